What follows belongs to an exercise in optimizing a design on an open flow for a short achievable clock period and few clock cycles; a production flow would make more cautious choices. The RTL was checked by simulation tests, not by an equivalence proof against the original design. Runs are listed by start time; runs that overlapped did not see each other's results, and the first one shown may already differ from the original design. The series may have gaps, and a smaller design here may also do less where the tests do not look.

### flow/config.mk
export PLATFORM = sky130hd
export DESIGN_NAME = fuller_engine
export DESIGN_NICKNAME = fuller_engine
export VERILOG_FILES = /design/flow/design.v
export SDC_FILE = /design/flow/constraint.sdc
export NUM_CORES = 4
export LEC_CHECK = 0
export CAP_MARGIN = 20
export CORE_MARGIN = 2
export CORE_UTILIZATION = 40
export SLEW_MARGIN = 20
### flow/constraint.sdc
create_clock -name core_clock -period 25.0 [get_ports {clk}]
set_input_delay 5.0000 -clock core_clock [delete_from_list [all_inputs] [get_ports {clk}]]
set_output_delay 5.0000 -clock core_clock [all_outputs]
set_load 0.01 [all_outputs]
### flow/design.v
module fuller_engine (
    input  wire        clk,
    input  wire        rst,
    input  wire [5:0]  engine_id,
    output wire [12:0] imem_addr,
    input  wire [31:0] imem_rdata,
    output reg         dmem_en,
    output reg  [3:0]  dmem_we,
    output reg  [12:0] dmem_addr,
    output reg  [31:0] dmem_wdata,
    input  wire [31:0] dmem_rdata,
    output wire        halted,
    output wire        faulted,
    output reg  [3:0]  fault_cause,
    output reg  [31:0] fault_pc
);
    localparam [5:0] OP_ALU   = 6'h01, OP_ADDK  = 6'h02, OP_ANDK = 6'h03,
                     OP_ORK   = 6'h04, OP_XORK  = 6'h05, OP_CLTK = 6'h06,
                     OP_KHI   = 6'h07, OP_SHLK  = 6'h08, OP_SHRK = 6'h09,
                     OP_SHAK  = 6'h0A,
                     OP_LDW   = 6'h10, OP_LDH   = 6'h11, OP_LDHU = 6'h12,
                     OP_LDB   = 6'h13, OP_LDBU  = 6'h14,
                     OP_STW   = 6'h15, OP_STH   = 6'h16, OP_STB  = 6'h17,
                     OP_CALL  = 6'h2E, OP_JMP   = 6'h2F,
                     OP_RDC   = 6'h31, OP_WRC   = 6'h32,
                     OP_CRCB  = 6'h33, OP_CRCW  = 6'h34, OP_HALT = 6'h3F;
    localparam [3:0] C_NONE = 4'h0, C_ILLEGAL = 4'h1, C_FETCH = 4'h2,
                     C_ALIGN = 4'h3, C_DRANGE = 4'h4;
    reg [31:0] regs [0:31];
    reg [1:0]  crc_sel;
    reg        halt_r;
    reg        fault_r;
    reg [5:0]  eid_q;
    assign halted  = halt_r;
    assign faulted = fault_r;
    wire stopped = halt_r | fault_r;
    always @(posedge clk) eid_q <= engine_id;
    reg [31:0] fpc;              
    reg        f2_v;             
    reg [31:0] f2_pc;
    reg        f2_pred;
    reg        ir_v, ir_pred;
    reg [31:0] ir, ir_pc;
    reg        sk_v, sk_pred;
    reg [31:0] sk, sk_pc;
    assign imem_addr = fpc[14:2];
    reg [3:0]  btb_v;
    reg [12:0] btb_pc0, btb_pc1, btb_pc2, btb_pc3;
    reg [12:0] btb_tg0, btb_tg1, btb_tg2, btb_tg3;
    reg [1:0]  btb_ptr;
    wire [3:0] btb_m = {btb_v[3] && btb_pc3 == fpc[14:2],
                        btb_v[2] && btb_pc2 == fpc[14:2],
                        btb_v[1] && btb_pc1 == fpc[14:2],
                        btb_v[0] && btb_pc0 == fpc[14:2]};
    wire        btb_hit = |btb_m;
    wire [12:0] btb_tgt = ({13{btb_m[0]}} & btb_tg0) | ({13{btb_m[1]}} & btb_tg1) |
                          ({13{btb_m[2]}} & btb_tg2) | ({13{btb_m[3]}} & btb_tg3);
    wire [31:0] fpc_pred = btb_hit ? {17'd0, btb_tgt, 2'b00} : fpc + 32'd4;
    reg        e_v;              
    reg        e_fault, e_halt;
    reg [3:0]  e_cause;
    reg [31:0] e_pc;
    reg        e_wen;            
    reg        e_late;           
    reg [4:0]  e_rd;
    reg        e_mul, e_mulhi;
    reg [2:0]  e_ldk;            
    reg [1:0]  e_off;
    reg        e_wrc;
    reg [31:0] opA, opB;
    reg        fwdA, fwdB;       
    reg s_add, s_sub, s_and, s_or, s_xor, s_shl, s_shr, s_sha, s_clt, s_cltu,
        s_khi, s_passb, s_csr, s_crcb, s_crcw;
    reg        m_v;
    reg [4:0]  m_rd;
    reg        m_mul, m_mulhi;
    reg [2:0]  m_ldk;
    reg [1:0]  m_off;
    reg [31:0] pp0, pp1, pp2, pp3;
    reg        w_v;
    reg [4:0]  w_rd;
    reg [31:0] lr;
    wire [31:0] e_res;
    wire [5:0]  op    = ir[5:0];
    wire [4:0]  fd    = ir[10:6];
    wire [4:0]  fa    = ir[15:11];
    wire [4:0]  fb    = ir[23:19];
    wire [7:0]  fn    = ir[31:24];
    wire [31:0] imm_s = {{16{ir[31]}}, ir[31:16]};
    wire [31:0] imm_z = {16'h0000, ir[31:16]};
    wire        r_ok  = (ir[18:16] == 3'b000);
    wire d_alu   = (op == OP_ALU);
    wire d_alu_ok = d_alu && r_ok && (fn <= 8'h0B);
    wire d_mul   = d_alu && (fn == 8'h0A || fn == 8'h0B);
    wire d_kop   = (op >= OP_ADDK) && (op <= OP_SHAK);
    wire d_ld    = (op >= OP_LDW) && (op <= OP_LDBU);
    wire d_st    = (op >= OP_STW) && (op <= OP_STB);
    wire d_br    = (op >= 6'h28) && (op <= 6'h2D);
    wire d_call  = (op == OP_CALL);
    wire d_jmp   = (op == OP_JMP);
    wire d_jmp_ok = d_jmp && r_ok && (fn[7:1] == 7'd0);
    wire d_rdc   = (op == OP_RDC);
    wire d_wrc   = (op == OP_WRC);
    wire d_csr_ok = (ir[23:16] == 8'h05) || (ir[23:16] == 8'h07);
    wire d_crcb  = (op == OP_CRCB);
    wire d_crcw  = (op == OP_CRCW);
    wire d_r0ok  = r_ok && (fn == 8'd0);
    wire d_halt  = (op == OP_HALT);
    wire d_illegal = !( d_alu_ok || d_kop || d_ld || d_st || d_br || d_call ||
                        d_jmp_ok || ((d_rdc || d_wrc) && d_csr_ok) ||
                        ((d_crcb || d_crcw || d_halt) && d_r0ok));
    wire d_pc_bad  = (ir_pc[1:0] != 2'b00) || (ir_pc[31:15] != 17'd0);
    wire d_efault  = d_pc_bad || d_illegal;
    wire useA_E = d_alu || d_kop || d_crcb || d_crcw || d_wrc;
    wire useB_E = d_alu || d_crcb || d_crcw;
    wire useA_D = d_ld || d_st || d_br || d_jmp;
    wire useD_D = d_st || d_br;
    wire d_wen_alu = (d_alu && !d_mul) || d_kop || d_call || (d_jmp && fn[0]) ||
                     d_rdc || d_crcb || d_crcw;
    wire d_late    = d_ld || d_mul;
    wire hitE_a = e_wen && (e_rd == fa);
    wire hitE_b = e_wen && (e_rd == fb);
    wire hitE_d = e_wen && (e_rd == fd);
    wire hitW_a = w_v && (w_rd == fa);
    wire hitW_b = w_v && (w_rd == fb);
    wire hitW_d = w_v && (w_rd == fd);
    wire lateE_a = e_late && (e_rd == fa);
    wire lateE_b = e_late && (e_rd == fb);
    wire lateE_d = e_late && (e_rd == fd);
    wire lateM_a = m_v && (m_rd == fa) && !hitE_a;
    wire lateM_b = m_v && (m_rd == fb) && !hitE_b;
    wire lateM_d = m_v && (m_rd == fd) && !hitE_d;
    wire [31:0] rf_a = regs[fa];
    wire [31:0] rf_b = regs[fb];
    wire [31:0] rf_d = regs[fd];
    wire [31:0] va = hitE_a ? e_res : hitW_a ? lr : rf_a;
    wire [31:0] vb = hitE_b ? e_res : hitW_b ? lr : rf_b;
    wire [31:0] vd = hitE_d ? e_res : hitW_d ? lr : rf_d;
    wire stall = ir_v && (
                 ((useA_E || useA_D) && lateE_a) ||
                 (useB_E && lateE_b) ||
                 (useD_D && lateE_d) ||
                 (useA_D && lateM_a) ||
                 (useD_D && lateM_d));
    wire e_stop = e_v && (e_fault || e_halt);
    wire d_go   = ir_v && !stall && !stopped && !e_stop;
    wire [31:0] maddr   = va + imm_s;
    wire        m_range = (maddr[31:15] != 17'd0);
    wire        m_align = ((op == OP_LDW || op == OP_STW) && maddr[1:0] != 2'b00) ||
                          ((op == OP_LDH || op == OP_LDHU || op == OP_STH) && maddr[0]);
    wire        d_mfault = (d_ld || d_st) && (m_range || m_align);
    wire [32:0] bdiff = {1'b0, va} - {1'b0, vd};
    wire        b_eq  = (va == vd);
    wire        b_ltu = bdiff[32];
    wire        b_lt  = (va[31] ^ vd[31]) ? va[31] : b_ltu;
    reg         b_cond;
    always @* begin
        case (op[2:0])
            3'd0: b_cond = b_eq;
            3'd1: b_cond = !b_eq;
            3'd2: b_cond = b_lt;
            3'd3: b_cond = !b_lt;
            3'd4: b_cond = b_ltu;
            default: b_cond = !b_ltu;
        endcase
    end
    wire [31:0] br_tgt  = ir_pc + {imm_s[29:0], 2'b00};
    wire [31:0] pc4     = ir_pc + 32'd4;
    wire        br_take = d_br && b_cond;
    wire        d_taken = br_take || d_call || d_jmp_ok;
    wire        to_tgt  = d_taken && !(ir_pred && d_br);
    wire        to_seq  = ir_pred && !br_take;
    wire        redirect = d_go && !d_efault && (to_tgt || to_seq);
    wire [31:0] redir_pc = to_tgt ? (d_jmp ? va : br_tgt) : pc4;
    wire        btb_ins  = d_go && !d_efault && br_take && !ir_pred &&
                           (br_tgt[31:15] == 17'd0);
    wire d_adv   = ir_v && !stall;
    wire ir_free = !ir_v || d_adv;
    always @(posedge clk) begin
        if (rst) begin
            fpc     <= 32'd0;
            f2_v    <= 1'b0;
            f2_pc   <= 32'd0;
            f2_pred <= 1'b0;
            ir_v    <= 1'b0;
            sk_v    <= 1'b0;
            btb_v   <= 4'd0;
            btb_ptr <= 2'd0;
        end else begin
            fpc     <= fpc_pred;
            f2_v    <= 1'b1;
            f2_pc   <= fpc;
            f2_pred <= btb_hit;
            if (redirect) begin
                fpc  <= redir_pc;
                f2_v <= 1'b0;
                ir_v <= 1'b0;
                sk_v <= 1'b0;
            end else if (ir_free) begin
                if (sk_v) begin
                    ir      <= sk;
                    ir_pc   <= sk_pc;
                    ir_pred <= sk_pred;
                    ir_v    <= 1'b1;
                    sk      <= imem_rdata;
                    sk_pc   <= f2_pc;
                    sk_pred <= f2_pred;
                    sk_v    <= f2_v;
                end else begin
                    ir      <= imem_rdata;
                    ir_pc   <= f2_pc;
                    ir_pred <= f2_pred;
                    ir_v    <= f2_v;
                end
            end else if (!sk_v) begin
                sk      <= imem_rdata;
                sk_pc   <= f2_pc;
                sk_pred <= f2_pred;
                sk_v    <= f2_v;
            end else if (f2_v) begin
                fpc  <= f2_pc;
                f2_v <= 1'b0;
            end
            if (btb_ins) begin
                btb_v[btb_ptr] <= 1'b1;
                case (btb_ptr)
                    2'd0: begin btb_pc0 <= ir_pc[14:2]; btb_tg0 <= br_tgt[14:2]; end
                    2'd1: begin btb_pc1 <= ir_pc[14:2]; btb_tg1 <= br_tgt[14:2]; end
                    2'd2: begin btb_pc2 <= ir_pc[14:2]; btb_tg2 <= br_tgt[14:2]; end
                    default: begin btb_pc3 <= ir_pc[14:2]; btb_tg3 <= br_tgt[14:2]; end
                endcase
                btb_ptr <= btb_ptr + 2'd1;
            end
        end
    end
    wire [3:0] st_be = (op == OP_STW) ? 4'b1111 :
                       (op == OP_STH) ? (maddr[1] ? 4'b1100 : 4'b0011) :
                       (4'b0001 << maddr[1:0]);
    always @(posedge clk) begin
        if (rst) begin
            dmem_en <= 1'b0;
            dmem_we <= 4'b0000;
        end else begin
            dmem_en <= d_go && !d_pc_bad && (d_ld || d_st);
            dmem_we <= (d_go && !d_pc_bad && d_st && !m_range && !m_align) ? st_be : 4'b0000;
        end
        dmem_addr  <= maddr[14:2];
        dmem_wdata <= (op == OP_STW) ? vd :
                      (op == OP_STH) ? {vd[15:0], vd[15:0]} :
                      {vd[7:0], vd[7:0], vd[7:0], vd[7:0]};
    end
    wire d_fault = d_efault || d_mfault;
    reg [3:0] d_cause;
    always @* begin
        if (d_pc_bad)       d_cause = C_FETCH;
        else if (d_illegal) d_cause = C_ILLEGAL;
        else if (m_range)   d_cause = C_DRANGE;
        else                d_cause = C_ALIGN;
    end
    always @(posedge clk) begin
        if (rst) begin
            e_v    <= 1'b0;
            e_wen  <= 1'b0;
            e_late <= 1'b0;
            e_fault <= 1'b0;
            e_halt <= 1'b0;
            e_wrc  <= 1'b0;
        end else begin
            e_v     <= d_go;
            e_fault <= d_go && d_fault;
            e_halt  <= d_go && !d_fault && d_halt;
            e_wen   <= d_go && !d_fault && d_wen_alu;
            e_late  <= d_go && !d_fault && d_late;
            e_wrc   <= d_go && !d_fault && d_wrc && (ir[23:16] == 8'h05);
        end
        e_cause <= d_cause;
        e_pc    <= ir_pc;
        e_rd    <= fd;
        e_mul   <= d_mul;
        e_mulhi <= fn[0];
        e_ldk   <= op[2:0];
        e_off   <= maddr[1:0];
        opA     <= va;
        fwdA    <= lateM_a;
        fwdB    <= d_alu && lateM_b || (d_crcb || d_crcw) && lateM_b;
        if (d_alu || d_crcb || d_crcw)
            opB <= vb;
        else if (op == OP_ADDK || op == OP_CLTK)
            opB <= imm_s;
        else if (op == OP_KHI)
            opB <= {ir[31:16], 16'h0000};
        else if (d_kop)
            opB <= imm_z;
        else if (d_rdc)
            opB <= {26'd0, eid_q};
        else
            opB <= pc4;
        s_add  <= (d_alu && fn == 8'h00) || op == OP_ADDK;
        s_sub  <= d_alu && fn == 8'h01;
        s_and  <= (d_alu && fn == 8'h02) || op == OP_ANDK;
        s_or   <= (d_alu && fn == 8'h03) || op == OP_ORK;
        s_xor  <= (d_alu && fn == 8'h04) || op == OP_XORK;
        s_shl  <= (d_alu && fn == 8'h05) || op == OP_SHLK;
        s_shr  <= (d_alu && fn == 8'h06) || op == OP_SHRK;
        s_sha  <= (d_alu && fn == 8'h07) || op == OP_SHAK;
        s_clt  <= (d_alu && fn == 8'h08) || op == OP_CLTK;
        s_cltu <= d_alu && fn == 8'h09;
        s_khi  <= op == OP_KHI;
        s_passb <= d_call || d_jmp || (d_rdc && ir[23:16] == 8'h07);
        s_csr  <= d_rdc && ir[23:16] == 8'h05;
        s_crcb <= d_crcb;
        s_crcw <= d_crcw;
    end
    wire [31:0] A = fwdA ? lr : opA;
    wire [31:0] B = fwdB ? lr : opB;
    wire [31:0] sum   = A + (s_sub ? ~B : B) + {31'd0, s_sub};
    wire [32:0] cdiff = {1'b0, A} - {1'b0, B};
    wire        c_ltu = cdiff[32];
    wire        c_lt  = (A[31] ^ B[31]) ? A[31] : c_ltu;
    wire [4:0]  sh    = B[4:0];
    wire [31:0] shl_r = A << sh;
    wire [31:0] shr_r = A >> sh;
    wire [31:0] sha_r = $signed(A) >>> sh;
    wire [63:0] crc_in = {B, A};
    wire [31:0] crcb0, crcb1, crcb2, crcb3, crcw0, crcw1, crcw2, crcw3;
    assign crcb0[0] = ^(crc_in & 64'h0000001100000111);
    assign crcb0[1] = ^(crc_in & 64'h0000002200000222);
    assign crcb0[2] = ^(crc_in & 64'h0000004400000444);
    assign crcb0[3] = ^(crc_in & 64'h0000008900000889);
    assign crcb0[4] = ^(crc_in & 64'h0000000200001002);
    assign crcb0[5] = ^(crc_in & 64'h0000000400002004);
    assign crcb0[6] = ^(crc_in & 64'h0000000800004008);
    assign crcb0[7] = ^(crc_in & 64'h0000001100008011);
    assign crcb0[8] = ^(crc_in & 64'h0000002300000023);
    assign crcb0[9] = ^(crc_in & 64'h0000004600000046);
    assign crcb0[10] = ^(crc_in & 64'h0000008c0000008c);
    assign crcb0[11] = ^(crc_in & 64'h0000000800000008);
    assign crcb0[12] = ^(crc_in & 64'h0000001100000011);
    assign crcb0[13] = ^(crc_in & 64'h0000002200000022);
    assign crcb0[14] = ^(crc_in & 64'h0000004400000044);
    assign crcb0[15] = ^(crc_in & 64'h0000008800000088);
    assign crcb0[16] = 1'b0;
    assign crcb0[17] = 1'b0;
    assign crcb0[18] = 1'b0;
    assign crcb0[19] = 1'b0;
    assign crcb0[20] = 1'b0;
    assign crcb0[21] = 1'b0;
    assign crcb0[22] = 1'b0;
    assign crcb0[23] = 1'b0;
    assign crcb0[24] = 1'b0;
    assign crcb0[25] = 1'b0;
    assign crcb0[26] = 1'b0;
    assign crcb0[27] = 1'b0;
    assign crcb0[28] = 1'b0;
    assign crcb0[29] = 1'b0;
    assign crcb0[30] = 1'b0;
    assign crcb0[31] = 1'b0;
    assign crcb1[0] = ^(crc_in & 64'h0000000400000104);
    assign crcb1[1] = ^(crc_in & 64'h0000000900000209);
    assign crcb1[2] = ^(crc_in & 64'h0000001300000413);
    assign crcb1[3] = ^(crc_in & 64'h0000002600000826);
    assign crcb1[4] = ^(crc_in & 64'h0000004d0000104d);
    assign crcb1[5] = ^(crc_in & 64'h0000009a0000209a);
    assign crcb1[6] = ^(crc_in & 64'h0000003000004030);
    assign crcb1[7] = ^(crc_in & 64'h0000006100008061);
    assign crcb1[8] = ^(crc_in & 64'h000000c2000100c2);
    assign crcb1[9] = ^(crc_in & 64'h0000008000020080);
    assign crcb1[10] = ^(crc_in & 64'h0000000400040004);
    assign crcb1[11] = ^(crc_in & 64'h0000000800080008);
    assign crcb1[12] = ^(crc_in & 64'h0000001100100011);
    assign crcb1[13] = ^(crc_in & 64'h0000002300200023);
    assign crcb1[14] = ^(crc_in & 64'h0000004600400046);
    assign crcb1[15] = ^(crc_in & 64'h0000008c0080008c);
    assign crcb1[16] = ^(crc_in & 64'h0000001d0100001d);
    assign crcb1[17] = ^(crc_in & 64'h0000003b0200003b);
    assign crcb1[18] = ^(crc_in & 64'h0000007704000077);
    assign crcb1[19] = ^(crc_in & 64'h000000ee080000ee);
    assign crcb1[20] = ^(crc_in & 64'h000000d8100000d8);
    assign crcb1[21] = ^(crc_in & 64'h000000b4200000b4);
    assign crcb1[22] = ^(crc_in & 64'h0000006c4000006c);
    assign crcb1[23] = ^(crc_in & 64'h000000d8800000d8);
    assign crcb1[24] = ^(crc_in & 64'h000000b5000000b5);
    assign crcb1[25] = ^(crc_in & 64'h0000006f0000006f);
    assign crcb1[26] = ^(crc_in & 64'h000000df000000df);
    assign crcb1[27] = ^(crc_in & 64'h000000ba000000ba);
    assign crcb1[28] = ^(crc_in & 64'h0000007100000071);
    assign crcb1[29] = ^(crc_in & 64'h000000e3000000e3);
    assign crcb1[30] = ^(crc_in & 64'h000000c3000000c3);
    assign crcb1[31] = ^(crc_in & 64'h0000008200000082);
    assign crcb2[0] = ^(crc_in & 64'h0000001f0000011f);
    assign crcb2[1] = ^(crc_in & 64'h0000003f0000023f);
    assign crcb2[2] = ^(crc_in & 64'h0000007e0000047e);
    assign crcb2[3] = ^(crc_in & 64'h000000fc000008fc);
    assign crcb2[4] = ^(crc_in & 64'h000000e6000010e6);
    assign crcb2[5] = ^(crc_in & 64'h000000d2000020d2);
    assign crcb2[6] = ^(crc_in & 64'h000000ba000040ba);
    assign crcb2[7] = ^(crc_in & 64'h0000006a0000806a);
    assign crcb2[8] = ^(crc_in & 64'h000000d5000100d5);
    assign crcb2[9] = ^(crc_in & 64'h000000b5000200b5);
    assign crcb2[10] = ^(crc_in & 64'h0000007400040074);
    assign crcb2[11] = ^(crc_in & 64'h000000e8000800e8);
    assign crcb2[12] = ^(crc_in & 64'h000000ce001000ce);
    assign crcb2[13] = ^(crc_in & 64'h0000008200200082);
    assign crcb2[14] = ^(crc_in & 64'h0000001a0040001a);
    assign crcb2[15] = ^(crc_in & 64'h0000003500800035);
    assign crcb2[16] = ^(crc_in & 64'h0000006b0100006b);
    assign crcb2[17] = ^(crc_in & 64'h000000d7020000d7);
    assign crcb2[18] = ^(crc_in & 64'h000000b0040000b0);
    assign crcb2[19] = ^(crc_in & 64'h0000007f0800007f);
    assign crcb2[20] = ^(crc_in & 64'h000000fe100000fe);
    assign crcb2[21] = ^(crc_in & 64'h000000e3200000e3);
    assign crcb2[22] = ^(crc_in & 64'h000000d9400000d9);
    assign crcb2[23] = ^(crc_in & 64'h000000ac800000ac);
    assign crcb2[24] = ^(crc_in & 64'h0000004600000046);
    assign crcb2[25] = ^(crc_in & 64'h0000008d0000008d);
    assign crcb2[26] = ^(crc_in & 64'h0000000400000004);
    assign crcb2[27] = ^(crc_in & 64'h0000000800000008);
    assign crcb2[28] = ^(crc_in & 64'h0000001100000011);
    assign crcb2[29] = ^(crc_in & 64'h0000002300000023);
    assign crcb2[30] = ^(crc_in & 64'h0000004700000047);
    assign crcb2[31] = ^(crc_in & 64'h0000008f0000008f);
    assign crcb3[0] = ^(crc_in & 64'h000000c1000000c1);
    assign crcb3[1] = ^(crc_in & 64'h0000004300000043);
    assign crcb3[2] = ^(crc_in & 64'h0000004700000047);
    assign crcb3[3] = ^(crc_in & 64'h0000008e0000008e);
    assign crcb3[4] = ^(crc_in & 64'h0000001c0000001c);
    assign crcb3[5] = ^(crc_in & 64'h0000003800000038);
    assign crcb3[6] = ^(crc_in & 64'h0000007000000070);
    assign crcb3[7] = ^(crc_in & 64'h000000e0000000e0);
    assign crcb3[8] = 1'b0;
    assign crcb3[9] = 1'b0;
    assign crcb3[10] = 1'b0;
    assign crcb3[11] = 1'b0;
    assign crcb3[12] = 1'b0;
    assign crcb3[13] = 1'b0;
    assign crcb3[14] = 1'b0;
    assign crcb3[15] = 1'b0;
    assign crcb3[16] = 1'b0;
    assign crcb3[17] = 1'b0;
    assign crcb3[18] = 1'b0;
    assign crcb3[19] = 1'b0;
    assign crcb3[20] = 1'b0;
    assign crcb3[21] = 1'b0;
    assign crcb3[22] = 1'b0;
    assign crcb3[23] = 1'b0;
    assign crcb3[24] = 1'b0;
    assign crcb3[25] = 1'b0;
    assign crcb3[26] = 1'b0;
    assign crcb3[27] = 1'b0;
    assign crcb3[28] = 1'b0;
    assign crcb3[29] = 1'b0;
    assign crcb3[30] = 1'b0;
    assign crcb3[31] = 1'b0;
    assign crcw0[0] = ^(crc_in & 64'h1130347100003471);
    assign crcw0[1] = ^(crc_in & 64'h226068e3000068e3);
    assign crcw0[2] = ^(crc_in & 64'h44c0d1c60000d1c6);
    assign crcw0[3] = ^(crc_in & 64'h8981a38d0000a38d);
    assign crcw0[4] = ^(crc_in & 64'h0233736b0000736b);
    assign crcw0[5] = ^(crc_in & 64'h0466e6d70000e6d7);
    assign crcw0[6] = ^(crc_in & 64'h08cdcdae0000cdae);
    assign crcw0[7] = ^(crc_in & 64'h119b9b5d00009b5d);
    assign crcw0[8] = ^(crc_in & 64'h233736ba000036ba);
    assign crcw0[9] = ^(crc_in & 64'h466e6d7400006d74);
    assign crcw0[10] = ^(crc_in & 64'h8cdcdae90000dae9);
    assign crcw0[11] = ^(crc_in & 64'h088981a3000081a3);
    assign crcw0[12] = ^(crc_in & 64'h1113034700000347);
    assign crcw0[13] = ^(crc_in & 64'h2226068e0000068e);
    assign crcw0[14] = ^(crc_in & 64'h444c0d1c00000d1c);
    assign crcw0[15] = ^(crc_in & 64'h88981a3800001a38);
    assign crcw0[16] = 1'b0;
    assign crcw0[17] = 1'b0;
    assign crcw0[18] = 1'b0;
    assign crcw0[19] = 1'b0;
    assign crcw0[20] = 1'b0;
    assign crcw0[21] = 1'b0;
    assign crcw0[22] = 1'b0;
    assign crcw0[23] = 1'b0;
    assign crcw0[24] = 1'b0;
    assign crcw0[25] = 1'b0;
    assign crcw0[26] = 1'b0;
    assign crcw0[27] = 1'b0;
    assign crcw0[28] = 1'b0;
    assign crcw0[29] = 1'b0;
    assign crcw0[30] = 1'b0;
    assign crcw0[31] = 1'b0;
    assign crcw1[0] = ^(crc_in & 64'h04d101df04d101df);
    assign crcw1[1] = ^(crc_in & 64'h09a203be09a203be);
    assign crcw1[2] = ^(crc_in & 64'h1344077d1344077d);
    assign crcw1[3] = ^(crc_in & 64'h26880efa26880efa);
    assign crcw1[4] = ^(crc_in & 64'h4d101df44d101df4);
    assign crcw1[5] = ^(crc_in & 64'h9a203be99a203be9);
    assign crcw1[6] = ^(crc_in & 64'h3091760d3091760d);
    assign crcw1[7] = ^(crc_in & 64'h6122ec1a6122ec1a);
    assign crcw1[8] = ^(crc_in & 64'hc245d835c245d835);
    assign crcw1[9] = ^(crc_in & 64'h805ab1b5805ab1b5);
    assign crcw1[10] = ^(crc_in & 64'h046462b5046462b5);
    assign crcw1[11] = ^(crc_in & 64'h08c8c56a08c8c56a);
    assign crcw1[12] = ^(crc_in & 64'h11918ad411918ad4);
    assign crcw1[13] = ^(crc_in & 64'h232315a9232315a9);
    assign crcw1[14] = ^(crc_in & 64'h46462b5346462b53);
    assign crcw1[15] = ^(crc_in & 64'h8c8c56a68c8c56a6);
    assign crcw1[16] = ^(crc_in & 64'h1dc9ac921dc9ac92);
    assign crcw1[17] = ^(crc_in & 64'h3b9359243b935924);
    assign crcw1[18] = ^(crc_in & 64'h7726b2497726b249);
    assign crcw1[19] = ^(crc_in & 64'hee4d6493ee4d6493);
    assign crcw1[20] = ^(crc_in & 64'hd84bc8f9d84bc8f9);
    assign crcw1[21] = ^(crc_in & 64'hb446902db446902d);
    assign crcw1[22] = ^(crc_in & 64'h6c5c21846c5c2184);
    assign crcw1[23] = ^(crc_in & 64'hd8b84309d8b84309);
    assign crcw1[24] = ^(crc_in & 64'hb5a187ccb5a187cc);
    assign crcw1[25] = ^(crc_in & 64'h6f920e466f920e46);
    assign crcw1[26] = ^(crc_in & 64'hdf241c8cdf241c8c);
    assign crcw1[27] = ^(crc_in & 64'hba9938c7ba9938c7);
    assign crcw1[28] = ^(crc_in & 64'h71e3705171e37051);
    assign crcw1[29] = ^(crc_in & 64'he3c6e0a3e3c6e0a3);
    assign crcw1[30] = ^(crc_in & 64'hc35cc098c35cc098);
    assign crcw1[31] = ^(crc_in & 64'h826880ef826880ef);
    assign crcw2[0] = ^(crc_in & 64'h1f91caf61f91caf6);
    assign crcw2[1] = ^(crc_in & 64'h3f2395ec3f2395ec);
    assign crcw2[2] = ^(crc_in & 64'h7e472bd87e472bd8);
    assign crcw2[3] = ^(crc_in & 64'hfc8e57b1fc8e57b1);
    assign crcw2[4] = ^(crc_in & 64'he68d6595e68d6595);
    assign crcw2[5] = ^(crc_in & 64'hd28b01ddd28b01dd);
    assign crcw2[6] = ^(crc_in & 64'hba87c94cba87c94c);
    assign crcw2[7] = ^(crc_in & 64'h6a9e586f6a9e586f);
    assign crcw2[8] = ^(crc_in & 64'hd53cb0ded53cb0de);
    assign crcw2[9] = ^(crc_in & 64'hb5e8ab4bb5e8ab4b);
    assign crcw2[10] = ^(crc_in & 64'h74409c6074409c60);
    assign crcw2[11] = ^(crc_in & 64'he88138c1e88138c1);
    assign crcw2[12] = ^(crc_in & 64'hce93bb74ce93bb74);
    assign crcw2[13] = ^(crc_in & 64'h82b6bc1f82b6bc1f);
    assign crcw2[14] = ^(crc_in & 64'h1afcb2c81afcb2c8);
    assign crcw2[15] = ^(crc_in & 64'h35f9659135f96591);
    assign crcw2[16] = ^(crc_in & 64'h6bf2cb236bf2cb23);
    assign crcw2[17] = ^(crc_in & 64'hd7e59646d7e59646);
    assign crcw2[18] = ^(crc_in & 64'hb05ae67bb05ae67b);
    assign crcw2[19] = ^(crc_in & 64'h7f2406007f240600);
    assign crcw2[20] = ^(crc_in & 64'hfe480c00fe480c00);
    assign crcw2[21] = ^(crc_in & 64'he301d2f6e301d2f6);
    assign crcw2[22] = ^(crc_in & 64'hd9926f1bd9926f1b);
    assign crcw2[23] = ^(crc_in & 64'hacb514c0acb514c0);
    assign crcw2[24] = ^(crc_in & 64'h46fbe37746fbe377);
    assign crcw2[25] = ^(crc_in & 64'h8df7c6ee8df7c6ee);
    assign crcw2[26] = ^(crc_in & 64'h047e472b047e472b);
    assign crcw2[27] = ^(crc_in & 64'h08fc8e5708fc8e57);
    assign crcw2[28] = ^(crc_in & 64'h11f91caf11f91caf);
    assign crcw2[29] = ^(crc_in & 64'h23f2395e23f2395e);
    assign crcw2[30] = ^(crc_in & 64'h47e472bd47e472bd);
    assign crcw2[31] = ^(crc_in & 64'h8fc8e57b8fc8e57b);
    assign crcw3[0] = ^(crc_in & 64'hc151add0000000d0);
    assign crcw3[1] = ^(crc_in & 64'h43f2f77100000071);
    assign crcw3[2] = ^(crc_in & 64'h47b5423300000033);
    assign crcw3[3] = ^(crc_in & 64'h8e6a856600000066);
    assign crcw3[4] = ^(crc_in & 64'h1cd50acd000000cd);
    assign crcw3[5] = ^(crc_in & 64'h38aa159a0000009a);
    assign crcw3[6] = ^(crc_in & 64'h70542b3400000034);
    assign crcw3[7] = ^(crc_in & 64'he0a8566800000068);
    assign crcw3[8] = 1'b0;
    assign crcw3[9] = 1'b0;
    assign crcw3[10] = 1'b0;
    assign crcw3[11] = 1'b0;
    assign crcw3[12] = 1'b0;
    assign crcw3[13] = 1'b0;
    assign crcw3[14] = 1'b0;
    assign crcw3[15] = 1'b0;
    assign crcw3[16] = 1'b0;
    assign crcw3[17] = 1'b0;
    assign crcw3[18] = 1'b0;
    assign crcw3[19] = 1'b0;
    assign crcw3[20] = 1'b0;
    assign crcw3[21] = 1'b0;
    assign crcw3[22] = 1'b0;
    assign crcw3[23] = 1'b0;
    assign crcw3[24] = 1'b0;
    assign crcw3[25] = 1'b0;
    assign crcw3[26] = 1'b0;
    assign crcw3[27] = 1'b0;
    assign crcw3[28] = 1'b0;
    assign crcw3[29] = 1'b0;
    assign crcw3[30] = 1'b0;
    assign crcw3[31] = 1'b0;
    wire [31:0] crcb_r = (crc_sel == 2'd0) ? crcb0 : (crc_sel == 2'd1) ? crcb1 :
                         (crc_sel == 2'd2) ? crcb2 : crcb3;
    wire [31:0] crcw_r = (crc_sel == 2'd0) ? crcw0 : (crc_sel == 2'd1) ? crcw1 :
                         (crc_sel == 2'd2) ? crcw2 : crcw3;
    assign e_res = ({32{s_add | s_sub}} & sum) |
                   ({32{s_and}} & (A & B)) |
                   ({32{s_or}}  & (A | B)) |
                   ({32{s_xor}} & (A ^ B)) |
                   ({32{s_shl}} & shl_r) |
                   ({32{s_shr}} & shr_r) |
                   ({32{s_sha}} & sha_r) |
                   {31'd0, (s_clt & c_lt) | (s_cltu & c_ltu)} |
                   ({32{s_khi}} & {B[31:16], A[15:0]}) |
                   ({32{s_passb}} & B) |
                   {30'd0, {2{s_csr}} & crc_sel} |
                   ({32{s_crcb}} & crcb_r) |
                   ({32{s_crcw}} & crcw_r);
    always @(posedge clk) begin
        if (rst) begin
            crc_sel     <= 2'd0;
            halt_r      <= 1'b0;
            fault_r     <= 1'b0;
            fault_cause <= C_NONE;
            fault_pc    <= 32'd0;
        end else if (e_v && !stopped) begin
            if (e_fault) begin
                fault_r     <= 1'b1;
                fault_cause <= e_cause;
                fault_pc    <= e_pc;
            end else if (e_halt) begin
                halt_r <= 1'b1;
            end
            if (e_wrc) crc_sel <= A[1:0];
        end
    end
    always @(posedge clk) begin
        if (e_mul) begin
            pp0 <= A[15:0]  * B[15:0];
            pp1 <= A[15:0]  * B[31:16];
            pp2 <= A[31:16] * B[15:0];
            pp3 <= A[31:16] * B[31:16];
        end
    end
    always @(posedge clk) begin
        if (rst) m_v <= 1'b0;
        else     m_v <= e_v && e_late && !stopped;
        m_rd    <= e_rd;
        m_mul   <= e_mul;
        m_mulhi <= e_mulhi;
        m_ldk   <= e_ldk;
        m_off   <= e_off;
    end
    wire [63:0] prod = {pp3, pp0} + {16'd0, pp1, 16'd0} + {16'd0, pp2, 16'd0};
    reg  [31:0] ld_val;
    always @* begin
        case (m_ldk)
            3'd1: ld_val = m_off[1] ? {{16{dmem_rdata[31]}}, dmem_rdata[31:16]}
                                    : {{16{dmem_rdata[15]}}, dmem_rdata[15:0]};
            3'd2: ld_val = m_off[1] ? {16'd0, dmem_rdata[31:16]}
                                    : {16'd0, dmem_rdata[15:0]};
            3'd3, 3'd4: begin
                case (m_off)
                    2'd0: ld_val = {24'd0, dmem_rdata[7:0]};
                    2'd1: ld_val = {24'd0, dmem_rdata[15:8]};
                    2'd2: ld_val = {24'd0, dmem_rdata[23:16]};
                    default: ld_val = {24'd0, dmem_rdata[31:24]};
                endcase
                if (m_ldk == 3'd3)
                    ld_val[31:8] = {24{ld_val[7]}};
            end
            default: ld_val = dmem_rdata;
        endcase
    end
    always @(posedge clk) begin
        if (rst) w_v <= 1'b0;
        else     w_v <= m_v && !(e_wen && !stopped && e_rd == m_rd);
        w_rd <= m_rd;
        lr   <= m_mul ? (m_mulhi ? prod[63:32] : prod[31:0]) : ld_val;
    end
    always @(posedge clk) begin
        if (w_v)
            regs[w_rd] <= lr;
        if (e_v && e_wen && !stopped)
            regs[e_rd] <= e_res;
    end
endmodule
### flow/run.sh
#!/bin/bash
# synth_recipe.tcl (not shown) runs the flow's synth.tcl, then flattens the netlist and writes it again
# the make line also repeats each setting of config.mk as NAME=value (left out here)
make -C /OpenROAD-flow-scripts/flow DESIGN_CONFIG=/design/flow/config.mk WORK_HOME=/design/flow/orfs CLKGATE_MAP_FILE= SYNTH_SCRIPT=/design/flow/synth_recipe.tcl finish
==> summary.txt, run 1 <==
Synthesis
  • Post-synth top flop: edfxtp_1
  • Post-synthesis sequential area ratio: between 30% and 40%
  • Synth area leaders: edfxtp_1 (27%), mux4_2 (14%), fa_1 (10%)
  • Syn Inst Count: 14620
  • Most common cell in the netlist: nand2_1
  • Synth top cells by count: nand2_1 (1669), edfxtp_1 (1386), nor2_1 (1146), inv_1 (1060), mux4_2 (989)
  • Yosys reg bits: around 1800
  • Syn_area_per_cell: ~11 um2
  • Synthesized area: about 0.16 mm2
  • Yosys warning total: 1
  • Synth unique cells: 113
  • Ys async rst share: 0%
  • Post-Syn Nets: 16180
  • Cell taking the most area after synthesis: edfxtp_1
  • Post-synth EDFFs: between 1000 and 1500
  • Post-synth top area share: a little over a quarter

Place
  • Routability Congestion: approximately 1
  • DP HPWL: 474.2 mm
  • Number of port buffers: 171

Clocking
  • Hold buffer count at CTS: 0
  • Post-CTS Setup Bufs: 0
  • Clock latency (worst-skew pair): 0.96 ns
  • Post-CTS resize count: 0
  • CTS root buffer: clkbuf_16
  • H-tree levels: 4
  • Clock sink count: 1755
  • Clock Tree Buf Depth: 4
  • CTS clk-pin slew, worst paths: 0.06 ns
  • Num CTS Buffers: 194
  • CTS tree: done

Critical path
  • Critical path class: flop to flop
  • Startpoint Class: flop
  • FF-to-FF End: ir_pc[19]
  • Crit-path most repeated cell: buf_4
  • Highest cell delay on the worst timing path: 0.84 ns
  • CP required: about 25 ns
  • Crit. End Element: flop
  • R2R Path Start: fwdA
  • Reg2reg path depth: 34
  • Worst path slowest cell: a2111oi_0
  • Crit path max fanout: 61
  • Reg2reg setup slack: 12.35 ns
  • WP data arrival: 13.13 ns

Drt
  • Vias per Instance: 6.351
  • Starting DRT DRC Count: 19150
  • DRC violations left: 0
  • Via count: between 100k and 150k
  • Avg WL per Cell: 34.75 um
  • Detailed Routing Iterations Pass 1: 7
  • ANT nets after route: 0
  • Routed wire length: 682.7 mm

Worst hold path
  • Worst-case hold path end point: m_mulhi
  • Hold Startpoint: e_mulhi
  • Hold Crit Class: flop to flop
  • Hold depth: 0

STA
  • Max-slew violations: 0
  • Max Clock Skew: ~0.11 ns
  • Final Cycle Share: approximately half
  • RSZ-0062 raised after global routing: false
  • Fmax: 0.07905 GHz
  • Setup TNS: 0 ns
  • Relative slew slack: 13.59%
  • Final Hold Viols: 0
  • # setup viols final: 0
  • Worst slew pin tran: 1.260 ns
  • Fin crit period: 12.65 ns

Die
  • Core ar.: approximately 0.39 mm2
  • Num rows: 229
  • Chip width: 628.2 um
  • Die area: 0.3946 mm2
  • Die Y: around 630 um
  • Initial core utilization: about two fifths
  • Ports: around 170

Global routing
  • First-pass GRT wire length: roughly 940 mm
  • Largest net degree at the start of global routing: 110
  • GRT Overall Usage: 33.61%
  • Vias in the first global route: 119100
  • Residual overflow from global routing: 0
  • Antenna violations before repair: between 60 and 70

Outcome
  • Status: no timing/DRC/antenna violations

Cells and area
  • Layout cell share with drive strength beyond 1: 17.21%
  • Synth-to-Final Area Change: 9.523%
  • Layout Nets: around 16000

Flow run
  • Max-Cap Viols: 0
placed cells by master, fill, tap and decap left out, types with 196 or more instances in the layout:
| master | Yosys | layout |
|---|---|---|
| a21oi_1 | 873 | 870 |
| buf_4 | 21 | 464 |
| clkbuf_16 | 0 | 196 |
| dfxtp_1 | 369 | 315 |
| edfxtp_1 | 1386 | 1386 |
| fa_1 | 812 | 812 |
| ha_1 | 674 | 674 |
| inv_1 | 1060 | 1056 |
| mux2_2 | 361 | 361 |
| mux2i_1 | 319 | 285 |
| mux4_2 | 989 | 989 |
| nand2_1 | 1669 | 1654 |
| nor2_1 | 1146 | 1130 |
| o21ai_0 | 825 | 804 |
| xnor2_1 | 750 | 741 |
| xor2_1 | 250 | 250 |
layout make-up:
cell class                      count  area (um2)
Clock inverter                    107        1060
Tap cell                         5197        6502
Antenna cell                       86       215.2
Multi-Input combinational cell  10510       99150
Sequential cell                  1755       49120
Inverter                         1100        4131
Timing Repair Buffer              643        5334
Fill cell                       36540      217900
Clock buffer                      247        5156
sequential cells by signal, indices dropped and copies added (netlist names), 32 cells and up, named ones only:
name	cells
regs	1024
sk_pc	32
e_pc	32
opA	32
lr	32
f2_pc	32
ir_pc	32
opB	32
ir	32
pp0	32
sk	32
pp1	32
pp3	32
fault_pc	32
fpc	32
dmem_wdata	32
pp2	32
metal layers:
metal	vias up	part of all wire, %	GRT usage (%)
met5	-	0.027	0
met2	8901	43	50.37
met1	62340	36	41.90
li1	51270	-	-
met4	28	9.4	25.28
met3	2237	12	8.447
how the worst max path moves through the flow:
| stage | start | endpoint | cells after the start |
|---|---|---|---|
| after floorplan | fwdB | sk[0] | 35 |
| after global placement | fwdA | ir_pc[3] | 35 |
| after detailed placement | fwdA | btb_pc0[10] | 32 |
| after CTS | fwdA | ir_pc[19] | 34 |
| after global routing | fwdA | ir_pc[19] | 34 |
| final | fwdA | ir_pc[19] | 34 |
critical path, delay by kind of cell, from the launching register on:
family | cells | cell delay [ns]
adder cells (fa/ha/maj) | 2 | 0.95
buffers and inverters | 10 | 4.30
AO/OA/AOI/OAI | 14 | 4.01
AND/OR/NAND/NOR | 6 | 1.76
flip-flops | 1 | 0.33
multiplexers | 2 | 0.64
kinds of logic (layout without fill, tap and decap cells):
logic type | count (synthesis) | after routing | synth area share [%]
buffers and inverters | 2355 | 2097 | 5.826
multiplexers | 1709 | 1709 | 19.40
AO/OA/AOI/OAI | 2623 | 2623 | 10.28
AND/OR/NAND/NOR | 3553 | 3553 | 9.671
adder cells (fa/ha/maj) | 1486 | 1486 | 15.84
flip-flops | 1755 | 1755 | 31.45
other | 1 | 87 | 0.002407
XOR/XNOR | 1138 | 1138 | 7.532
through the flow:
stage | area, um2 | worst slack, ns | utilization (%) | std cells | hold WS, ns
2_1_floorplan | 155800 | 13.97 | - | 14620 | 0.3096
3_3_place_gp | 164200 | 12.80 | 42.26 | 19200 | 0.3119
3_5_place_dp | 164200 | 12.76 | 42.26 | 19200 | 0.3157
4_1_cts | 170400 | 12.75 | 43.86 | 19560 | 0.3284
5_1_grt | 170600 | 11.98 | 43.92 | 19630 | 0.3311
6_report | 170700 | 12.35 | 43.93 | 19650 | 0.3271
Testbench counts, summed over its fixed seeds: cycles 215,158.
Power of run 1 is not shown: the default activity estimate is doubtful for this run.
==> run 2, diff against run 1 <==
--- a/flow/design.v
+++ b/flow/design.v
@@ -44,4 +44,8 @@
     reg        sk_v, sk_pred;
     reg [31:0] sk, sk_pc;
+    reg [31:0] ir_oa, ir_ob, ir_od, sk_oa, sk_ob, sk_od;
+    wire [31:0] in_oa = 32'd1 << imem_rdata[15:11];
+    wire [31:0] in_ob = 32'd1 << imem_rdata[23:19];
+    wire [31:0] in_od = 32'd1 << imem_rdata[10:6];
     assign imem_addr = fpc[14:2];
     reg [3:0]  btb_v;
@@ -65,9 +69,13 @@
     reg [4:0]  e_rd;
     reg        e_mul, e_mulhi;
+    reg        e_def, e_defA, e_defB;    
     reg [2:0]  e_ldk;            
     reg [1:0]  e_off;
     reg        e_wrc;
-    reg [31:0] opA, opB;
-    reg        fwdA, fwdB;       
+    reg [31:0] opA, opB;         
+    reg [31:0] shA;              
+    reg [4:0]  shB;
+    reg [31:0] cA, cB;           
+    reg [31:0] mA, mB;           
     reg s_add, s_sub, s_and, s_or, s_xor, s_shl, s_shr, s_sha, s_clt, s_cltu,
         s_khi, s_passb, s_csr, s_crcb, s_crcw;
@@ -75,11 +83,19 @@
     reg [4:0]  m_rd;
     reg        m_mul, m_mulhi;
+    reg        m_def, m_defA, m_defB;
+    reg [31:0] m_xa, m_xb;
+    reg        ms_add, ms_sub, ms_and, ms_or, ms_xor, ms_shl, ms_shr, ms_sha,
+               ms_clt, ms_cltu, ms_khi;
     reg [2:0]  m_ldk;
     reg [1:0]  m_off;
-    reg [31:0] pp0, pp1, pp2, pp3;
+    reg [23:0] pp00, pp01, pp02, pp03, pp10, pp11, pp12, pp13;
     reg        w_v;
     reg [4:0]  w_rd;
     reg [31:0] lr;
-    wire [31:0] e_res;
+    wire [31:0] e_res, e_fast;
+    wire [31:0] lr_n;            
+    reg        e_slow;           
+    reg        e_addsub;         
+    wire [31:0] e_log;           
     wire [5:0]  op    = ir[5:0];
     wire [4:0]  fd    = ir[10:6];
@@ -131,27 +147,59 @@
     wire lateM_b = m_v && (m_rd == fb) && !hitE_b;
     wire lateM_d = m_v && (m_rd == fd) && !hitE_d;
-    wire [31:0] rf_a = regs[fa];
-    wire [31:0] rf_b = regs[fb];
-    wire [31:0] rf_d = regs[fd];
-    wire [31:0] va = hitE_a ? e_res : hitW_a ? lr : rf_a;
-    wire [31:0] vb = hitE_b ? e_res : hitW_b ? lr : rf_b;
-    wire [31:0] vd = hitE_d ? e_res : hitW_d ? lr : rf_d;
+    reg [31:0] rf_a, rf_b, rf_d;
+    integer ri;
+    always @* begin
+        rf_a = 32'd0;
+        rf_b = 32'd0;
+        rf_d = 32'd0;
+        for (ri = 0; ri < 32; ri = ri + 1) begin
+            rf_a = rf_a | ({32{ir_oa[ri]}} & regs[ri]);
+            rf_b = rf_b | ({32{ir_ob[ri]}} & regs[ri]);
+            rf_d = rf_d | ({32{ir_od[ri]}} & regs[ri]);
+        end
+    end
+    wire [31:0] rw_a = hitW_a ? lr : rf_a;
+    wire [31:0] rw_b = hitW_b ? lr : rf_b;
+    wire [31:0] rw_d = hitW_d ? lr : rf_d;
+    wire [31:0] va   = hitE_a ? e_fast : rw_a;
+    wire [31:0] vd   = hitE_d ? e_fast : rw_d;
+    wire [31:0] va_l = hitE_a ? e_log : rw_a;
+    wire [31:0] vd_l = hitE_d ? e_log : rw_d;
+    wire [31:0] va_e = hitE_a ? e_res : rw_a;
+    wire [31:0] vb_e = hitE_b ? e_res : rw_b;
+    wire d_defok = (d_alu && !d_mul) || d_kop;
+    wire d_defer = d_defok && ((useA_E && lateE_a) || (useB_E && lateE_b));
     wire stall = ir_v && (
-                 ((useA_E || useA_D) && lateE_a) ||
-                 (useB_E && lateE_b) ||
+                 (useA_D && lateE_a) ||
+                 (useA_E && lateE_a && !d_defok) ||
+                 (useB_E && lateE_b && !d_defok) ||
                  (useD_D && lateE_d) ||
                  (useA_D && lateM_a) ||
-                 (useD_D && lateM_d));
+                 (useD_D && lateM_d) ||
+                 (useA_D && hitE_a && e_slow) ||
+                 (useD_D && hitE_d && e_slow) ||
+                 ((d_ld || d_st) && hitE_a && e_addsub) ||
+                 (d_br && (op[2:1] != 2'b00) && (fa != fd) && (hitE_a || hitE_d) && e_addsub));
     wire e_stop = e_v && (e_fault || e_halt);
     wire d_go   = ir_v && !stall && !stopped && !e_stop;
-    wire [31:0] maddr   = va + imm_s;
-    wire        m_range = (maddr[31:15] != 17'd0);
+    wire [15:0] mlo     = {1'b0, va_l[14:0]} + {1'b0, ir[30:16]};
+    wire [31:0] maddr   = {17'd0, mlo[14:0]};
+    wire        va_h0   = (va_l[31:15] == 17'd0);
+    wire        va_h1   = (va_l[31:15] == 17'd1);
+    wire        va_hf   = (va_l[31:15] == 17'h1FFFF);
+    wire        m_range = ir[31] ? !((va_h1 && !mlo[15]) || (va_h0 && mlo[15]))
+                                 : !((va_h0 && !mlo[15]) || (va_hf && mlo[15]));
     wire        m_align = ((op == OP_LDW || op == OP_STW) && maddr[1:0] != 2'b00) ||
                           ((op == OP_LDH || op == OP_LDHU || op == OP_STH) && maddr[0]);
     wire        d_mfault = (d_ld || d_st) && (m_range || m_align);
-    wire [32:0] bdiff = {1'b0, va} - {1'b0, vd};
-    wire        b_eq  = (va == vd);
-    wire        b_ltu = bdiff[32];
-    wire        b_lt  = (va[31] ^ vd[31]) ? va[31] : b_ltu;
+    wire [31:0] q_y   = hitE_a ? rw_d : rw_a;
+    wire [31:0] q_t   = A ^ B ^ q_y;
+    wire [31:0] q_k   = (A & B) | ((A ^ B) & ~q_y);
+    wire        q_eq  = (q_t == {q_k[30:0], s_sub});
+    wire        b_eq  = (fa == fd) ? 1'b1 :
+                        ((hitE_a || hitE_d) && e_addsub) ? q_eq : (va_l == vd_l);
+    wire [32:0] bdiff = {1'b0, va_l} - {1'b0, vd_l};
+    wire        b_ltu = (fa != fd) && bdiff[32];
+    wire        b_lt  = (fa != fd) && ((va_l[31] ^ vd_l[31]) ? va_l[31] : bdiff[32]);
     reg         b_cond;
     always @* begin
@@ -177,60 +225,64 @@
     wire d_adv   = ir_v && !stall;
     wire ir_free = !ir_v || d_adv;
+    wire [31:0] dflt_next = drop ? f2_pc : fpc_pred;
+    wire        rd_ok     = d_go && !d_efault;
+    wire [31:0] br_next_t = ir_pred ? dflt_next : br_tgt;
+    wire [31:0] br_next_f = ir_pred ? pc4 : dflt_next;
+    wire [31:0] nb_next   = (rd_ok && (d_call || d_jmp_ok)) ? (d_jmp ? va : br_tgt) :
+                            (rd_ok && ir_pred) ? pc4 : dflt_next;
+    wire [31:0] fpc_n     = (rd_ok && d_br) ? (b_cond ? br_next_t : br_next_f) : nb_next;
+    always @(posedge clk) begin
+        if (ir_free) begin
+            ir      <= sk_v ? sk      : imem_rdata;
+            ir_pc   <= sk_v ? sk_pc   : f2_pc;
+            ir_pred <= sk_v ? sk_pred : f2_pred;
+            ir_oa   <= sk_v ? sk_oa   : in_oa;
+            ir_ob   <= sk_v ? sk_ob   : in_ob;
+            ir_od   <= sk_v ? sk_od   : in_od;
+        end
+        if (ir_free ? sk_v : !sk_v) begin
+            sk      <= imem_rdata;
+            sk_pc   <= f2_pc;
+            sk_pred <= f2_pred;
+            sk_oa   <= in_oa;
+            sk_ob   <= in_ob;
+            sk_od   <= in_od;
+        end
+        f2_pc   <= fpc;
+        f2_pred <= btb_hit;
+    end
+    wire drop = !ir_free && sk_v && f2_v;
+    reg        bi_v;
+    reg [12:0] bi_pc, bi_tg;
     always @(posedge clk) begin
+        bi_pc <= ir_pc[14:2];
+        bi_tg <= br_tgt[14:2];
         if (rst) begin
             fpc     <= 32'd0;
             f2_v    <= 1'b0;
-            f2_pc   <= 32'd0;
-            f2_pred <= 1'b0;
             ir_v    <= 1'b0;
             sk_v    <= 1'b0;
             btb_v   <= 4'd0;
             btb_ptr <= 2'd0;
+            bi_v    <= 1'b0;
         end else begin
-            fpc     <= fpc_pred;
-            f2_v    <= 1'b1;
-            f2_pc   <= fpc;
-            f2_pred <= btb_hit;
-            if (redirect) begin
-                fpc  <= redir_pc;
-                f2_v <= 1'b0;
-                ir_v <= 1'b0;
-                sk_v <= 1'b0;
-            end else if (ir_free) begin
-                if (sk_v) begin
-                    ir      <= sk;
-                    ir_pc   <= sk_pc;
-                    ir_pred <= sk_pred;
-                    ir_v    <= 1'b1;
-                    sk      <= imem_rdata;
-                    sk_pc   <= f2_pc;
-                    sk_pred <= f2_pred;
-                    sk_v    <= f2_v;
-                end else begin
-                    ir      <= imem_rdata;
-                    ir_pc   <= f2_pc;
-                    ir_pred <= f2_pred;
-                    ir_v    <= f2_v;
-                end
-            end else if (!sk_v) begin
-                sk      <= imem_rdata;
-                sk_pc   <= f2_pc;
-                sk_pred <= f2_pred;
-                sk_v    <= f2_v;
-            end else if (f2_v) begin
-                fpc  <= f2_pc;
-                f2_v <= 1'b0;
-            end
-            if (btb_ins) begin
+            fpc  <= fpc_n;
+            f2_v <= !(redirect || drop);
+            ir_v <= !redirect && (ir_free ? (sk_v || f2_v) : 1'b1);
+            sk_v <= !redirect && (ir_free ? (sk_v && f2_v) : (sk_v || f2_v));
+            bi_v <= btb_ins;
+            if (bi_v) begin
                 btb_v[btb_ptr] <= 1'b1;
-                case (btb_ptr)
-                    2'd0: begin btb_pc0 <= ir_pc[14:2]; btb_tg0 <= br_tgt[14:2]; end
-                    2'd1: begin btb_pc1 <= ir_pc[14:2]; btb_tg1 <= br_tgt[14:2]; end
-                    2'd2: begin btb_pc2 <= ir_pc[14:2]; btb_tg2 <= br_tgt[14:2]; end
-                    default: begin btb_pc3 <= ir_pc[14:2]; btb_tg3 <= br_tgt[14:2]; end
-                endcase
                 btb_ptr <= btb_ptr + 2'd1;
             end
         end
+        if (bi_v) begin
+            case (btb_ptr)
+                2'd0: begin btb_pc0 <= bi_pc; btb_tg0 <= bi_tg; end
+                2'd1: begin btb_pc1 <= bi_pc; btb_tg1 <= bi_tg; end
+                2'd2: begin btb_pc2 <= bi_pc; btb_tg2 <= bi_tg; end
+                default: begin btb_pc3 <= bi_pc; btb_tg3 <= bi_tg; end
+            endcase
+        end
     end
     wire [3:0] st_be = (op == OP_STW) ? 4'b1111 :
@@ -250,4 +302,24 @@
                       {vd[7:0], vd[7:0], vd[7:0], vd[7:0]};
     end
+    wire s_cmp_n = (d_alu && (fn == 8'h08 || fn == 8'h09)) || op == OP_CLTK;
+    wire d_sub   = d_alu && fn == 8'h01;
+    wire d_shift = (d_alu && (fn == 8'h05 || fn == 8'h06 || fn == 8'h07)) ||
+                   op == OP_SHLK || op == OP_SHRK || op == OP_SHAK;
+    wire [31:0] opA_n = lateM_a ? lr_n : va_e;
+    reg  [31:0] opB_n;
+    always @* begin
+        if (d_alu || d_crcb || d_crcw)
+            opB_n = lateM_b ? lr_n : vb_e;
+        else if (op == OP_ADDK || op == OP_CLTK)
+            opB_n = imm_s;
+        else if (op == OP_KHI)
+            opB_n = {ir[31:16], 16'h0000};
+        else if (d_kop)
+            opB_n = imm_z;
+        else if (d_rdc)
+            opB_n = {26'd0, eid_q};
+        else
+            opB_n = pc4;
+    end
     wire d_fault = d_efault || d_mfault;
     reg [3:0] d_cause;
@@ -270,6 +342,6 @@
             e_fault <= d_go && d_fault;
             e_halt  <= d_go && !d_fault && d_halt;
-            e_wen   <= d_go && !d_fault && d_wen_alu;
-            e_late  <= d_go && !d_fault && d_late;
+            e_wen   <= d_go && !d_fault && d_wen_alu && !d_defer;
+            e_late  <= d_go && !d_fault && (d_late || d_defer);
             e_wrc   <= d_go && !d_fault && d_wrc && (ir[23:16] == 8'h05);
         end
@@ -278,22 +350,24 @@
         e_rd    <= fd;
         e_mul   <= d_mul;
+        e_def   <= d_defer;
+        e_defA  <= lateE_a;
+        e_defB  <= d_alu && lateE_b;
         e_mulhi <= fn[0];
         e_ldk   <= op[2:0];
         e_off   <= maddr[1:0];
-        opA     <= va;
-        fwdA    <= lateM_a;
-        fwdB    <= d_alu && lateM_b || (d_crcb || d_crcw) && lateM_b;
-        if (d_alu || d_crcb || d_crcw)
-            opB <= vb;
-        else if (op == OP_ADDK || op == OP_CLTK)
-            opB <= imm_s;
-        else if (op == OP_KHI)
-            opB <= {ir[31:16], 16'h0000};
-        else if (d_kop)
-            opB <= imm_z;
-        else if (d_rdc)
-            opB <= {26'd0, eid_q};
-        else
-            opB <= pc4;
+        opA     <= opA_n;
+        opB     <= d_sub ? ~opB_n : opB_n;
+        if (d_shift) begin
+            shA <= opA_n;
+            shB <= opB_n[4:0];
+        end
+        if (d_crcb || d_crcw) begin
+            cA <= opA_n;
+            cB <= opB_n;
+        end
+        if (d_mul) begin
+            mA <= opA_n;
+            mB <= opB_n;
+        end
         s_add  <= (d_alu && fn == 8'h00) || op == OP_ADDK;
         s_sub  <= d_alu && fn == 8'h01;
@@ -311,16 +385,17 @@
         s_crcb <= d_crcb;
         s_crcw <= d_crcw;
+        e_slow <= d_crcb || d_crcw || d_shift || s_cmp_n;
+        e_addsub <= (d_alu && (fn == 8'h00 || fn == 8'h01)) || op == OP_ADDK;
     end
-    wire [31:0] A = fwdA ? lr : opA;
-    wire [31:0] B = fwdB ? lr : opB;
-    wire [31:0] sum   = A + (s_sub ? ~B : B) + {31'd0, s_sub};
+    wire [31:0] A = opA;
+    wire [31:0] B = opB;
+    wire [31:0] sum   = A + B + {31'd0, s_sub};
     wire [32:0] cdiff = {1'b0, A} - {1'b0, B};
     wire        c_ltu = cdiff[32];
     wire        c_lt  = (A[31] ^ B[31]) ? A[31] : c_ltu;
-    wire [4:0]  sh    = B[4:0];
-    wire [31:0] shl_r = A << sh;
-    wire [31:0] shr_r = A >> sh;
-    wire [31:0] sha_r = $signed(A) >>> sh;
-    wire [63:0] crc_in = {B, A};
+    wire [31:0] shl_r = shA << shB;
+    wire [31:0] shr_r = shA >> shB;
+    wire [31:0] sha_r = $signed(shA) >>> shB;
+    wire [63:0] crc_in = {cB, cA};
     wire [31:0] crcb0, crcb1, crcb2, crcb3, crcw0, crcw1, crcw2, crcw3;
     assign crcb0[0] = ^(crc_in & 64'h0000001100000111);
@@ -584,15 +659,22 @@
     wire [31:0] crcw_r = (crc_sel == 2'd0) ? crcw0 : (crc_sel == 2'd1) ? crcw1 :
                          (crc_sel == 2'd2) ? crcw2 : crcw3;
-    assign e_res = ({32{s_add | s_sub}} & sum) |
-                   ({32{s_and}} & (A & B)) |
-                   ({32{s_or}}  & (A | B)) |
-                   ({32{s_xor}} & (A ^ B)) |
+    assign e_log  = ({32{s_and}} & (A & B)) |
+                    ({32{s_or}}  & (A | B)) |
+                    ({32{s_xor}} & (A ^ B)) |
+                    ({32{s_khi}} & {B[31:16], A[15:0]}) |
+                    ({32{s_passb}} & B) |
+                    {30'd0, {2{s_csr}} & crc_sel};
+    assign e_fast = ({32{s_add | s_sub}} & sum) |
+                    ({32{s_and}} & (A & B)) |
+                    ({32{s_or}}  & (A | B)) |
+                    ({32{s_xor}} & (A ^ B)) |
+                    {31'd0, (s_clt & c_lt) | (s_cltu & c_ltu)} |
+                    ({32{s_khi}} & {B[31:16], A[15:0]}) |
+                    ({32{s_passb}} & B) |
+                    {30'd0, {2{s_csr}} & crc_sel};
+    assign e_res = e_fast |
                    ({32{s_shl}} & shl_r) |
                    ({32{s_shr}} & shr_r) |
                    ({32{s_sha}} & sha_r) |
-                   {31'd0, (s_clt & c_lt) | (s_cltu & c_ltu)} |
-                   ({32{s_khi}} & {B[31:16], A[15:0]}) |
-                   ({32{s_passb}} & B) |
-                   {30'd0, {2{s_csr}} & crc_sel} |
                    ({32{s_crcb}} & crcb_r) |
                    ({32{s_crcw}} & crcw_r);
@@ -614,11 +696,17 @@
             if (e_wrc) crc_sel <= A[1:0];
         end
+        if (!rst && d_go && d_halt && !d_efault)
+            halt_r <= 1'b1;
     end
     always @(posedge clk) begin
         if (e_mul) begin
-            pp0 <= A[15:0]  * B[15:0];
-            pp1 <= A[15:0]  * B[31:16];
-            pp2 <= A[31:16] * B[15:0];
-            pp3 <= A[31:16] * B[31:16];
+            pp00 <= mA[15:0]  * mB[7:0];
+            pp01 <= mA[15:0]  * mB[15:8];
+            pp02 <= mA[15:0]  * mB[23:16];
+            pp03 <= mA[15:0]  * mB[31:24];
+            pp10 <= mA[31:16] * mB[7:0];
+            pp11 <= mA[31:16] * mB[15:8];
+            pp12 <= mA[31:16] * mB[23:16];
+            pp13 <= mA[31:16] * mB[31:24];
         end
     end
@@ -629,8 +717,28 @@
         m_mul   <= e_mul;
         m_mulhi <= e_mulhi;
+        m_def   <= e_def;
+        if (e_def) begin
+            m_defA  <= e_defA;
+            m_defB  <= e_defB;
+            m_xa    <= opA;
+            m_xb    <= opB;
+            ms_add  <= s_add;
+            ms_sub  <= s_sub;
+            ms_and  <= s_and;
+            ms_or   <= s_or;
+            ms_xor  <= s_xor;
+            ms_shl  <= s_shl;
+            ms_shr  <= s_shr;
+            ms_sha  <= s_sha;
+            ms_clt  <= s_clt;
+            ms_cltu <= s_cltu;
+            ms_khi  <= s_khi;
+        end
         m_ldk   <= e_ldk;
         m_off   <= e_off;
     end
-    wire [63:0] prod = {pp3, pp0} + {16'd0, pp1, 16'd0} + {16'd0, pp2, 16'd0};
+    wire [63:0] prod = {40'd0, pp00} + {32'd0, pp01, 8'd0} + {24'd0, pp02, 16'd0} +
+                       {16'd0, pp03, 24'd0} + {24'd0, pp10, 16'd0} + {16'd0, pp11, 24'd0} +
+                       {8'd0, pp12, 32'd0} + {pp13, 40'd0};
     reg  [31:0] ld_val;
     always @* begin
@@ -653,9 +761,26 @@
         endcase
     end
+    wire [31:0] LA = m_defA ? lr : m_xa;
+    wire [31:0] LB = m_defB ? lr : m_xb;
+    wire [31:0] l_sum   = LA + (m_defB ? (ms_sub ? ~lr : lr) : m_xb) + {31'd0, ms_sub};
+    wire [32:0] l_diff  = {1'b0, LA} - {1'b0, LB};
+    wire        l_ltu   = l_diff[32];
+    wire        l_lt    = (LA[31] ^ LB[31]) ? LA[31] : l_ltu;
+    wire [31:0] l_sha   = $signed(LA) >>> LB[4:0];
+    wire [31:0] l_res = ({32{ms_add | ms_sub}} & l_sum) |
+                        ({32{ms_and}} & (LA & LB)) |
+                        ({32{ms_or}}  & (LA | LB)) |
+                        ({32{ms_xor}} & (LA ^ LB)) |
+                        ({32{ms_shl}} & (LA << LB[4:0])) |
+                        ({32{ms_shr}} & (LA >> LB[4:0])) |
+                        ({32{ms_sha}} & l_sha) |
+                        {31'd0, (ms_clt & l_lt) | (ms_cltu & l_ltu)} |
+                        ({32{ms_khi}} & {LB[31:16], LA[15:0]});
+    assign lr_n = m_def ? l_res : m_mul ? (m_mulhi ? prod[63:32] : prod[31:0]) : ld_val;
     always @(posedge clk) begin
         if (rst) w_v <= 1'b0;
         else     w_v <= m_v && !(e_wen && !stopped && e_rd == m_rd);
         w_rd <= m_rd;
-        lr   <= m_mul ? (m_mulhi ? prod[63:32] : prod[31:0]) : ld_val;
+        lr   <= lr_n;
     end
     always @(posedge clk) begin
==> flow/flow/run.sh (new file) <==
#!/bin/bash
# Layout flow: the standard flow (standard synthesis, floorplan,
# placement, CTS, routing) unchanged, except that the resizer's
# repair_timing is asked for setup slack beyond the clock period's need
# (SETUP_SLACK_MARGIN), so that it keeps shortening the critical paths.
# The clock period, I/O constraints and every other setting stay the standard flow's.
set -euo pipefail
bash standard.sh finish SETUP_SLACK_MARGIN=19 > flow_make.log 2>&1
==> flow/standard.sh (new file) <==
#!/bin/bash
# synth_recipe.tcl (not shown) runs the flow's synth.tcl, then flattens the netlist and writes it again
# the make line also repeats each setting of config.mk as NAME=value (left out here)
make -C /OpenROAD-flow-scripts/flow DESIGN_CONFIG=/design/flow/config.mk WORK_HOME=/design/flow/orfs CLKGATE_MAP_FILE= SYNTH_SCRIPT=/design/flow/synth_recipe.tcl "${@:-finish}"
--- a/flow/config.mk
+++ b/flow/config.mk
@@ -8,4 +8,5 @@
 export CAP_MARGIN = 20
 export CORE_MARGIN = 2
-export CORE_UTILIZATION = 40
+export CORE_UTILIZATION = 30
+export PLACE_DENSITY = 0.35
 export SLEW_MARGIN = 20
removed: flow/run.sh
==> run 2 against run 1 <==
Non-clock buffer count grew 656; area after synthesis up 11%; register-to-register slack improved by 6.3 ns; count of clock-buffer cells in the layout is 136 higher; worst hold slack lost 0.0050 ns; worst setup slack gained 5.8 ns; synthesized cell count rose by 23%; critical path depth is 18 lower; routed wire length is 66% higher; die area rose by 47%; critical path type is now input port to flop; highest routed layer unchanged.
==> summary.txt, run 2 <==
Drt
  • Via count: 165100 (+32%)
  • Starting DRT DRC Count: 29050 (+52%)
  • Vias per Instance: 6.337 (-0.23%)
  • DRC violations left: 0 (unchanged)
  • Detailed Routing Iterations Pass 1: 10 (+3)
  • Avg WL per Cell: 43.54 um (+25%)
  • Routed wire length: 1134 mm (+66%)
  • ANT nets after route: 0 (unchanged)

Critical path
  • Worst path slowest cell: mux4_2
  • CP required: 25.66 ns (+0.18 ns)
  • Critical path class: input port to flop
  • WP buf/inv: 5 (-5)
  • Crit-path most repeated cell: buf_6
  • Crit. End Element: flop
  • Crit path cell chain: buf_8 > mux4_2 > buf_4 > buf_6 > buf_6 > nand3_4 > a21oi_4 > nor2_4 > a211oi_4 > a211oi_2 > o21ai_2 > o22ai_2 > o211ai_1 > a21boi_2 > inv_1 > a21oi_2
  • Startpoint Class: input port
  • WP data arrival: 7.46 ns (-5.67 ns)
  • Crit path max fanout: 5 (-92%)
  • Highest cell delay on the worst timing path: 0.52 ns (-0.32 ns)
  • CP delay by family, top: compound AO/OA/AOI/OAI gates

Synthesis
  • Post-Syn Nets: 19680 (+22%)
  • Most common cell in the netlist: nand2_1
  • Post-synth top flop: edfxtp_1
  • Ys async rst share: 0% (unchanged)
  • Yosys reg bits: 2256 (+29%)
  • Yosys warning total: 1 (unchanged)
  • Synth top cells by count: nand2_1 (2007), edfxtp_1 (1884), clkbuf_1 (1330), a22oi_1 (1276), nor2_1 (1250)
  • Syn_area_per_cell: 9.547 um2 (-10%)
  • Cell taking the most area after synthesis: edfxtp_1
  • Post-synthesis sequential area ratio: 37.16% (+5.7 points)
  • Post-synth top area share: 32.83% (+6.1 points)
  • Synth area leaders: edfxtp_1 (33%), fa_1 (9.2%), ha_1 (5.6%)
  • Post-synth EDFFs: 1884 (+36%)
  • Synthesized area: 0.1723 mm2 (+11%)
  • Syn Inst Count: 18050 (+23%)
  • Synth unique cells: 100 (-12%)

Clocking
  • Clock latency (worst-skew pair): 1.05 ns (+0.09 ns)
  • Num CTS Buffers: 298 (+54%)
  • Clock Tree Buf Depth: 4 (unchanged)
  • CTS root buffer: clkbuf_16
  • CTS tree: done
  • Hold buffer count at CTS: 0 (unchanged)
  • H-tree levels: 5 (+1)
  • CTS clk-pin slew, worst paths: 0.06 ns (about the same)
  • Clock sink count: 2256 (+29%)

Die
  • Chip width: 761.9 um (+21%)
  • Die Y: 761.9 um (+21%)
  • Die area: 0.5804 mm2 (+47%)
  • Num rows: 278 (+21%)
  • Initial core utilization: 30.10% (-10 points)
  • Ports: 173 (unchanged)
  • Core ar.: 0.5725 mm2 (+47%)

Flow run
  • Max-Cap Viols: 0 (unchanged)

Cells and area
  • Commonest cells after routing, fill and taps aside: nand2_1 (1936), edfxtp_1 (1884), a22oi_1 (1262)
  • Max reg flops: 1024 (unchanged)
  • Biggest register: regs
  • Fin cells: 26050 (+33%)
  • Layout Nets: 19790 (+26%)
  • Most common cell after layout, fill and taps aside: nand2_1
  • Layout cell share with drive strength beyond 1: 15.17% (-2.0 points)
  • Footprint of the multi-input gates: 0.1039 mm2 (+4.8%)
  • Reg area: 0.06427 mm2 (+31%)
  • Layout fillers: 58030 (+59%)
  • Synth-to-Final Area Change: 18.56%

STA
  • Final Hold Viols: 0 (unchanged)
  • RSZ-0062 raised after global routing: true
  • Max-slew violations: 0 (unchanged)
  • Worst slew pin tran: 1.421 ns (+0.1608 ns)
  • Max Clock Skew: 0.1008 ns (-0.005300 ns)
  • Fin crit period: 6.804 ns (-5.846 ns)
  • # setup viols final: 0 (unchanged)
  • Relative slew slack: 4.644% (-9.0 points)
  • Setup TNS: 0 ns (unchanged)
  • Final Cycle Share: 27.22% (-23 points)
  • Fmax: 0.1470 GHz (+86%)

Place
  • Number of port buffers: 171 (unchanged)
  • # placed instances: 25090 (+31%)
  • Routability Congestion: 1.010 (-1.5%)
  • DP HPWL: 777.0 mm (+64%)

Global routing
  • Antenna violations before repair: 126 (+110%)
  • Residual overflow from global routing: 0 (unchanged)
  • GRT Overall Usage: 37.32% (+3.7 points)
  • Largest net degree at the start of global routing: 107 (-2.7%)
  • Vias in the first global route: 153700 (+29%)
  • First-pass GRT wire length: 1474 mm (+57%)

Outcome
  • Status: no timing/DRC/antenna violations

Worst hold path
  • Hold Crit Class: flop to flop
run 2: cell count changes after synthesis, sizes merged, moves of 130 or more:
| cell | previous run | this run |
|---|---|---|
| a22oi | 50 | 1276 |
| nand2 | 1669 | 2007 |
| edfxtp | 1386 | 1884 |
| xnor2 | 771 | 901 |
| a22o | 41 | 174 |
| inv | 1086 | 903 |
| mux4 | 989 | 69 |
| a21oi | 876 | 1175 |
| clkbuf | 972 | 1330 |
| a221oi | 50 | 229 |
| mux2 | 370 | 122 |
| nand4 | 69 | 313 |
| nand3 | 129 | 328 |
| and2 | 40 | 572 |
run 2: timing repair:
action                                   CTS  global route
gates cloned                               8            17
pin swaps                                164           197
setup buffers                            131           165
endpoints found under the setup margin   555           589
resized for setup                       1482           482
run 2: area by class of cell:
class | count | share of cell area (%)
well taps | 7560 | 4.630
diodes | 98 | 0.1200
repair buffers | 1299 | 6.579
clock buffers | 383 | 3.968
clock inverters | 154 | 0.7362
flip-flops and latches | 2256 | 31.46
multi-input cells | 13400 | 50.84
inverters | 906 | 1.668
run 2: per-layer routing:
metal | GRT usage (%) | wire, um
met1 | 50.57 | 467600
met2 | 53.58 | 464200
met5 | 0.4178 | 1258
met4 | 18.97 | 74190
met3 | 11.20 | 127100
run 2: path summary, 6_finish.rpt:
kind | startpoint | end | slack (ns) | cells past startpoint
setup / recovery | dmem_rdata[31] | cB[10] | 18.20 | 16
hold / removal | e_mulhi | m_mulhi | 0.32 | 0
setup reg to reg | opA[3] | mB[30] | 18.64 | 14
hold reg to reg | e_mulhi | m_mulhi | 0.32 | 0
run 2: cells by family after synthesis:
kind of cell    Yosys count  share of synthesized area (%)
compound gates         4973                          19.08
xor+xnor               1217                          6.580
fa+ha+maj              1565                          14.80
buf+inv                2400                          5.296
flops                  2256                          37.16
mux                     471                          3.326
other cells               1                       0.002176
simple gates           5165                          13.76
run 2: through the flow:
| stage | area (um2) | hold WS (ns) | setup WS [ns] | utilization, % |
|---|---|---|---|---|
| finish | 204300 | 0.3221 | 18.20 | 35.68 |
| global placement | 185700 | 0.3113 | 15.97 | 32.44 |
| CTS | 200100 | 0.3222 | 18.31 | 34.96 |
| global route | 204100 | 0.3459 | 18.17 | 35.65 |
| detailed placement | 185900 | 0.3121 | 16.07 | 32.46 |
| floorplan | 172700 | 0.3096 | 17.79 | - |
Testbench counts for the RTL of run 2, summed over its fixed seeds: cycles 205,025.
Power of run 2 is not shown: the default activity estimate is doubtful for this run.

## port drivers added, routing unchanged
Ports are ideal in the flow. The routed layouts listed here were re-timed in OpenROAD. Step 1: set_driving_cell puts a clkbuf_16 on clk and a buf_2 on each other input, an assumption about the parent block. Step 2 adds t to the input delays and takes it off the output delays; t is the mean of the earliest and latest rising clock arrival at the registers after step 1. Input paths then give back, and output paths get back, about the clock's delay inside the block. a / b / c = ideal ports / drivers / drivers and shift; a / b = the first two.
run | shift t [ns] | slack for setup (ns) | worst data-port slew with drivers (ns)
run 1 | 1.019 | 12.349 / 12.349 / 12.349 | 0.08
run 2 | 1.137 | 18.196 / 18.255 / 17.133 | 0.09
After both steps setup and hold are still met in every run listed. For run 2, which loses most, drivers alone change the setup slack by +0.059 ns; drivers and shift together by -1.063 ns.
